This is an optimization exercise on Yosys and OpenROAD, whose aim is small area, not a production implementation.
RTL that was checked went through simulation tests only; none was proved equivalent to the original.
Runs are listed by start time; runs that overlapped did not see each other's results, and the first one shown may already differ from the original design.
Not every run is shown, and edits may drop behaviour that the tests do not exercise.
Function not checked in runs 1 and 3 to 7: the RTL went through the layout flow alone.
Power is estimated from default activity; no workload was simulated.

[design/flow/config.mk]
export PLATFORM = sky130hd
export DESIGN_NAME = mfe_corr
export DESIGN_NICKNAME = mfe_corr
export VERILOG_FILES = /design/flow/design.v
export SDC_FILE = /design/flow/constraint.sdc
export NUM_CORES = 4
export LEC_CHECK = 0
export CAP_MARGIN = 20
export CORE_MARGIN = 2
export CORE_UTILIZATION = 40
export SLEW_MARGIN = 20
[design/flow/constraint.sdc]
create_clock -name core_clock -period 10.0 [get_ports {clk}]
set_input_delay 2.0000 -clock core_clock [delete_from_list [all_inputs] [get_ports {clk}]]
set_output_delay 2.0000 -clock core_clock [all_outputs]
set_load 0.01 [all_outputs]
[design/flow/design.v]
module mfe_corr (
    input  wire        clk,
    input  wire        rst,         
    input  wire        cfg_we,
    input  wire [4:0]  cfg_addr,    
    input  wire [31:0] cfg_wdata,
    input  wire        in_valid,
    output wire        in_ready,
    input  wire [23:0] in_x,        
    input  wire [2:0]  in_g,        
    input  wire [2:0]  in_band,     
    input  wire [4:0]  in_flags,
    output wire        out_valid,
    input  wire        out_ready,
    output wire [23:0] out_y,
    output wire [2:0]  out_g,
    output wire [4:0]  out_flags,
    output wire        out_last,    
    output wire [31:0] out_crc      
);
    reg signed [31:0] gain_tab [0:4];
    reg signed [23:0] ofs_tab  [0:4];
    reg signed [31:0] tbg_tab  [0:7];
    integer i;
    always @(posedge clk) begin
        if (cfg_we) begin
            for (i = 0; i < 5; i = i + 1) begin
                if (cfg_addr == i)
                    gain_tab[i] <= cfg_wdata;
                if (cfg_addr == i + 5)
                    ofs_tab[i] <= cfg_wdata[23:0];
            end
            for (i = 0; i < 8; i = i + 1) begin
                if (cfg_addr == i + 15)
                    tbg_tab[i] <= cfg_wdata;
            end
        end
    end
    reg        v1, v2, v3;
    wire       stall = v3 && !out_ready;
    assign in_ready = !stall;
    reg signed [24:0] d1;
    reg signed [32:0] gf1;    
    reg signed [32:0] tf1;    
    reg        [2:0]  g1;
    reg        [4:0]  f1;
    reg signed [26:0] y1_2;
    reg signed [32:0] tf2;
    reg        [2:0]  g2;
    reg        [4:0]  f2;
    reg signed [23:0] y3;
    reg        [2:0]  g3;
    reg        [4:0]  f3;
    wire [2:0] gsel = (in_g > 3'd4) ? 3'd4 : in_g;
    wire signed [57:0] p1 = d1 * gf1;
    wire signed [57:0] r1 = p1 + 58'sd536870912;
    wire signed [26:0] y1 = r1[56:30];
    wire signed [59:0] p2 = y1_2 * tf2;
    wire signed [59:0] r2 = p2 + 60'sd536870912;
    wire signed [29:0] y2 = r2[59:30];
    wire signed [23:0] y2_sat = (y2 > 30'sd8388607)  ? 24'sh7fffff :
                                (y2 < -30'sd8388608) ? 24'sh800000 :
                                y2[23:0];
    always @(posedge clk) begin
        if (rst) begin
            v1 <= 1'b0;
            v2 <= 1'b0;
            v3 <= 1'b0;
        end else if (!stall) begin
            v1 <= in_valid;
            v2 <= v1;
            v3 <= v2;
        end
    end
    always @(posedge clk) begin
        if (!stall) begin
            d1   <= $signed({in_x[23], in_x}) - $signed({ofs_tab[gsel][23], ofs_tab[gsel]});
            gf1  <= $signed({gain_tab[gsel][31], gain_tab[gsel]}) + 33'sh040000000;
            tf1  <= $signed({tbg_tab[in_band][31], tbg_tab[in_band]}) + 33'sh040000000;
            g1   <= in_g;
            f1   <= in_flags;
            y1_2 <= y1;
            tf2  <= tf1;
            g2   <= g1;
            f2   <= f1;
            y3   <= y2_sat;
            g3   <= g2;
            f3   <= f2;
        end
    end
    reg [4:0]  blk_cnt;
    reg [31:0] crc_acc;
    wire [31:0] word = {f3, g3, y3};
    function [31:0] crc32c_word;
        input [31:0] c;
        input [31:0] w;
        integer k;
        reg [31:0] s;
        begin
            s = c;
            for (k = 0; k < 32; k = k + 1)
                s = (s[0] ^ w[k]) ? ((s >> 1) ^ 32'h82F63B78) : (s >> 1);
            crc32c_word = s;
        end
    endfunction
    wire [31:0] crc_next = crc32c_word(crc_acc, word);
    always @(posedge clk) begin
        if (rst) begin
            blk_cnt <= 5'd0;
            crc_acc <= 32'hFFFFFFFF;
        end else if (v3 && out_ready) begin
            blk_cnt <= blk_cnt + 5'd1;
            crc_acc <= (blk_cnt == 5'd31) ? 32'hFFFFFFFF : crc_next;
        end
    end
    assign out_valid = v3;
    assign out_y     = y3;
    assign out_g     = g3;
    assign out_flags = f3;
    assign out_last  = (blk_cnt == 5'd31);
    assign out_crc   = ~crc_next;
endmodule
[design/flow/run.sh]
#!/bin/bash
# synth_recipe.tcl (not shown) runs the flow's synth.tcl, then flattens the netlist and writes it again
# the make line also repeats each setting of config.mk as NAME=value (left out here)
make -C /OpenROAD-flow-scripts/flow DESIGN_CONFIG=/design/flow/config.mk WORK_HOME=/design/flow/orfs CLKGATE_MAP_FILE= SYNTH_SCRIPT=/design/flow/synth_recipe.tcl finish
==> results.yml, run 1 <==
cells_and_area:
  layout.cells.most_common_list: "fa_1, inv_1, nand2_1"
  fillers: 20800
  final_layout_size_suffix_gt1_frac: 0.0553
  finalNetCount: 10500
  syn_to_final_growth_pct: 9.28
  layoutNonFillerInstCount: 11300
  final_common_cell: "fa_1"
  final_core_utilization: 0.439
outcome:
  run_status: "no timing/DRC/antenna violations"
sta:
  fmaxAchievable_mhz: 105
  finalWorstPathRequiredPeriod_ps: 9540
  actual_slew_at_the_worst_max_slew_pin_ps: 1110
  grt_setup_unrepaired: "false"
  setup_total_negative_slack_ps: 0
  timing.final.hold_violations: 0
  slew_violations: 0
  fin_hold_ws_ps: 404
  clock-skew-final_ps: 109
  setup_viol: 0
  worst_slew_margin_rel: 0.262
  final_min_period_over_clock_period: 0.954
floorplan:
  die-height_um: 477
  floorplan.initialDensity: 0.402
  die_area_um2: 227000
  core_area_um2: 222000
  dieWidth_um: 477
  floorplan.rows: 173
  num_io_pins: 144
synthesis:
  postSynthCellCount: 8242
  syn-num-nets: 10400
  yosys_register_bits: 775
  ys_dominant_reg_cell: "edfxtp_1"
  synth.yosys.warnings: 4
  synth_async_reset_ratio: 0
  synth.cell_area_um2: 89300
  synth_enable_flop_cells: 735
  syn_avg_cell_area_um2: 10.8
  synth.lib_cells_used.distinct: 70
  seq_area_frac_synth: 0.256
cts:
  cts_root_buffer: "clkbuf_16"
  clkTransAtPathRegs_ps: 80
  cts-htree-levels: 3
  tritoncts_sink_count: 775
  cts_buffers: 79
  clock_insertion_delay_worst_skew_ps: 750
  cts_tree: "built"
  worst_case_clock_buffer_depth: 3
worst_hold_path:
  hold_path_startpoint: "g1[0]"
  hold_path.class: "flip-flop to flip-flop"
  holdPathEnd: "g2[0]"
  min_delay_path_depth: 0
drt:
  routed_wirelength_mm: 240
  route.detailed.vias_per_inst: 5.05
  initialDrtViolationCount: 4226
  pre_antenna_drt_iters: 5
  avgRoutedWirePerCell_um: 21.1
  ant_nets: 0
  count_of_unresolved_drc_violations_after_routing: 0
  route.vias.total: 57300
worst_setup_path:
  worstPathBufferInverterCount: 5
  timing.rr.end: "y1_2[26]"
  crit_path_max_fanout: 16
  timing.reg2reg.setup_slack_ps: 460
  end_kind: "flip-flop"
  critPathMostFrequentCell: "fa_1"
  critPathMaxStageDelay_ps: 1020
  crit_arrival_ps: 9960
  crit_type: "flip-flop to flip-flop"
  worst_setup_path_start_kind: "flip-flop"
  path_delay_family: "adder cells"
  r2r.worst_path.cells: 25
  critical-path-slowest-cell: "edfxtp_1"
  worst_ep_required_ps: 10420
  crit_start: "gf1[14]"
  crit-reg2reg-launch: "gf1[14]"
global_route:
  initial_antenna_violation_count: 5
  pin_count_of_the_biggest_net_entering_global_routing: 97
  first_global_vias: 62900
  grt_pass1_wl_mm: 375
  globalRouteOverflowTotal: 0
  global_route.usage.total: 0.214
placed_design:
  placement.io_buffers: 143
  dpl.cell_count: 11200
  dp_hpwl_mm: 188
  gp_congestion: 0.896
run:
  drv.max_cap_violation_count: 0
==> per-stage QoR <==
stage                     area, um2  setup slack [ps]
after CTS                     97500               162
after global routing          97600              72.6
after global placement        94800               331
after floorplan               89300              1530
final                         97600               460
after detailed placement      94800               142
==> Yosys cell counts (12+ instances only) <==
| cell | number | share of area |
|---|---|---|
| a211oi_1 | 27 | 0.0023 |
| a21o_1 | 51 | 0.0043 |
| a21oi_1 | 185 | 0.010 |
| a221oi_1 | 53 | 0.0052 |
| a22o_1 | 12 | 0.0012 |
| a22oi_1 | 28 | 0.0024 |
| and2_1 | 673 | 0.047 |
| and3_1 | 14 | 0.00098 |
| buf_1 | 15 | 0.00063 |
| clkbuf_1 | 369 | 0.016 |
| dfxtp_1 | 40 | 0.0090 |
| edfxtp_1 | 735 | 0.25 |
| fa_1 | 1744 | 0.39 |
| ha_1 | 345 | 0.048 |
| inv_1 | 1711 | 0.072 |
| mux2i_1 | 26 | 0.0029 |
| mux4_2 | 13 | 0.0033 |
| nand2_1 | 1099 | 0.046 |
| nand2b_1 | 55 | 0.0039 |
| nand3_1 | 19 | 0.0011 |
| nand4_1 | 15 | 0.0011 |
| nor2_1 | 275 | 0.012 |
| nor2b_1 | 23 | 0.0016 |
| nor3_1 | 21 | 0.0012 |
| o21ai_0 | 144 | 0.0081 |
| xnor2_1 | 283 | 0.028 |
| xnor2_2 | 25 | 0.0046 |
| xnor2_4 | 12 | 0.0037 |
| xor2_1 | 65 | 0.0064 |
==> kinds of logic (layout without fill, tap and decap cells) <==
| group | after synthesis | count (layout) | share of synthesized area |
|---|---|---|---|
| and+or+nand+nor | 2221 | 2221 | 0.117 |
| other | 0 | 5 | 0 |
| xor gates and xnor gates | 417 | 417 | 0.0502 |
| AOI/OAI and AO/OA | 592 | 592 | 0.0420 |
| DFF | 775 | 775 | 0.256 |
| buffers and inverters | 2098 | 2223 | 0.0882 |
| muxes | 50 | 50 | 0.00758 |
| adders and majority gates | 2089 | 2089 | 0.439 |
==> sequential cells by signal, indices dropped and copies added, names as in the netlist, 25 cells and up <==
name      cells
tbg_tab     256
gain_tab    160
ofs_tab     120
gf1          33
tf1          33
tf2          33
crc_acc      32
y1_2         27
d1           25
==> worst max-delay path by stage <==
stage / to / cells past startpoint
5_1_grt: y3[13] / 31
2_1_floorplan: y3[0] / 31
3_5_place_dp: y3[13] / 29
4_1_cts: y3[13] / 29
3_3_place_gp: y3[0] / 31
6_report: y1_2[26] / 25
==> worst register-to-register path, stage by stage, from the launching register on <==
cell,delay (ps)
edfxtp_1,1020
nand2_1,230
fa_1,590
inv_1,50
fa_1,510
fa_1,590
fa_1,450
fa_1,550
inv_1,50
fa_1,520
inv_1,60
fa_1,460
ha_1,310
nand2_1,80
a221oi_1,370
nand4_1,280
o21ai_0,530
buf_4,250
a31oi_1,180
nor4_1,650
o21ai_0,230
buf_4,210
o31ai_1,580
o41a_1,250
a21oi_1,90
xnor2_1,130
==> layer usage <==
layer	up-vias	GRT usage	wire length, um	part of all wire
li1	25000	-	-	-
met1	30100	0.299	105000	0.44
met2	1810	0.353	114000	0.48
met3	318	0.0300	14800	0.062
met4	2	0.0539	6230	0.026
met5	-	0	11	0.000046
==> what timing repair did <==
action | CTS | global route
gates resized for setup | 0 | 3
setup endpoints to repair | 0 | 22
setup buffers | 0 | 7
hold endpoints to repair | 0 | 0
hold buffers | 0 | 0
==> layout make-up <==
type,count,area (um2),area share
Multi-Input combinational cell,5369,58700,0.602
Clock inverter,48,669,0.00686
Inverter,1714,6440,0.0660
Sequential cell,775,22900,0.234
Tap cell,2975,3720,0.0381
Clock buffer,96,2050,0.0210
Timing Repair Buffer,365,3120,0.0319
Antenna cell,5,12.5,0.000128
Power of run 1 is not shown: default switching activity piles up to over one toggle a cycle in this logic, so the estimate is an artifact.
==> run 2, diff against run 1 <==
==> design/flow/design.v (replaced) <==
module mfe_corr (
    input  wire        clk,
    input  wire        rst,         
    input  wire        cfg_we,
    input  wire [4:0]  cfg_addr,    
    input  wire [31:0] cfg_wdata,
    input  wire        in_valid,
    output wire        in_ready,
    input  wire [23:0] in_x,        
    input  wire [2:0]  in_g,        
    input  wire [2:0]  in_band,     
    input  wire [4:0]  in_flags,
    output wire        out_valid,
    input  wire        out_ready,
    output wire [23:0] out_y,
    output wire [2:0]  out_g,
    output wire [4:0]  out_flags,
    output wire        out_last,    
    output wire [31:0] out_crc      
);
    reg signed [31:0] gain_tab [0:4];
    reg signed [23:0] ofs_tab  [0:4];
    reg signed [31:0] tbg_tab  [0:7];
    integer i;
    always @(posedge clk) begin
        if (cfg_we) begin
            for (i = 0; i < 5; i = i + 1) begin
                if (cfg_addr == i)
                    gain_tab[i] <= cfg_wdata;
                if (cfg_addr == i + 5)
                    ofs_tab[i] <= cfg_wdata[23:0];
            end
            for (i = 0; i < 8; i = i + 1) begin
                if (cfg_addr == i + 15)
                    tbg_tab[i] <= cfg_wdata;
            end
        end
    end
    wire [2:0]  gsel = in_g[2] ? 3'd4 : in_g;
    wire [31:0] gw   = gain_tab[gsel];
    wire [23:0] ow   = ofs_tab[gsel];
    wire [31:0] tw   = tbg_tab[in_band];
    localparam IDLE = 2'd0, S1 = 2'd1, WT = 2'd2, S2 = 2'd3;
    reg [1:0] st;
    reg [5:0] cnt;           
    reg       full;          
    reg [5:0] ccnt;          
    reg [4:0] blk_cnt;
    wire crc_idle = ccnt[5];
    wire last     = (blk_cnt == 5'd31);
    assign out_valid = full & (~last | crc_idle);
    wire deliver  = out_valid & out_ready;
    wire free2    = crc_idle & (~full | out_ready);
    wire s1_last  = (cnt == 6'd32);
    wire s2_last  = (cnt == 6'd26);
    wire run1     = (st == S1) | ((st == IDLE) & in_valid);
    wire go2      = ((st == S1) & s1_last | (st == WT)) & free2;
    wire run2     = (st == S2);
    wire acc_n    = run2 & s2_last;
    assign in_ready = acc_n;
    always @(posedge clk) begin
        if (rst) begin
            st <= IDLE;
            cnt <= 6'd0;
        end else begin
            case (st)
                IDLE: if (in_valid) begin st <= S1; cnt <= 6'd1; end
                S1:   if (s1_last) begin
                          st <= free2 ? S2 : WT;
                          cnt <= 6'd0;
                      end else cnt <= cnt + 6'd1;
                WT:   if (free2) st <= S2;
                S2:   if (s2_last) begin st <= IDLE; cnt <= 6'd0; end
                      else cnt <= cnt + 6'd1;
            endcase
        end
    end
    reg  signed [25:0] acc1;
    reg         [2:0]  e;
    wire signed [24:0] d  = $signed({in_x[23], in_x}) - $signed({ow[23], ow});
    wire [32:0] m1 = {gw[31] & ~gw[30], gw[31] ^ gw[30], ~gw[30], gw[29:0]};
    wire        first1 = (st == IDLE);
    wire        mb1 = m1[cnt];
    wire        neg1 = (cnt == 6'd32);
    wire [25:0] a1_op = first1 ? 26'd0 : acc1;
    wire [25:0] a1_add = mb1 ? (neg1 ? ~{d[24], d} : {d[24], d}) : 26'd0;
    wire        a1_cin = (cnt == 6'd29) | (neg1 & mb1);
    wire [25:0] s1 = run2 ? acc1 : (a1_op + a1_add + {25'd0, a1_cin});
    always @(posedge clk) begin
        if (run1 | run2) begin
            acc1 <= {s1[25], s1[25:1]};
            e    <= {s1[0], e[2:1]};
        end
    end
    reg  signed [32:0] acc2;
    wire [32:0] m2 = {tw[31] & ~tw[30], tw[31] ^ tw[30], ~tw[30], tw[29:0]};
    wire        mb2 = e[0];
    wire        neg2 = s2_last;
    wire        first2 = (cnt == 6'd0);
    wire [33:0] a2_op = first2 ? 34'h0_2000_0000 : {acc2[32], acc2};
    wire [33:0] a2_add = mb2 ? (neg2 ? ~{m2[32], m2} : {m2[32], m2}) : 34'd0;
    wire [33:0] s2 = a2_op + a2_add + {33'd0, neg2 & mb2};
    always @(posedge clk) begin
        if (run2)
            acc2 <= s2[33:1];
    end
    wire        ovf = ~((&acc2[32:26]) | ~(|acc2[32:26]));
    wire [23:0] ysat = ovf ? {acc2[32], {23{~acc2[32]}}} : acc2[26:3];
    reg [2:0] og;
    reg [4:0] of;
    always @(posedge clk) begin
        if (acc_n) begin
            og <= in_g;
            of <= in_flags;
        end
    end
    reg  [31:0] crc;
    wire [31:0] word = {of, og, ysat};
    wire        fb = crc[0] ^ word[ccnt[4:0]];    
    wire [31:0] crc_step = {fb, crc[31:1]} ^ ({32{~fb}} & {1'b0, 31'h02F63B78});
    always @(posedge clk) begin
        if (rst) begin
            ccnt <= 6'd32;
            crc <= 32'd0;
            full <= 1'b0;
            blk_cnt <= 5'd0;
        end else begin
            if (acc_n) ccnt <= 6'd0;
            else if (!crc_idle) ccnt <= ccnt + 6'd1;
            if (!crc_idle) crc <= crc_step;
            else if (deliver & last) crc <= 32'd0;
            if (acc_n) full <= 1'b1;
            else if (deliver) full <= 1'b0;
            if (deliver) blk_cnt <= blk_cnt + 5'd1;
        end
    end
    assign out_y     = ysat;
    assign out_g     = og;
    assign out_flags = of;
    assign out_last  = last;
    assign out_crc   = crc;
endmodule
==> results.yml, run 2 <==
outcome:
  run_status: "no timing/DRC/antenna violations"
global_route:
  pin_count_of_the_biggest_net_entering_global_routing: 85
  first_global_vias: 18900
  globalRouteOverflowTotal: 0
  initial_antenna_violation_count: 2
  global_route.usage.total: 0.187
  grt_pass1_wl_mm: 114
cts:
  cts_buffers: 69
  worst_case_clock_buffer_depth: 3
  cts_root_buffer: "clkbuf_16"
  post_cts.resized_instances: 0
  hold_buffers: 0
  clkTransAtPathRegs_ps: 60
  clock_insertion_delay_worst_skew_ps: 610
  cts-htree-levels: 3
  cts_tree: "built"
  post-cts-setup-buffers: 0
  tritoncts_sink_count: 657
synthesis:
  synth_area_leader_cell: "edfxtp_1"
  ys_dominant_reg_cell: "edfxtp_1"
  main_combinational_cell_family_by_area_after_synthesis: "compound AO/OA/AOI/OAI gates"
  syn-num-nets: 2484
  synth.lib_cells_used.distinct: 81
  synth_enable_flop_cells: 605
  yosys_register_bits: 657
  syn_avg_cell_area_um2: 13.4
  synth_compound_area_frac: 0.113
  yosys.area_share.adder: 0.0410
  netlist_top_cells_count: "edfxtp_1, o21ai_0, nor2_1, nand2_1, a21oi_1"
  synth.area.mux_share: 0.0737
  synth.yosys.warnings: 4
  synth_largest_type_area_fraction: 0.587
  seq_area_frac_synth: 0.620
  synth.cell_area_um2: 31000
  synth_simple_gate_area_share: 0.0832
  yosysMostFrequentCell: "edfxtp_1"
  postSynthCellCount: 2308
  synth_async_reset_ratio: 0
  post_synth_xor_area_fraction: 0.0461
  synth_area_leaders: "edfxtp_1, mux4_2, ha_1"
placed_design:
  dp_hpwl_mm: 49.7
  gp_congestion: 0.853
  placement.io_buffers: 143
  cell_area_placed_um2: 33600
  dpl.cell_count: 3421
floorplan:
  floorplan.rows: 102
  dieWidth_um: 282
  die_area_um2: 79600
  die-height_um: 282
  core_area_um2: 77100
  num_io_pins: 144
  floorplan.initialDensity: 0.402
drt:
  route.detailed.vias_per_inst: 5.44
  route.vias.total: 19300
  pre_antenna_drt_iters: 5
  avgRoutedWirePerCell_um: 21.2
  initialDrtViolationCount: 1578
  routed_wirelength_mm: 75.2
  ant_nets: 0
  count_of_unresolved_drc_violations_after_routing: 0
sta:
  finalWorstPathRequiredPeriod_ps: 7700
  actual_slew_at_the_worst_max_slew_pin_ps: 1080
  timing.final.hold_violations: 0
  fmaxAchievable_mhz: 130
  clock-skew-final_ps: 21.2
  worst_slew_margin_rel: 0.278
  final_min_period_over_clock_period: 0.770
  setup_total_negative_slack_ps: 0
  setup_viol: 0
  slew_violations: 0
  grt_setup_unrepaired: "false"
worst_setup_path:
  crit_path_max_fanout: 29
  r2r.worst_path.cells: 21
  timing.rr.end: "acc1[13]"
  worst_setup_path_start_kind: "input pin"
  worst_ep_required_ps: 10300
  end_kind: "flip-flop"
  timing.reg2reg.setup_slack_ps: 3850
  crit_type: "input pin to flip-flop"
  crit_arrival_ps: 8000
  crit_start: "in_g[0]"
  crit-reg2reg-launch: "cnt[0]"
cells_and_area:
  finalNetCount: 2629
  syn_to_final_growth_pct: 16.0
  largest_reg_flops: 256
  layout.cells.most_common_list: "edfxtp_1, o21ai_0, nor2_1"
  postLayoutCellArea_um2: 35900
  layoutNonFillerInstCount: 3541
  fillers: 6766
  diodes: 0
  largest-register: "tbg_tab"
  reg.largest.list: "tbg_tab (256), gain_tab (160), ofs_tab (120)"
  final_layout_size_suffix_gt1_frac: 0.107
  final_common_cell: "edfxtp_1"
pwr:
  powerDensity_nw_per_um2: 211
  worst_ir_drop_vdd_v: 0.000126
  leakagePower_nw: 12.4
worst_hold_path:
  hold_path_startpoint: "e[1]"
  hold_path.class: "flip-flop to flip-flop"
  holdPathEnd: "e[0]"
  min_delay_path_depth: 0
run:
  drv.max_cap_violation_count: 0
run 2: cell count changes in the layout (fill, tap and decap cells not counted), moves of 175 or more:
cell / before / now
and2_1: 673 / 41
buf_4: 219 / 44
fa_1: 1744 / 4
ha_1: 344 / 93
inv_1: 1710 / 49
nand2_1: 1098 / 138
xnor2_1: 283 / 85
run 2: layer usage:
metal / vias to the layer above / track usage / routed length [um]
li1: 9035 / - / -
met4: 4 / 0.0492 / 1340
met3: 89 / 0.0301 / 4470
met2: 500 / 0.301 / 35100
met1: 9652 / 0.263 / 34200
met5: - / 0 / 22
run 2: cell families (layout without fill, tap and decap cells):
logic type,count (synthesis),in the layout
adders and majority gates,99,99
DFF,657,657
and+or+nand+nor,532,532
AOI/OAI and AO/OA,549,549
muxes,145,145
buffers and inverters,163,356
xor gates and xnor gates,163,163
run 2: where the power goes:
part           total [W]  switching (W)  internal (W)
combinational    0.00172        0.00102      0.000693
sequential       0.00328      0.0000690       0.00321
clock            0.00259        0.00106       0.00153
total            0.00758        0.00216       0.00543
run 2: final cells by class:
cell class              instances  area [um2]  share of cell area
clock inverters                36         474              0.0132
well taps                    1040        1300              0.0362
flip-flops and latches        657       19200               0.535
repair buffers                186        1750              0.0487
inverters                      51         191             0.00533
multi-input cells            1488       11200               0.311
clock buffers                  83        1800              0.0502
run 2: how the worst max path moves through the flow:
stage	slack, ps	depth (start not counted)	endpoint
6_report	2300	21	acc1[13]
3_5_place_dp	1630	21	acc1[23]
3_3_place_gp	1740	21	acc1[23]
4_1_cts	2280	21	acc1[23]
5_1_grt	1830	21	acc1[23]
2_1_floorplan	2260	30	acc1[20]
run 2: stage by stage:
| step | total power [W] | hold WS, ps | util | worst slack (ps) |
|---|---|---|---|---|
| final | 0.00758 | 422 | 0.466 | 2300 |
| after global routing | 0.00795 | 428 | 0.466 | 1830 |
| after CTS | 0.00764 | 419 | 0.465 | 2280 |
| after detailed placement | 0.00504 | 405 | 0.436 | 1630 |
| after global placement | 0.00500 | 410 | 0.436 | 1740 |
| after floorplan | 0.00457 | 400 | - | 2260 |
run 2: worst max-delay path: stages:
cell       delay, ps
buf_2            340
or3_1            790
buf_4            350
o221ai_1         190
o311ai_0         160
a221oi_1         590
a2111oi_4         90
a211oi_4         260
buf_4            340
nor2_1           120
fa_1             460
fa_1             430
a21oi_1          210
o21ai_0          140
a221oi_1         520
o31ai_1          160
a21oi_1          250
o21bai_1          90
a21oi_1          190
xor2_1           160
o21ai_0          100
==> run 3, diff against run 2 <==
--- a/design/flow/design.v
+++ b/design/flow/design.v
@@ -38,9 +38,5 @@
     end
-    wire [2:0]  gsel = in_g[2] ? 3'd4 : in_g;
-    wire [31:0] gw   = gain_tab[gsel];
-    wire [23:0] ow   = ofs_tab[gsel];
-    wire [31:0] tw   = tbg_tab[in_band];
     localparam IDLE = 2'd0, S1 = 2'd1, WT = 2'd2, S2 = 2'd3;
     reg [1:0] st;
-    reg [5:0] cnt;           
+    reg [4:0] cnt;           
     reg       full;          
@@ -53,6 +49,5 @@
     wire free2    = crc_idle & (~full | out_ready);
-    wire s1_last  = (cnt == 6'd32);
-    wire s2_last  = (cnt == 6'd26);
+    wire s1_last  = (cnt == 5'd24);
+    wire s2_last  = (cnt == 5'd26);
     wire run1     = (st == S1) | ((st == IDLE) & in_valid);
-    wire go2      = ((st == S1) & s1_last | (st == WT)) & free2;
     wire run2     = (st == S2);
@@ -63,13 +58,13 @@
             st <= IDLE;
-            cnt <= 6'd0;
+            cnt <= 5'd0;
         end else begin
             case (st)
-                IDLE: if (in_valid) begin st <= S1; cnt <= 6'd1; end
+                IDLE: if (in_valid) begin st <= S1; cnt <= 5'd1; end
                 S1:   if (s1_last) begin
                           st <= free2 ? S2 : WT;
-                          cnt <= 6'd0;
-                      end else cnt <= cnt + 6'd1;
+                          cnt <= 5'd0;
+                      end else cnt <= cnt + 5'd1;
                 WT:   if (free2) st <= S2;
-                S2:   if (s2_last) begin st <= IDLE; cnt <= 6'd0; end
-                      else cnt <= cnt + 6'd1;
+                S2:   if (s2_last) begin st <= IDLE; cnt <= 5'd0; end
+                      else cnt <= cnt + 5'd1;
             endcase
@@ -77,30 +72,34 @@
     end
-    reg  signed [25:0] acc1;
-    reg         [2:0]  e;
-    wire signed [24:0] d  = $signed({in_x[23], in_x}) - $signed({ow[23], ow});
-    wire [32:0] m1 = {gw[31] & ~gw[30], gw[31] ^ gw[30], ~gw[30], gw[29:0]};
-    wire        first1 = (st == IDLE);
-    wire        mb1 = m1[cnt];
-    wire        neg1 = (cnt == 6'd32);
-    wire [25:0] a1_op = first1 ? 26'd0 : acc1;
-    wire [25:0] a1_add = mb1 ? (neg1 ? ~{d[24], d} : {d[24], d}) : 26'd0;
-    wire        a1_cin = (cnt == 6'd29) | (neg1 & mb1);
-    wire [25:0] s1 = run2 ? acc1 : (a1_op + a1_add + {25'd0, a1_cin});
+    wire [2:0]  gsel = in_g[2] ? 3'd4 : in_g;
+    wire [23:0] ow   = ofs_tab[gsel];
+    wire [4:0]  xi   = (cnt > 5'd23) ? 5'd23 : cnt;
+    wire        xb   = in_x[xi];
+    wire        ob   = ~ow[xi];
+    reg         dcy;                        
+    wire        dci  = (st == IDLE) | dcy;
+    wire        db   = xb ^ ob ^ dci;
+    always @(posedge clk)
+        if (run1) dcy <= (xb & ob) | (xb & dci) | (ob & dci);
+    reg  [32:0] acc1;
+    reg  [32:0] acc2;
+    wire [31:0] rw  = run2 ? tbg_tab[in_band] : gain_tab[gsel];
+    wire [32:0] m   = {rw[31] & ~rw[30], rw[31] ^ rw[30], ~rw[30], rw[29:0]};
+    wire [26:0] y1  = acc1[31:5];
+    wire        mb  = run2 ? y1[cnt] : db;
+    wire        neg = run2 ? s2_last : s1_last;
+    wire        first = (st == IDLE) | (run2 & (cnt == 5'd0));
+    wire [32:0] accs = run2 ? acc2 : acc1;
+    wire [33:0] a_op = first ? 34'h0_2000_0000 : {accs[32], accs};
+    wire [33:0] b_op = mb ? (neg ? ~{m[32], m} : {m[32], m}) : 34'd0;
+    wire [33:0] sum;
+    wire [34:0] c;
+    assign c[0] = neg & mb;
+    genvar k;
+    generate for (k = 0; k < 34; k = k + 1) begin : g_add
+        assign sum[k] = a_op[k] ^ b_op[k] ^ c[k];
+        assign c[k+1] = (a_op[k] & b_op[k]) | (a_op[k] & c[k]) | (b_op[k] & c[k]);
+    end endgenerate
     always @(posedge clk) begin
-        if (run1 | run2) begin
-            acc1 <= {s1[25], s1[25:1]};
-            e    <= {s1[0], e[2:1]};
-        end
-    end
-    reg  signed [32:0] acc2;
-    wire [32:0] m2 = {tw[31] & ~tw[30], tw[31] ^ tw[30], ~tw[30], tw[29:0]};
-    wire        mb2 = e[0];
-    wire        neg2 = s2_last;
-    wire        first2 = (cnt == 6'd0);
-    wire [33:0] a2_op = first2 ? 34'h0_2000_0000 : {acc2[32], acc2};
-    wire [33:0] a2_add = mb2 ? (neg2 ? ~{m2[32], m2} : {m2[32], m2}) : 34'd0;
-    wire [33:0] s2 = a2_op + a2_add + {33'd0, neg2 & mb2};
-    always @(posedge clk) begin
-        if (run2)
-            acc2 <= s2[33:1];
+        if (run1) acc1 <= sum[33:1];
+        if (run2) acc2 <= sum[33:1];
     end
--- a/design/flow/config.mk
+++ b/design/flow/config.mk
@@ -10,2 +10,3 @@
 export CORE_UTILIZATION = 40
+export CTS_BUF_LIST = sky130_fd_sc_hd__clkbuf_4
 export SLEW_MARGIN = 20
==> results.yml, run 3 <==
placed_design:
  placement.io_buffers: 143
  gp_congestion: 0.839
  dp_hpwl_mm: 44.7
  cell_area_placed_um2: 31700
worst_setup_path:
  crit_type: "input pin to flip-flop"
  worst_setup_path_start_kind: "input pin"
  crit_path_max_fanout: 9
  path_delay_family: "adder cells"
  critical-path-slowest-cell: "fa_1"
  end_kind: "flip-flop"
  worstPathBufferInverterCount: 4
  critPathMostFrequentCell: "fa_2"
  worst_ep_required_ps: 10710
  crit_arrival_ps: 15560
  critPathMaxStageDelay_ps: 490
synthesis:
  synth.yosys.warnings: 4
  synth_area_leaders: "edfxtp_1, mux4_2, dfxtp_1"
  synth_compound_area_frac: 0.0886
  synth_enable_flop_cells: 611
  post_synth_xor_area_fraction: 0.0221
  yosysMostFrequentCell: "edfxtp_1"
  yosys_register_bits: 662
  netlist_top_cells_count: "edfxtp_1, nor2_1, nand2_1, mux2i_1, a21oi_1"
  seq_area_frac_synth: 0.687
  syn_avg_cell_area_um2: 15.4
  syn-num-nets: 1953
  synth_largest_type_area_fraction: 0.651
  synth.area.mux_share: 0.0940
  synth.lib_cells_used.distinct: 70
  yosys.area_share.adder: 0.0290
  ys_dominant_reg_cell: "edfxtp_1"
  synth_simple_gate_area_share: 0.0563
  postSynthCellCount: 1831
  synth_area_leader_cell: "edfxtp_1"
  synth.cell_area_um2: 28200
  main_combinational_cell_family_by_area_after_synthesis: "multiplexers"
  synth_async_reset_ratio: 0
cts:
  clock_insertion_delay_worst_skew_ps: 1000
  clkTransAtPathRegs_ps: 50
  cts-htree-levels: 4
  hold_buffers: 0
  cts_tree: "built"
  cts_root_buffer: "clkbuf_4"
  tritoncts_sink_count: 662
  cts_buffers: 169
  worst_case_clock_buffer_depth: 3
cells_and_area:
  largest-register: "tbg_tab"
  final_layout_size_suffix_gt1_frac: 0.261
  largest_reg_flops: 256
  postLayoutCellArea_um2: 34100
  finalNetCount: 2306
  reg.largest.list: "tbg_tab (256), gain_tab (160), ofs_tab (120)"
  layout.cells.most_common_list: "edfxtp_1, clkbuf_4, buf_4"
  final_common_cell: "edfxtp_1"
  syn_to_final_growth_pct: 21.0
drt:
  initialDrtViolationCount: 1433
  route.vias.total: 17100
  count_of_unresolved_drc_violations_after_routing: 0
  top_layer_used: "met5"
  ant_nets: 0
  avgRoutedWirePerCell_um: 21.6
  pre_antenna_drt_iters: 5
  routedLengthMet1_mm: 30.2
  routed_wirelength_mm: 70.2
  dr_wl_met3_mm: 4.42
  route.met2.wl_mm: 34.1
  route.detailed.vias_per_inst: 5.26
floorplan:
  die_area_um2: 72600
  dieWidth_um: 269
  num_io_pins: 144
  die-height_um: 269
  floorplan.initialDensity: 0.403
  core_area_um2: 69900
  floorplan.rows: 97
pwr:
  powerDensity_nw_per_um2: 208
  leakagePower_nw: 11.6
  worst_ir_drop_vdd_v: 0.0000996
sta:
  setup_viol: 32
  actual_slew_at_the_worst_max_slew_pin_ps: 1040
  timing.final.hold_violations: 0
  fmaxAchievable_mhz: 67.3
  setup_ws_ps: -4850
  slew_violations: 0
  fin_hold_ws_ps: 479
  worst_slew_margin_rel: 0.307
  clock-skew-final_ps: 59.8
  finalWorstPathRequiredPeriod_ps: 14850
  grt_setup_unrepaired: "true"
  final_min_period_over_clock_period: 1.48
global_route:
  grt_pass1_wl_mm: 108
  initial_antenna_violation_count: 4
  global_route.usage.total: 0.195
  globalRouteOverflowTotal: 0
  pin_count_of_the_biggest_net_entering_global_routing: 58
  first_global_vias: 18100
worst_hold_path:
  hold_path.class: "flip-flop to flip-flop"
outcome:
  check-failures: "negative setup slack"
  run_status: "complete, but fails checks"
run:
  drv.max_cap_violation_count: 0
==> run 3: changes by cell type after synthesis, moves of 25 or more <==
cell / previous run / this run
ha_1: 95 / 11
fa_1: 4 / 34
and2_1: 41 / 3
a21oi_1: 123 / 65
buf_2: 13 / 38
xnor2_1: 85 / 44
nor2b_1: 74 / 26
mux2i_1: 63 / 91
xor2_1: 78 / 27
o21ai_0: 155 / 57
nand2_1: 138 / 102
==> run 3: stage by stage <==
stage / setup slack [ps] / std cells / utilization / setup TNS, ps / power [W]
floorplan: -5460 / 1831 / - / -104650 / 0.00426
global placement: -5900 / 2948 / 0.453 / -119990 / 0.00475
detailed placement: -6010 / 2949 / 0.454 / -121930 / 0.00479
CTS: -4710 / 3252 / 0.487 / -77300 / 0.00716
global route: -5100 / 3254 / 0.488 / -87870 / 0.00746
finish: -4850 / 3254 / 0.488 / -82100 / 0.00707
==> run 3: path summary, 6_finish.rpt <==
| check | start | endpoint | slack (ps) | cells after the start |
|---|---|---|---|---|
| worst max-delay path | in_g[1] | acc2[31] | -4850 | 44 |
| worst min-delay path | blk_cnt[4] | blk_cnt[4] | 480 | 2 |
| worst max register to register | cnt[4] | acc2[31] | -4140 | 43 |
| worst min register to register | blk_cnt[4] | blk_cnt[4] | 480 | 2 |
==> run 3: logic make-up after synthesis <==
| group | count (synthesis) |
|---|---|
| simple gates | 358 |
| flops | 662 |
| compound gates | 364 |
| buf+inv | 149 |
| xor+xnor | 71 |
| mux | 182 |
| fa+ha+maj | 45 |
==> run 3: final cells by class <==
type | instances | area [um2]
antenna | 3 | 7.51
sequential | 662 | 19400
clock buffer | 238 | 1790
inverter | 29 | 109
fill | 6117 | 35800
multi-input combinational | 1020 | 8520
timing repair buffer | 302 | 2720
tap | 940 | 1180
clock inverter | 60 | 405
==> run 3: report_power, final <==
group          internal, W  total (W)  switching, W
Clock              0.00125    0.00233       0.00108
Sequential         0.00328    0.00334     0.0000578
Combinational     0.000595    0.00140      0.000806
Total              0.00513    0.00707       0.00195
==> run 3: routing by layer <==
metal,global-route usage,up-vias
met5,0,-
met4,0.0655,2
met3,0.0476,112
met2,0.319,566
met1,0.255,8583
li1,-,7859
==> run 3: worst register-to-register path, delay by kind of cell, from the launching register on <==
kind	cells	cell delay, ps
buffers and inverters	2	110
AND/OR/NAND/NOR	4	490
AO/OA/AOI/OAI	1	50
adder cells (fa/ha/maj)	33	11550
flip-flops	1	430
multiplexers	3	1200
==> run 3: repair_timing <==
item                                    4_1_cts  5_1_grt
endpoints found under the setup margin       32       32
cloned                                        1        0
pin swaps                                     8        4
resized for setup                            36        8
setup buffers                                 4        0
==> run 4, diff against run 3 <==
--- a/design/flow/config.mk
+++ b/design/flow/config.mk
@@ -9,4 +9,6 @@
 export CORE_MARGIN = 2
-export CORE_UTILIZATION = 40
-export CTS_BUF_LIST = sky130_fd_sc_hd__clkbuf_4
+export CORE_UTILIZATION = 65
+export CTS_BUF_LIST = sky130_fd_sc_hd__clkbuf_8
+export CTS_CLUSTER_SIZE = 30
+export PLACE_DENSITY = 0.75
 export SLEW_MARGIN = 20
==> results.yml, run 4 <==
drt:
  ant_nets: 0
  avgRoutedWirePerCell_um: 23.9
  count_of_unresolved_drc_violations_after_routing: 0
  pre_antenna_drt_iters: 5
  route.vias.total: 17100
  routed_wirelength_mm: 66.2
  route.detailed.vias_per_inst: 6.16
  initialDrtViolationCount: 1620
placed_design:
  gp_congestion: 0.924
  dp_hpwl_mm: 42.9
  placement.io_buffers: 143
  cell_area_placed_um2: 31300
  place_ws_ps: -6180
synthesis:
  synth_async_reset_ratio: 0
  postSynthCellCount: 1831
  synth.cell_area_um2: 28200
  synth_area_leaders: "edfxtp_1, mux4_2, dfxtp_1"
  ys_dominant_reg_cell: "edfxtp_1"
  seq_area_frac_synth: 0.687
  netlist_top_cells_count: "edfxtp_1, nor2_1, nand2_1, mux2i_1, a21oi_1"
  syn-num-nets: 1953
  synth.lib_cells_used.distinct: 70
  synth.yosys.warnings: 4
  yosys_register_bits: 662
  synth_area_leader_cell: "edfxtp_1"
  syn_avg_cell_area_um2: 15.4
  yosysMostFrequentCell: "edfxtp_1"
  synth_enable_flop_cells: 611
  synth_largest_type_area_fraction: 0.651
global_route:
  global_route.usage.total: 0.302
  first_global_vias: 17400
  pin_count_of_the_biggest_net_entering_global_routing: 66
  globalRouteOverflowTotal: 0
  initial_antenna_violation_count: 0
  grt_pass1_wl_mm: 100
floorplan:
  num_io_pins: 144
  dieWidth_um: 212
  core_area_um2: 43000
  die-height_um: 212
  die_area_um2: 45000
  floorplan.initialDensity: 0.656
  floorplan.rows: 76
worst_setup_path:
  critPathMaxStageDelay_ps: 480
  end_kind: "flip-flop"
  crit_path_max_fanout: 6
  worst_setup_path_start_kind: "input pin"
  crit_arrival_ps: 15640
  critical-path-slowest-cell: "fa_2"
  critPathMostFrequentCell: "fa_2"
  worst_ep_required_ps: 10400
  crit_type: "input pin to flip-flop"
cells_and_area:
  postLayoutCellArea_um2: 33300
  layout.cells.most_common_list: "edfxtp_1, buf_4, nor2_1"
  syn_to_final_growth_pct: 18.1
  diodes: 0
  largest-register: "tbg_tab"
  largest_reg_flops: 256
  fillers: 2548
  reg.largest.list: "tbg_tab (256), gain_tab (160), ofs_tab (120)"
  final_layout_size_suffix_gt1_frac: 0.214
  final_core_utilization: 0.774
  finalNetCount: 2238
  final_common_cell: "edfxtp_1"
cts:
  tritoncts_sink_count: 662
  clkTransAtPathRegs_ps: 60
  cts_root_buffer: "clkbuf_8"
  clock_insertion_delay_worst_skew_ps: 710
  cts_tree: "built"
  cts-htree-levels: 3
  cts_buffers: 103
  worst_case_clock_buffer_depth: 3
sta:
  setup_ws_ps: -5240
  clock-skew-final_ps: 49.7
  grt_setup_unrepaired: "true"
  fin_hold_ws_ps: 471
  slew_violations: 0
  fmaxAchievable_mhz: 65.6
  worst_slew_margin_rel: 0.317
  setup_viol: 34
  actual_slew_at_the_worst_max_slew_pin_ps: 1020
  final_min_period_over_clock_period: 1.52
  finalWorstPathRequiredPeriod_ps: 15240
  timing.final.hold_violations: 0
outcome:
  check-failures: "negative setup slack"
  run_status: "complete, but fails checks"
worst_hold_path:
  hold_path.class: "flip-flop to flip-flop"
pwr:
  powerDensity_nw_per_um2: 204
  leakagePower_nw: 11.4
  worst_ir_drop_vdd_v: 0.000166
run:
  drv.max_cap_violation_count: 0
## run 4: final timing paths
| kind | startpoint | to | slack [ps] | depth (start not counted) |
|---|---|---|---|---|
| worst max-delay path | in_g[2] | acc2[31] | -5240 | 45 |
| worst min-delay path | blk_cnt[4] | blk_cnt[4] | 470 | 2 |
| worst max register to register | cnt[4] | acc2[31] | -4190 | 43 |
| worst min register to register | blk_cnt[4] | blk_cnt[4] | 470 | 2 |
## run 4: what timing repair did
item | 4_1_cts | 5_1_grt
setup buffers | 4 | 0
cloned | 0 | 0
pin swaps | 6 | 4
hold endpoints to repair | 0 | 0
setup endpoints to repair | 34 | 34
gates resized for setup | 23 | 18
hold buffers | 0 | 0
## run 4: worst max-delay path, delay by kind of cell
family,cells,cell delay (ps)
AND/OR/NAND/NOR,2,490
adder cells (fa/ha/maj),33,11630
AO/OA/AOI/OAI,5,900
multiplexers,1,270
buffers and inverters,4,380
## run 4: area by class of cell
type	instances	area, um2	share of cell area
clock buffers	106	1460	0.0438
clock inverters	71	359	0.0108
flip-flops and latches	662	19400	0.582
repair buffers	300	2720	0.0816
multi-input cells	1020	8530	0.256
inverters	29	109	0.00327
well taps	585	732	0.0220
## run 4: layer usage
layer,share of wire,up-vias,wire (um),GRT usage
met5,0,-,0,0
met2,0.49,856,32600,0.498
met3,0.086,138,5700,0.0648
met4,0.028,0,1850,0.105
li1,-,7597,-,-
met1,0.39,8498,26000,0.403
## run 4: cells by family (layout without fill, tap and decap cells)
family / after synthesis / after routing / share of synthesized area
adder cells (fa/ha/maj): 45 / 45 / 0.0290
AND/OR/NAND/NOR: 358 / 358 / 0.0563
AO/OA/AOI/OAI: 364 / 364 / 0.0886
flip-flops: 662 / 662 / 0.687
multiplexers: 182 / 182 / 0.0940
XOR/XNOR: 71 / 71 / 0.0221
buffers and inverters: 149 / 506 / 0.0228
## run 4: through the flow
stage	setup TNS, ps	cells	power (W)
4_1_cts	-93030	2772	0.00680
6_report	-95330	2773	0.00678
5_1_grt	-101620	2773	0.00706
3_5_place_dp	-130550	2591	0.00477
3_3_place_gp	-124970	2590	0.00471
2_1_floorplan	-104650	1831	0.00426
## run 4: report_power, final
group / switching (W) / internal [W] / total [W]
logic: 0.000820 / 0.000597 / 0.00142
clock network: 0.00101 / 0.00101 / 0.00202
registers: 0.0000550 / 0.00329 / 0.00334
total: 0.00189 / 0.00489 / 0.00678
==> run 5, diff against run 4 <==
--- a/design/flow/design.v
+++ b/design/flow/design.v
@@ -38,5 +38,5 @@
     end
-    localparam IDLE = 2'd0, S1 = 2'd1, WT = 2'd2, S2 = 2'd3;
+    localparam IDLE = 2'd0, S1 = 2'd1, WP = 2'd2, S2 = 2'd3;
     reg [1:0] st;
-    reg [4:0] cnt;           
+    reg [4:0] cnt;
     reg       full;          
@@ -44,2 +44,3 @@
     reg [4:0] blk_cnt;
+    reg       ldo;           
     wire crc_idle = ccnt[5];
@@ -48,8 +49,9 @@
     wire deliver  = out_valid & out_ready;
-    wire free2    = crc_idle & (~full | out_ready);
-    wire s1_last  = (cnt == 5'd24);
-    wire s2_last  = (cnt == 5'd26);
-    wire run1     = (st == S1) | ((st == IDLE) & in_valid);
+    wire free2    = crc_idle & ~ldo & (~full | out_ready);
+    wire run1     = (st == S1);
     wire run2     = (st == S2);
+    wire s1_last  = (cnt == 5'd25);
+    wire s2_last  = (cnt == 5'd27);
     wire acc_n    = run2 & s2_last;
+    wire ld2      = (st == WP) & free2;
     assign in_ready = acc_n;
@@ -62,7 +64,5 @@
                 IDLE: if (in_valid) begin st <= S1; cnt <= 5'd1; end
-                S1:   if (s1_last) begin
-                          st <= free2 ? S2 : WT;
-                          cnt <= 5'd0;
-                      end else cnt <= cnt + 5'd1;
-                WT:   if (free2) st <= S2;
+                S1:   if (s1_last) begin st <= WP; cnt <= 5'd0; end
+                      else cnt <= cnt + 5'd1;
+                WP:   if (free2) begin st <= S2; cnt <= 5'd1; end
                 S2:   if (s2_last) begin st <= IDLE; cnt <= 5'd0; end
@@ -80,29 +80,27 @@
     wire        db   = xb ^ ob ^ dci;
+    wire        dgo  = ((st == IDLE) & in_valid) | run1;
     always @(posedge clk)
-        if (run1) dcy <= (xb & ob) | (xb & dci) | (ob & dci);
-    reg  [32:0] acc1;
-    reg  [32:0] acc2;
+        if (dgo) dcy <= (xb & ob) | (xb & dci) | (ob & dci);
+    reg  [32:0] r1;
+    reg  [26:0] r2;
+    reg         mbr;                        
     wire [31:0] rw  = run2 ? tbg_tab[in_band] : gain_tab[gsel];
     wire [32:0] m   = {rw[31] & ~rw[30], rw[31] ^ rw[30], ~rw[30], rw[29:0]};
-    wire [26:0] y1  = acc1[31:5];
-    wire        mb  = run2 ? y1[cnt] : db;
     wire        neg = run2 ? s2_last : s1_last;
-    wire        first = (st == IDLE) | (run2 & (cnt == 5'd0));
-    wire [32:0] accs = run2 ? acc2 : acc1;
-    wire [33:0] a_op = first ? 34'h0_2000_0000 : {accs[32], accs};
-    wire [33:0] b_op = mb ? (neg ? ~{m[32], m} : {m[32], m}) : 34'd0;
-    wire [33:0] sum;
-    wire [34:0] c;
-    assign c[0] = neg & mb;
-    genvar k;
-    generate for (k = 0; k < 34; k = k + 1) begin : g_add
-        assign sum[k] = a_op[k] ^ b_op[k] ^ c[k];
-        assign c[k+1] = (a_op[k] & b_op[k]) | (a_op[k] & c[k]) | (b_op[k] & c[k]);
-    end endgenerate
+    wire        first = (cnt == 5'd1);
+    wire [33:0] a_op = first ? 34'h0_2000_0000 : {r1[32], r1};
+    wire [33:0] b_op = mbr ? (neg ? ~{m[32], m} : {m[32], m}) : 34'd0;
+    wire [33:0] sum  = a_op + b_op + {33'd0, neg & mbr};
     always @(posedge clk) begin
-        if (run1) acc1 <= sum[33:1];
-        if (run2) acc2 <= sum[33:1];
+        if (dgo) mbr <= db;
+        else if (ld2) mbr <= r1[5];
+        else if (run2) mbr <= r2[cnt];
     end
-    wire        ovf = ~((&acc2[32:26]) | ~(|acc2[32:26]));
-    wire [23:0] ysat = ovf ? {acc2[32], {23{~acc2[32]}}} : acc2[26:3];
+    wire        ovf = ~((&r1[32:26]) | ~(|r1[32:26]));
+    wire [23:0] ysat = ovf ? {r1[32], {23{~r1[32]}}} : r1[26:3];
+    always @(posedge clk) begin
+        if (run1 | run2) r1 <= sum[33:1];
+        if (ldo) r2[23:0] <= ysat;
+        else if (ld2) r2 <= r1[31:5];
+    end
     reg [2:0] og;
@@ -116,3 +114,3 @@
     reg  [31:0] crc;
-    wire [31:0] word = {of, og, ysat};
+    wire [31:0] word = {of, og, r2[23:0]};
     wire        fb = crc[0] ^ word[ccnt[4:0]];    
@@ -124,5 +122,7 @@
             full <= 1'b0;
+            ldo <= 1'b0;
             blk_cnt <= 5'd0;
         end else begin
-            if (acc_n) ccnt <= 6'd0;
+            ldo <= acc_n;
+            if (ldo) ccnt <= 6'd0;
             else if (!crc_idle) ccnt <= ccnt + 6'd1;
@@ -130,3 +130,3 @@
             else if (deliver & last) crc <= 32'd0;
-            if (acc_n) full <= 1'b1;
+            if (ldo) full <= 1'b1;
             else if (deliver) full <= 1'b0;
@@ -135,3 +135,3 @@
     end
-    assign out_y     = ysat;
+    assign out_y     = r2[23:0];
     assign out_g     = og;
==> design/flow/flow/run.sh (new file) <==
#!/bin/bash
# Standard ORFS layout with two changes: port buffers use the smallest
# buffer cell, and clock tree synthesis inserts no dummy loads.
set -euo pipefail
export BUFFER_PORTS_ARGS="-buffer_cell sky130_fd_sc_hd__buf_1"
export CTS_ARGS="-sink_clustering_enable -repair_clock_nets -dont_use_dummy_load -buf_list sky130_fd_sc_hd__clkbuf_4"
bash standard.sh > standard.log 2>&1
==> design/flow/standard.sh (new file) <==
#!/bin/bash
# synth_recipe.tcl (not shown) runs the flow's synth.tcl, then flattens the netlist and writes it again
# the make line also repeats each setting of config.mk as NAME=value (left out here)
make -C /OpenROAD-flow-scripts/flow DESIGN_CONFIG=/design/flow/config.mk WORK_HOME=/design/flow/orfs CLKGATE_MAP_FILE= SYNTH_SCRIPT=/design/flow/synth_recipe.tcl "${@:-finish}"
--- a/design/flow/config.mk
+++ b/design/flow/config.mk
@@ -9,6 +9,3 @@
 export CORE_MARGIN = 2
-export CORE_UTILIZATION = 65
-export CTS_BUF_LIST = sky130_fd_sc_hd__clkbuf_8
-export CTS_CLUSTER_SIZE = 30
-export PLACE_DENSITY = 0.75
+export CORE_UTILIZATION = 40
 export SLEW_MARGIN = 20
removed: design/flow/run.sh
==> results.yml, run 5 <==
cts:
  hold_buffers: 0
  cts-htree-levels: 4
  tritoncts_sink_count: 658
  cts_tree: "built"
  post_cts.resized_instances: 0
  clock_insertion_delay_worst_skew_ps: 970
  clkTransAtPathRegs_ps: 60
  post-cts-setup-buffers: 0
  cts_root_buffer: "clkbuf_4"
  worst_case_clock_buffer_depth: 3
  cts_buffers: 165
synthesis:
  synth.lib_cells_used.distinct: 63
  synth_largest_type_area_fraction: 0.637
  ys_dominant_reg_cell: "edfxtp_1"
  synth.cell_area_um2: 28600
  seq_area_frac_synth: 0.673
  yosys_register_bits: 658
  postSynthCellCount: 2040
  synth_area_leader_cell: "edfxtp_1"
  synth_area_leaders: "edfxtp_1, mux4_2, dfxtp_1"
  yosysMostFrequentCell: "edfxtp_1"
  synth_async_reset_ratio: 0
  netlist_top_cells_count: "edfxtp_1, o21ai_0, nor2_1, nand2_1, a21oi_1"
  synth.yosys.warnings: 4
  syn_avg_cell_area_um2: 14.0
  syn-num-nets: 2162
  synth_enable_flop_cells: 606
drt:
  pre_antenna_drt_iters: 6
  route.vias.total: 17900
  route.detailed.vias_per_inst: 5.57
  routed_wirelength_mm: 71.1
  avgRoutedWirePerCell_um: 22.2
  count_of_unresolved_drc_violations_after_routing: 0
  ant_nets: 0
  initialDrtViolationCount: 1597
sta:
  setup_viol: 0
  fmaxAchievable_mhz: 162
  timing.final.hold_violations: 0
  slew_violations: 0
  final_min_period_over_clock_period: 0.618
  grt_setup_unrepaired: "false"
  finalWorstPathRequiredPeriod_ps: 6180
  actual_slew_at_the_worst_max_slew_pin_ps: 1090
  clock-skew-final_ps: 93.1
  worst_slew_margin_rel: 0.275
  setup_total_negative_slack_ps: 0
floorplan:
  core_area_um2: 71100
  dieWidth_um: 271
  floorplan.initialDensity: 0.402
  num_io_pins: 144
  floorplan.rows: 98
  die-height_um: 271
  die_area_um2: 73600
placed_design:
  dp_hpwl_mm: 44.9
  placement.io_buffers: 143
  gp_congestion: 0.863
global_route:
  first_global_vias: 18200
  initial_antenna_violation_count: 7
  globalRouteOverflowTotal: 0
  grt_pass1_wl_mm: 108
  pin_count_of_the_biggest_net_entering_global_routing: 76
  global_route.usage.total: 0.194
worst_hold_path:
  hold_path.class: "flip-flop to flip-flop"
  min_delay_path_depth: 2
  hold_path_startpoint: "blk_cnt[4]"
  holdPathEnd: "blk_cnt[4]"
cells_and_area:
  final_layout_size_suffix_gt1_frac: 0.149
  fillers: 6457
  syn_to_final_growth_pct: 10.1
  reg.largest.list: "tbg_tab (256), gain_tab (160), ofs_tab (120)"
  final_core_utilization: 0.442
  largest-register: "tbg_tab"
  final_common_cell: "edfxtp_1"
  largest_reg_flops: 256
  layout.cells.most_common_list: "edfxtp_1, clkbuf_4, o21ai_0"
  finalNetCount: 2379
worst_setup_path:
  timing.rr.end: "r1[30]"
  critical-path-slowest-cell: "clkbuf_4"
  crit_type: "input pin to flip-flop"
  end_kind: "flip-flop"
  crit_arrival_ps: 6870
  worst_ep_required_ps: 10700
  r2r.worst_path.cells: 18
  crit_path_max_fanout: 38
  timing.reg2reg.setup_slack_ps: 4590
  cp_cell_sequence: "clkbuf_4 > buf_4 > nand2b_1 > nor2_1 > a211oi_1 > a21oi_1 > o21ai_0 > o21ai_0 > xnor2_1 > and2_1 > ha_1 > a21oi_1 > o21ai_0 > o31ai_1 > o211ai_1 > and3_1 > o31a_1 > o211ai_1 > o311ai_1 > a21oi_1 > xnor2_1"
  critPathMaxStageDelay_ps: 500
  crit-reg2reg-launch: "cnt[1]"
  worst_setup_path_start_kind: "input pin"
pwr:
  powerDensity_nw_per_um2: 205
  worst_ir_drop_vdd_v: 0.0000948
  leakagePower_nw: 10.5
run:
  drv.max_cap_violation_count: 0
outcome:
  run_status: "no timing/DRC/antenna violations"
-- run 5: worst max-delay path by stage --
stage,to,startpoint,slack [ps],cells past startpoint
after floorplan,r1[31],in_band[0],3720,21
after global placement,r1[30],in_band[0],2880,21
after detailed placement,r1[30],in_band[0],2890,20
after CTS,r1[30],in_band[0],3960,21
after global routing,r1[30],in_band[0],3530,20
final,r1[30],in_band[0],3820,21
-- run 5: worst max-delay path, delay by kind of cell --
family	cells	cell delay (ps)
AOI/OAI and AO/OA	12	2520
xor gates and xnor gates	2	180
adders and majority gates	1	360
buffers and inverters	2	970
and+or+nand+nor	4	820
-- run 5: cell families (layout without fill, tap and decap cells) --
family                     after synthesis  after routing  share of synthesized area
xor gates and xnor gates                85             85                     0.0263
adders and majority gates               45             45                     0.0202
DFF                                    658            658                      0.673
other                                    0              4                          0
and+or+nand+nor                        430            430                     0.0693
AOI/OAI and AO/OA                      500            500                      0.111
muxes                                  127            127                     0.0701
buffers and inverters                  195            410                     0.0296
-- run 5: area by class of cell --
cell class / count / area [um2] / area share
inverter: 54 / 203 / 0.00644
timing repair buffer: 191 / 912 / 0.0290
multi-input combinational: 1187 / 8670 / 0.276
tap: 950 / 1190 / 0.0378
clock buffer: 165 / 1240 / 0.0394
antenna: 4 / 10.0 / 0.000318
sequential: 658 / 19200 / 0.612
-- run 5: metal layers --
layer	routed length [um]	vias to the layer above	global-route usage
met4	1910	0	0.0763
li1	-	8206	-
met2	32700	741	0.305
met3	5360	128	0.0427
met5	0	-	0
met1	31200	8814	0.262
-- run 5: through the flow --
step	setup WS, ps	hold slack [ps]	total power (W)	area (um2)	cells
after detailed placement	2890	480	0.00482	30200	3040
after global placement	2880	447	0.00481	30200	3040
after CTS	3960	489	0.00651	31400	3205
after floorplan	3720	441	0.00442	28600	2040
final	3820	486	0.00645	31500	3209
after global routing	3530	517	0.00682	31500	3206
-- run 5: where the power goes --
| part | internal [W] | switching (W) | leakage (nW) | total [W] |
|---|---|---|---|---|
| clock network | 0.000746 | 0.000933 | 0.759 | 0.00168 |
| logic | 0.000574 | 0.000885 | 3.85 | 0.00146 |
| registers | 0.00322 | 0.0000933 | 5.89 | 0.00332 |
| total | 0.00454 | 0.00191 | 10.5 | 0.00645 |
==> run 6, diff against run 5 <==
==> design/flow/flow/run.sh (replaced) <==
#!/bin/bash
# ORFS layout with: synthesis by the standard script but with an
# area-oriented ABC mapping script, the smallest buffer cell for port
# buffers, and clock tree synthesis without dummy loads.
set -euo pipefail
cp -r "$FLOW_HOME/scripts" scripts_mod
cp flow/abc_map.script scripts_mod/abc_speed.script
bash standard.sh SCRIPTS_DIR="$PWD/scripts_mod" synth > synth.log 2>&1
export BUFFER_PORTS_ARGS="-buffer_cell sky130_fd_sc_hd__buf_1"
export CTS_ARGS="-sink_clustering_enable -repair_clock_nets -dont_use_dummy_load -buf_list sky130_fd_sc_hd__clkbuf_8 -sink_clustering_size 12 -sink_clustering_max_diameter 40"
bash standard.sh > standard.log 2>&1
==> design/flow/flow/abc_map.script (new file) <==
strash
&get -n
&fraig -x
&put
scorr
dc2
dretime
strash
&get -n
&dch -f
&nf
&put
--- a/design/flow/config.mk
+++ b/design/flow/config.mk
@@ -9,3 +9,4 @@
 export CORE_MARGIN = 2
-export CORE_UTILIZATION = 40
+export CORE_UTILIZATION = 60
+export PLACE_DENSITY = 0.7
 export SLEW_MARGIN = 20
==> results.yml, run 6 <==
outcome:
  run_status: "no timing/DRC/antenna violations"
sta:
  fmaxAchievable_mhz: 120
  setup_viol: 0
  worst_slew_margin_rel: 0.268
  final_min_period_over_clock_period: 0.834
  finalWorstPathRequiredPeriod_ps: 8340
  actual_slew_at_the_worst_max_slew_pin_ps: 1100
  clock-skew-final_ps: 70.8
  timing.final.hold_violations: 0
  grt_setup_unrepaired: "false"
  setup_total_negative_slack_ps: 0
  slew_violations: 0
synthesis:
  synth.lib_cells_used.distinct: 47
  syn_avg_cell_area_um2: 14.6
  synth_async_reset_ratio: 0
  postSynthCellCount: 1826
  ys_dominant_reg_cell: "edfxtp_1"
  yosysMostFrequentCell: "edfxtp_1"
  synth_area_leader_cell: "edfxtp_1"
  synth.cell_area_um2: 26600
  netlist_top_cells_count: "edfxtp_1, a21oi_1, o21ai_0, nor2_1, nand2_1"
  synth.yosys.warnings: 4
  yosys.area_share.adder: 0.0217
  seq_area_frac_synth: 0.722
  post_synth_xor_area_fraction: 0.0151
  yosys_register_bits: 658
  synth.area.mux_share: 0.0163
  syn-num-nets: 1948
  synth_enable_flop_cells: 606
  synth_largest_type_area_fraction: 0.683
  synth_area_leaders: "edfxtp_1, dfxtp_1, a21oi_1"
  synth_compound_area_frac: 0.150
  synth_simple_gate_area_share: 0.0643
  main_combinational_cell_family_by_area_after_synthesis: "compound AO/OA/AOI/OAI gates"
placed_design:
  placement.io_buffers: 143
  dp_hpwl_mm: 41.4
  gp_congestion: 0.863
drt:
  pre_antenna_drt_iters: 7
  count_of_unresolved_drc_violations_after_routing: 0
  route.vias.total: 17400
  avgRoutedWirePerCell_um: 25.1
  initialDrtViolationCount: 2217
  route.detailed.vias_per_inst: 6.52
  routed_wirelength_mm: 67.2
  ant_nets: 0
worst_setup_path:
  crit_type: "input pin to flip-flop"
  critPathMaxStageDelay_ps: 400
  critical-path-slowest-cell: "a222oi_1"
  crit-reg2reg-launch: "cnt[1]"
  crit_path_max_fanout: 9
  crit_arrival_ps: 8740
  timing.reg2reg.setup_slack_ps: 2180
  worst_ep_required_ps: 10390
  r2r.worst_path.cells: 32
  worst_setup_path_start_kind: "input pin"
  path_delay_family: "compound AO/OA/AOI/OAI gates"
  critPathMostFrequentCell: "o21ai_0"
  worstPathBufferInverterCount: 1
  cp_num_cells: 34
  end_kind: "flip-flop"
  timing.rr.end: "r1[31]"
worst_hold_path:
  hold_path.class: "flip-flop to flip-flop"
  hold_path_startpoint: "blk_cnt[3]"
  min_delay_path_depth: 1
  holdPathEnd: "blk_cnt[3]"
cts:
  clkTransAtPathRegs_ps: 60
  worst_case_clock_buffer_depth: 3
  post-cts-setup-buffers: 0
  cts-htree-levels: 3
  hold_buffers: 0
  post_cts.resized_instances: 0
  cts_root_buffer: "clkbuf_8"
  tritoncts_sink_count: 658
  cts_tree: "built"
  cts_buffers: 88
  clock_insertion_delay_worst_skew_ps: 690
cells_and_area:
  layout.area.seq_um2: 19200
  finalNetCount: 2206
  final_common_cell: "edfxtp_1"
  layout.cells.most_common_list: "edfxtp_1, a21oi_1, o21ai_0"
  syn_to_final_growth_pct: 11.3
  final_core_utilization: 0.674
  multi_input_logic_area_um2: 7330
  reg.largest.list: "tbg_tab (256), gain_tab (160), ofs_tab (120)"
  largest_reg_flops: 256
  fillers: 3121
  largest-register: "tbg_tab"
  diodes: 0
  final_layout_size_suffix_gt1_frac: 0.0889
floorplan:
  floorplan.initialDensity: 0.605
  die-height_um: 215
  core_area_um2: 44000
  dieWidth_um: 215
  floorplan.rows: 77
  num_io_pins: 144
  die_area_um2: 46100
run:
  drv.max_cap_violation_count: 0
pwr:
  leakagePower_nw: 9.53
  powerDensity_nw_per_um2: 221
  totalPowerFinal_w: 0.00656
  worst_ir_drop_vdd_v: 0.000147
global_route:
  grt_pass1_wl_mm: 102
  grt_busiest_layer: "met2"
  grt_util_met3: 0.0528
  pin_count_of_the_biggest_net_entering_global_routing: 57
  globalRouteOverflowTotal: 0
  first_global_vias: 17400
  use_met2: 0.468
  initial_antenna_violation_count: 2
  global_route.usage.total: 0.292
  groute.layer.met1.usage: 0.406
[run 6: cell types whose count changed in the layout (fill, tap and decap cells not counted), moves of 26 or more]
| cell | before | now |
|---|---|---|
| nand2_1 | 132 | 104 |
| mux2i_1 | 46 | 20 |
| mux4_2 | 56 | 9 |
| a22oi_1 | 60 | 90 |
| and2_1 | 35 | 0 |
| clkbuf_8 | 0 | 88 |
| inv_1 | 52 | 0 |
| a21oi_1 | 124 | 167 |
| a222oi_1 | 0 | 57 |
| clkbuf_4 | 166 | 0 |
[run 6: layout make-up]
class,count,area share
Sequential cell,658,0.649
Multi-Input combinational cell,1118,0.247
Clock buffer,88,0.0408
Timing Repair Buffer,192,0.0351
Tap cell,592,0.0250
Inverter,26,0.00329
[run 6: power breakdown]
group	internal [W]	total, W	switching (W)
clock network	0.000775	0.00164	0.000866
registers	0.00327	0.00339	0.000117
logic	0.000565	0.00153	0.000965
total	0.00461	0.00656	0.00195
[run 6: kinds of logic (layout without fill, tap and decap cells)]
kind of cell / after synthesis / in the layout
mux: 32 / 32
buf+inv: 50 / 306
flops: 658 / 658
compound gates: 617 / 617
simple gates: 378 / 378
xor+xnor: 46 / 46
fa+ha+maj: 45 / 45
[run 6: worst max path at each step]
stage                    start  endpoint  slack [ps]
floorplan           in_band[1]    r1[31]         600
finish              in_band[2]    r1[31]        1660
CTS                 in_band[2]    r1[31]        1810
global route        in_band[1]    r1[31]         940
detailed placement  in_band[2]    r1[31]        1170
global placement    in_band[2]    r1[31]        1450
[run 6: per-layer routing]
metal | part of all wire | up-vias
met2 | 0.47 | 862
met1 | 0.41 | 8626
met5 | 0 | -
li1 | - | 7827
met3 | 0.083 | 130
met4 | 0.029 | 0
[run 6: stage by stage]
stage               hold WS, ps  worst slack (ps)  cell area (um2)  cells
floorplan                   455               605            26700   1826
finish                      485              1660            29700   2674
CTS                         485              1810            29600   2670
detailed placement          470              1170            28400   2582
global route                514               940            29700   2674
global placement            472              1450            28200   2577
==> run 7, diff against run 6 <==
--- a/design/flow/flow/run.sh
+++ b/design/flow/flow/run.sh
@@ -9,3 +9,3 @@
 export BUFFER_PORTS_ARGS="-buffer_cell sky130_fd_sc_hd__buf_1"
-export CTS_ARGS="-sink_clustering_enable -repair_clock_nets -dont_use_dummy_load -buf_list sky130_fd_sc_hd__clkbuf_8 -sink_clustering_size 12 -sink_clustering_max_diameter 40"
+export CTS_ARGS="-sink_clustering_enable -repair_clock_nets -dont_use_dummy_load -buf_list sky130_fd_sc_hd__clkbuf_4 -sink_clustering_size 10 -sink_clustering_max_diameter 30"
 bash standard.sh > standard.log 2>&1
==> results.yml, run 7 <==
synthesis:
  synth_enable_flop_cells: 606
  synth_area_leader_cell: "edfxtp_1"
  post_synth_xor_area_fraction: 0.0151
  synth_largest_type_area_fraction: 0.683
  postSynthCellCount: 1826
  yosysMostFrequentCell: "edfxtp_1"
  synth.area.mux_share: 0.0163
  synth.lib_cells_used.distinct: 47
  synth.yosys.warnings: 4
  netlist_top_cells_count: "edfxtp_1, a21oi_1, o21ai_0, nor2_1, nand2_1"
  synth_async_reset_ratio: 0
  syn_avg_cell_area_um2: 14.6
  syn-num-nets: 1948
  synth.cell_area_um2: 26600
  synth_compound_area_frac: 0.150
  yosys.area_share.adder: 0.0217
  yosys_register_bits: 658
  seq_area_frac_synth: 0.722
  synth_simple_gate_area_share: 0.0643
  ys_dominant_reg_cell: "edfxtp_1"
  main_combinational_cell_family_by_area_after_synthesis: "compound AO/OA/AOI/OAI gates"
  synth_area_leaders: "edfxtp_1, dfxtp_1, a21oi_1"
pwr:
  leakagePower_nw: 9.46
  worst_ir_drop_vdd_v: 0.000130
  totalPowerFinal_w: 0.00630
  powerDensity_nw_per_um2: 214
sta:
  timing.final.hold_violations: 0
  setup_total_negative_slack_ps: 0
  actual_slew_at_the_worst_max_slew_pin_ps: 1120
  fmaxAchievable_mhz: 122
  finalWorstPathRequiredPeriod_ps: 8200
  final_min_period_over_clock_period: 0.820
  slew_violations: 0
  fin_hold_ws_ps: 484
  worst_slew_margin_rel: 0.250
  grt_setup_unrepaired: "false"
  clock-skew-final_ps: 105
  setup_viol: 0
cts:
  hold_buffers: 0
  clock_insertion_delay_worst_skew_ps: 880
  post-cts-setup-buffers: 0
  clkTransAtPathRegs_ps: 60
  tritoncts_sink_count: 658
  cts-htree-levels: 3
  cts_root_buffer: "clkbuf_4"
  post_cts.resized_instances: 0
  cts_tree: "built"
  cts_buffers: 121
  worst_case_clock_buffer_depth: 3
global_route:
  initial_antenna_violation_count: 3
  globalRouteOverflowTotal: 0
  use_met2: 0.467
  first_global_vias: 17700
  global_route.usage.total: 0.293
  grt_pass1_wl_mm: 102
  pin_count_of_the_biggest_net_entering_global_routing: 57
  grt_util_met3: 0.0512
  grt_busiest_layer: "met2"
  groute.layer.met1.usage: 0.402
drt:
  route.detailed.vias_per_inst: 6.52
  avgRoutedWirePerCell_um: 24.8
  initialDrtViolationCount: 2243
  count_of_unresolved_drc_violations_after_routing: 0
  ant_nets: 0
  route.vias.total: 17700
  pre_antenna_drt_iters: 7
  routed_wirelength_mm: 67.2
outcome:
  run_status: "no timing/DRC/antenna violations"
cells_and_area:
  largest_reg_flops: 256
  syn_to_final_growth_pct: 10.2
  final_core_utilization: 0.667
  fillers: 3200
  reg.largest.list: "tbg_tab (256), gain_tab (160), ofs_tab (120)"
  largest-register: "tbg_tab"
  finalNetCount: 2239
  final_common_cell: "edfxtp_1"
  layout.cells.most_common_list: "edfxtp_1, a21oi_1, o21ai_0"
  final_layout_size_suffix_gt1_frac: 0.103
  postLayoutCellArea_um2: 29400
worst_setup_path:
  crit_path_max_fanout: 9
  critical-path-slowest-cell: "a222oi_1"
  path_delay_family: "compound AO/OA/AOI/OAI gates"
  end_kind: "flip-flop"
  worst_setup_path_start_kind: "input pin"
  worst_ep_required_ps: 10570
  critPathMostFrequentCell: "o21ai_0"
  crit_arrival_ps: 8770
  worstPathBufferInverterCount: 1
  critPathMaxStageDelay_ps: 390
  crit_type: "input pin to flip-flop"
floorplan:
  die-height_um: 215
  die_area_um2: 46100
  num_io_pins: 144
  dieWidth_um: 215
  floorplan.rows: 77
  core_area_um2: 44000
  floorplan.initialDensity: 0.605
placed_design:
  placement.io_buffers: 143
  cell_area_placed_um2: 28400
  dp_hpwl_mm: 41.4
  gp_congestion: 0.863
worst_hold_path:
  hold_path.class: "flip-flop to flip-flop"
run:
  drv.max_cap_violation_count: 0
run 7: cell families after synthesis:
group           count (synthesis)
simple gates                  378
flops                         658
fa+ha+maj                      45
mux                            32
xor+xnor                       46
buf+inv                        50
compound gates                617
run 7: metal layers:
metal  part of all wire  vias up  wire (um)
met5                  0        -          0
met1               0.41     8634      27400
met2               0.47      968      31500
li1                   -     7943          -
met4              0.031        0       2060
met3              0.093      122       6250
run 7: final timing paths:
kind / startpoint / to / slack (ps) / cells after the start
hold / removal: blk_cnt[3] / blk_cnt[3] / 480 / 1
setup reg to reg: cnt[1] / r1[31] / 2130 / 32
hold reg to reg: blk_cnt[3] / blk_cnt[3] / 480 / 1
setup / recovery: in_band[1] / r1[31] / 1800 / 34
run 7: power breakdown:
part / switching, W / internal (W)
Combinational: 0.000967 / 0.000565
Clock: 0.000835 / 0.000546
Sequential: 0.000117 / 0.00327
run 7: stage by stage:
step                worst slack, ps  instances
floorplan                       605       1826
global placement               1450       2577
detailed placement             1170       2582
CTS                            2050       2703
global route                   1110       2708
finish                         1800       2709
run 7: layout make-up:
class | count | area, um2 | share of cell area
tap | 592 | 741 | 0.0252
sequential | 658 | 19200 | 0.655
multi-input combinational | 1118 | 7330 | 0.250
antenna | 2 | 5.00 | 0.000170
timing repair buffer | 192 | 1040 | 0.0355
clock buffer | 121 | 908 | 0.0309
inverter | 26 | 97.6 | 0.00332
==> run 8, diff against run 7 <==
--- a/design/flow/design.v
+++ b/design/flow/design.v
@@ -47,3 +47,3 @@
     wire last     = (blk_cnt == 5'd31);
-    assign out_valid = full & (~last | crc_idle);
+    assign out_valid = full & crc_idle;
     wire deliver  = out_valid & out_ready;
@@ -84,3 +84,3 @@
     reg  [32:0] r1;
-    reg  [26:0] r2;
+    reg  [31:0] z;
     reg         mbr;                        
@@ -96,3 +96,3 @@
         else if (ld2) mbr <= r1[5];
-        else if (run2) mbr <= r2[cnt];
+        else if (run2) mbr <= z[1];
     end
@@ -102,16 +102,9 @@
         if (run1 | run2) r1 <= sum[33:1];
-        if (ldo) r2[23:0] <= ysat;
-        else if (ld2) r2 <= r1[31:5];
-    end
-    reg [2:0] og;
-    reg [4:0] of;
-    always @(posedge clk) begin
-        if (acc_n) begin
-            og <= in_g;
-            of <= in_flags;
-        end
+        if (acc_n) z[31:24] <= {in_flags, in_g};
+        else if (ld2) z[26:0] <= r1[31:5];
+        else if (run2 | ~crc_idle) z <= {z[0], z[31:1]};
+        if (ldo) z[23:0] <= ysat;
     end
     reg  [31:0] crc;
-    wire [31:0] word = {of, og, r2[23:0]};
-    wire        fb = crc[0] ^ word[ccnt[4:0]];    
+    wire        fb = crc[0] ^ z[0];               
     wire [31:0] crc_step = {fb, crc[31:1]} ^ ({32{~fb}} & {1'b0, 31'h02F63B78});
@@ -135,5 +128,5 @@
     end
-    assign out_y     = r2[23:0];
-    assign out_g     = og;
-    assign out_flags = of;
+    assign out_y     = z[23:0];
+    assign out_g     = z[26:24];
+    assign out_flags = z[31:27];
     assign out_last  = last;
==> results.yml, run 8 <==
floorplan:
  num_io_pins: 144
  dieWidth_um: 213
  floorplan.rows: 76
  die-height_um: 213
  die_area_um2: 45200
  core_area_um2: 43100
  floorplan.initialDensity: 0.607
pwr:
  worst_ir_drop_vdd_v: 0.000115
  p_int_w: 0.00435
  switching_share_of_total_power: 0.304
  totalPowerFinal_w: 0.00624
  clkPwrFrac: 0.216
  seq_pwr_share: 0.543
  powerDensity_nw_per_um2: 216
  power.share.combinational: 0.241
  leakagePower_nw: 9.34
  netSwitchingPower_w: 0.00189
cts:
  post_cts.resized_instances: 0
  tritoncts_sink_count: 655
  hold_buffers: 0
  worst_case_clock_buffer_depth: 3
  cts_root_buffer: "clkbuf_4"
  cts-htree-levels: 3
  cts_tree: "built"
  clock_insertion_delay_worst_skew_ps: 860
  post-cts-setup-buffers: 0
  cts_buffers: 115
  clkTransAtPathRegs_ps: 60
synthesis:
  synth_async_reset_ratio: 0
  synth.yosys.warnings: 4
  synth_largest_type_area_fraction: 0.693
  ys_dominant_reg_cell: "edfxtp_1"
  synth_area_leaders: "edfxtp_1, a21oi_1, dfxtp_1"
  yosysMostFrequentCell: "edfxtp_1"
  syn_avg_cell_area_um2: 14.5
  syn-num-nets: 1930
  postSynthCellCount: 1808
  synth_area_leader_cell: "edfxtp_1"
  synth_enable_flop_cells: 603
  synth.cell_area_um2: 26100
  seq_area_frac_synth: 0.733
  yosys_register_bits: 655
  synth.lib_cells_used.distinct: 49
  netlist_top_cells_count: "edfxtp_1, a21oi_1, o21ai_0, nand2_1, nor2_1"
cells_and_area:
  postLayoutCellArea_um2: 28900
  largest-register: "tbg_tab"
  fillers: 3130
  reg.largest.list: "tbg_tab (256), gain_tab (160), ofs_tab (120)"
  layout.cells.most_common_list: "edfxtp_1, a21oi_1, o21ai_0"
  syn_to_final_growth_pct: 10.6
  final_common_cell: "edfxtp_1"
  largest_reg_flops: 256
  finalNetCount: 2236
  final_layout_size_suffix_gt1_frac: 0.0938
worst_setup_path:
  worstPathBufferInverterCount: 1
  critPathMostFrequentCell: "o21ai_0"
  worst_ep_required_ps: 10580
  end_kind: "flip-flop"
  worst_setup_path_start_kind: "input pin"
  crit_arrival_ps: 8660
  crit_type: "input pin to flip-flop"
  crit_path_max_fanout: 20
  critical-path-slowest-cell: "and3b_2"
  critPathMaxStageDelay_ps: 600
  path_delay_family: "compound AO/OA/AOI/OAI gates"
drt:
  route.detailed.vias_per_inst: 6.43
  ant_nets: 0
  count_of_unresolved_drc_violations_after_routing: 0
  route.vias.total: 17400
  avgRoutedWirePerCell_um: 24.0
  routed_wirelength_mm: 64.7
  initialDrtViolationCount: 1965
  pre_antenna_drt_iters: 6
sta:
  fmaxAchievable_mhz: 124
  worst_slew_margin_rel: 0.276
  clock-skew-final_ps: 71.1
  setup_total_negative_slack_ps: 0
  grt_setup_unrepaired: "false"
  finalWorstPathRequiredPeriod_ps: 8070
  timing.final.hold_violations: 0
  slew_violations: 0
  actual_slew_at_the_worst_max_slew_pin_ps: 1080
  final_min_period_over_clock_period: 0.807
  setup_viol: 0
worst_hold_path:
  hold_path.class: "flip-flop to flip-flop"
global_route:
  initial_antenna_violation_count: 2
  global_route.usage.total: 0.289
  grt_pass1_wl_mm: 97.4
  first_global_vias: 16900
  globalRouteOverflowTotal: 0
  pin_count_of_the_biggest_net_entering_global_routing: 59
run:
  drv.max_cap_violation_count: 0
placed_design:
  cell_area_placed_um2: 27900
  dp_hpwl_mm: 39.9
  placement.io_buffers: 143
  gp_congestion: 0.857
outcome:
  run_status: "no timing/DRC/antenna violations"
[run 8: changes by cell type in the layout (fill, tap and decap cells not counted), sizes merged, moves of 8 or more]
cell,change
mux2i,-10
mux4,-8
nor2,-44
nor3,-12
nand2,+32
a21oi,+93
a221o,-8
o22ai,-11
xnor2,-16
[run 8: cells by family (layout without fill, tap and decap cells)]
kind of cell	count (synthesis)	in the layout	share of synthesized area
AO/OA/AOI/OAI	697	697	0.167
flip-flops	655	655	0.733
AND/OR/NAND/NOR	351	351	0.0607
adder cells (fa/ha/maj)	45	45	0.0221
XOR/XNOR	28	28	0.00938
buffers and inverters	19	323	0.00273
multiplexers	13	13	0.00551
other	0	1	0
[run 8: routing by layer]
layer  share of wire  up-vias  track usage
li1                -     7961            -
met3           0.088       90       0.0450
met4           0.024        0        0.104
met5               0        -            0
met1            0.42     8441        0.411
met2            0.47      868        0.460
[run 8: worst paths after layout]
kind                              start      end  slack [ps]  cells past startpoint
worst max register to register   cnt[0]   r1[31]        2470                     32
worst max-delay path            in_g[0]   r1[31]        1930                     33
worst min register to register  ccnt[4]  ccnt[5]         460                      2
worst min-delay path            ccnt[4]  ccnt[5]         460                      2
[run 8: final cells by class]
type                       instances  area [um2]  share of cell area
sequential                       655       19100               0.663
clock buffer                     115         863              0.0299
tap                              585         732              0.0253
antenna                            1        2.50           0.0000866
multi-input combinational       1134        7110               0.246
inverter                          19        71.3             0.00247
timing repair buffer             189         968              0.0335
[run 8: worst register-to-register path, delay by kind of cell, from the launching register on]
family,cells,cell delay [ps]
AO/OA/AOI/OAI,24,4670
adder cells (fa/ha/maj),3,850
buffers and inverters,2,850
AND/OR/NAND/NOR,2,510
flip-flops,1,310
XOR/XNOR,1,90
[run 8: power by group through the flow]
stage               sequential, W  combinational (W)  clock, W
finish                    0.00339            0.00151   0.00135
global route              0.00341            0.00168   0.00148
CTS                       0.00339            0.00149   0.00138
detailed placement        0.00344            0.00148         0
global placement          0.00344            0.00146         0
floorplan                 0.00345            0.00100         0
[run 8: per-stage QoR]
step	utilization	hold slack, ps	cells	setup slack [ps]
CTS	0.668	458	2693	2130
detailed placement	0.648	459	2578	1210
floorplan	-	435	1808	707
global placement	0.647	445	2576	1440
global route	0.671	496	2698	1210
finish	0.671	462	2698	1930
==> run 9, diff against run 8 <==
--- a/design/flow/flow/run.sh
+++ b/design/flow/flow/run.sh
@@ -9,3 +9,3 @@
 export BUFFER_PORTS_ARGS="-buffer_cell sky130_fd_sc_hd__buf_1"
-export CTS_ARGS="-sink_clustering_enable -repair_clock_nets -dont_use_dummy_load -buf_list sky130_fd_sc_hd__clkbuf_4 -sink_clustering_size 10 -sink_clustering_max_diameter 30"
+export CTS_ARGS="-sink_clustering_enable -repair_clock_nets -dont_use_dummy_load -buf_list sky130_fd_sc_hd__clkbuf_4 -sink_clustering_size 14 -sink_clustering_max_diameter 28"
 bash standard.sh > standard.log 2>&1
==> results.yml, run 9 <==
synthesis:
  yosysMostFrequentCell: "edfxtp_1"
  postSynthCellCount: 1808
  synth_area_leaders: "edfxtp_1, a21oi_1, dfxtp_1"
  syn-num-nets: 1930
  synth_area_leader_cell: "edfxtp_1"
  synth_largest_type_area_fraction: 0.693
  synth_enable_flop_cells: 603
  synth.cell_area_um2: 26100
  yosys_register_bits: 655
  netlist_top_cells_count: "edfxtp_1, a21oi_1, o21ai_0, nand2_1, nor2_1"
  seq_area_frac_synth: 0.733
  synth_async_reset_ratio: 0
  syn_avg_cell_area_um2: 14.5
  synth.lib_cells_used.distinct: 49
  synth.yosys.warnings: 4
  ys_dominant_reg_cell: "edfxtp_1"
worst_setup_path:
  end_kind: "flip-flop"
  crit_path_max_fanout: 9
  crit_type: "input pin to flip-flop"
  r2r.worst_path.cells: 32
  critPathMaxStageDelay_ps: 400
  worst_ep_required_ps: 10610
  crit_arrival_ps: 8680
  worst_setup_path_start_kind: "input pin"
  timing.reg2reg.setup_slack_ps: 2420
  crit-reg2reg-launch: "cnt[0]"
  critical-path-slowest-cell: "a21oi_1"
  timing.rr.end: "r1[31]"
cells_and_area:
  fillers: 3151
  largest-register: "tbg_tab"
  final_layout_size_suffix_gt1_frac: 0.0946
  syn_to_final_growth_pct: 10.7
  finalNetCount: 2238
  largest_reg_flops: 256
  reg.largest.list: "tbg_tab (256), gain_tab (160), ofs_tab (120)"
  final_common_cell: "edfxtp_1"
  layout.cells.most_common_list: "edfxtp_1, a21oi_1, o21ai_0"
cts:
  tritoncts_sink_count: 655
  cts-htree-levels: 3
  post-cts-setup-buffers: 0
  post_cts.resized_instances: 0
  clkTransAtPathRegs_ps: 60
  cts_root_buffer: "clkbuf_4"
  cts_buffers: 117
  worst_case_clock_buffer_depth: 3
  cts_tree: "built"
  clock_insertion_delay_worst_skew_ps: 890
  hold_buffers: 0
sta:
  final_min_period_over_clock_period: 0.807
  actual_slew_at_the_worst_max_slew_pin_ps: 1080
  grt_setup_unrepaired: "false"
  slew_violations: 0
  clock-skew-final_ps: 105
  timing.final.hold_violations: 0
  fmaxAchievable_mhz: 124
  setup_total_negative_slack_ps: 0
  setup_viol: 0
  setup_ws_ps: 1930
  finalWorstPathRequiredPeriod_ps: 8070
  worst_slew_margin_rel: 0.279
drt:
  route.vias.total: 17400
  top_layer_used: "met4"
  initialDrtViolationCount: 1945
  avgRoutedWirePerCell_um: 23.9
  dr_wl_met3_mm: 6.01
  ant_nets: 0
  routed_wirelength_mm: 64.6
  routedLengthMet1_mm: 26.6
  pre_antenna_drt_iters: 6
  route.met2.wl_mm: 30.4
  count_of_unresolved_drc_violations_after_routing: 0
  route.detailed.vias_per_inst: 6.42
global_route:
  pin_count_of_the_biggest_net_entering_global_routing: 59
  initial_antenna_violation_count: 2
  grt_pass1_wl_mm: 97.6
  global_route.usage.total: 0.290
  first_global_vias: 16900
  globalRouteOverflowTotal: 0
worst_hold_path:
  holdPathEnd: "blk_cnt[4]"
  min_delay_path_depth: 2
  hold_path_startpoint: "blk_cnt[4]"
  hold_path.class: "flip-flop to flip-flop"
pwr:
  worst_ir_drop_vdd_v: 0.000113
  netSwitchingPower_w: 0.00190
  power.share.combinational: 0.241
  seq_pwr_share: 0.542
  powerDensity_nw_per_um2: 216
  p_int_w: 0.00435
  clkPwrFrac: 0.217
  leakagePower_nw: 9.35
  switching_share_of_total_power: 0.304
placed_design:
  dp_hpwl_mm: 39.9
  place_ws_ps: 1210
  placement.io_buffers: 143
  gp_congestion: 0.857
floorplan:
  floorplan.rows: 76
  die-height_um: 213
  core_area_um2: 43100
  die_area_um2: 45200
  floorplan.initialDensity: 0.607
  num_io_pins: 144
  dieWidth_um: 213
outcome:
  run_status: "no timing/DRC/antenna violations"
run:
  drv.max_cap_violation_count: 0
-- run 9: cell count changes in the layout (fill, tap and decap cells not counted), sizes merged --
cell    before  now
clkbuf     119  121
diode        1    3
-- run 9: through the flow --
step | cell area (um2) | utilization | cells | total power, W | hold WS, ps
after global routing | 28900 | 0.671 | 2702 | 0.00659 | 500
after floorplan | 26100 | - | 1808 | 0.00445 | 435
after global placement | 27900 | 0.647 | 2576 | 0.00490 | 445
final | 28900 | 0.671 | 2702 | 0.00625 | 465
after CTS | 28800 | 0.669 | 2695 | 0.00627 | 466
after detailed placement | 27900 | 0.648 | 2578 | 0.00493 | 459
-- run 9: worst max-delay path: cells and delay by family --
family          cells  cell delay [ps]
compound gates     26             5380
xor+xnor            1               90
buf+inv             1              180
simple gates        3              430
fa+ha+maj           2              590
-- run 9: worst max-delay path by stage --
stage / from / cells past startpoint / slack, ps / endpoint
final: in_band[0] / 33 / 1930 / r1[31]
after global routing: in_g[0] / 33 / 1270 / r1[29]
after floorplan: in_g[2] / 32 / 710 / r1[31]
after CTS: in_g[0] / 33 / 2150 / r1[31]
after global placement: in_g[0] / 33 / 1440 / r1[31]
after detailed placement: in_g[0] / 33 / 1210 / r1[31]
-- run 9: cell type report --
class	instances	area (um2)	share of cell area
flip-flops and latches	655	19100	0.662
repair buffers	189	968	0.0335
diodes	3	7.51	0.000260
clock buffers	117	878	0.0304
multi-input cells	1134	7110	0.246
inverters	19	71.3	0.00247
well taps	585	732	0.0253
-- run 9: power by group through the flow --
| stage | Clock, W | Sequential, W | Combinational [W] |
|---|---|---|---|
| floorplan | 0 | 0.00345 | 0.00100 |
| global route | 0.00151 | 0.00341 | 0.00168 |
| global placement | 0 | 0.00344 | 0.00146 |
| detailed placement | 0 | 0.00344 | 0.00148 |
| finish | 0.00136 | 0.00339 | 0.00151 |
| CTS | 0.00139 | 0.00339 | 0.00149 |
-- run 9: layer usage --
layer	vias to the layer above	global-route usage
met1	8437	0.411
met2	858	0.459
li1	7962	-
met4	0	0.0981
met5	-	0
met3	101	0.0521
-- run 9: logic make-up (layout without fill, tap and decap cells) --
group	count (synthesis)	in the layout	share of synthesized area
compound gates	697	697	0.167
simple gates	351	351	0.0607
xor+xnor	28	28	0.00938
other cells	0	3	0
flops	655	655	0.733
buf+inv	19	325	0.00273
mux	13	13	0.00551
fa+ha+maj	45	45	0.0221
==> run 10, diff against run 9 <==
--- a/design/flow/design.v
+++ b/design/flow/design.v
@@ -86,4 +86,12 @@
     reg         mbr;                        
-    wire [31:0] rw  = run2 ? tbg_tab[in_band] : gain_tab[gsel];
-    wire [32:0] m   = {rw[31] & ~rw[30], rw[31] ^ rw[30], ~rw[30], rw[29:0]};
+    reg  [31:0] rw;
+    integer     w;
+    always @* begin
+        rw = 32'd0;
+        for (w = 0; w < 5; w = w + 1)
+            rw = rw | (gain_tab[w] & {32{mbr & ~run2 & (gsel == w)}});
+        for (w = 0; w < 8; w = w + 1)
+            rw = rw | (tbg_tab[w] & {32{mbr & run2 & (in_band == w)}});
+    end
+    wire [32:0] m   = {rw[31] & ~rw[30], rw[31] ^ rw[30], mbr & ~rw[30], rw[29:0]};
     wire        neg = run2 ? s2_last : s1_last;
@@ -91,3 +99,3 @@
     wire [33:0] a_op = first ? 34'h0_2000_0000 : {r1[32], r1};
-    wire [33:0] b_op = mbr ? (neg ? ~{m[32], m} : {m[32], m}) : 34'd0;
+    wire [33:0] b_op = {m[32], m} ^ {34{neg & mbr}};
     wire [33:0] sum  = a_op + b_op + {33'd0, neg & mbr};
--- a/design/flow/flow/run.sh
+++ b/design/flow/flow/run.sh
@@ -9,3 +9,3 @@
 export BUFFER_PORTS_ARGS="-buffer_cell sky130_fd_sc_hd__buf_1"
-export CTS_ARGS="-sink_clustering_enable -repair_clock_nets -dont_use_dummy_load -buf_list sky130_fd_sc_hd__clkbuf_4 -sink_clustering_size 14 -sink_clustering_max_diameter 28"
+export CTS_ARGS="-sink_clustering_enable -repair_clock_nets -dont_use_dummy_load -buf_list sky130_fd_sc_hd__clkbuf_4 -sink_clustering_size 10 -sink_clustering_max_diameter 30"
 bash standard.sh > standard.log 2>&1
==> results.yml, run 10 <==
drt:
  route.vias.total: 16400
  route.met2.wl_mm: 29.4
  dr_wl_met3_mm: 7.22
  route.detailed.vias_per_inst: 6.58
  top_layer_used: "met4"
  count_of_unresolved_drc_violations_after_routing: 0
  avgRoutedWirePerCell_um: 25.1
  pre_antenna_drt_iters: 9
  routed_wirelength_mm: 62.4
  initialDrtViolationCount: 2350
  routedLengthMet1_mm: 24.7
  ant_nets: 0
placed_design:
  place_ws_ps: 1150
  placement.io_buffers: 143
  cell_area_placed_um2: 27500
  dp_hpwl_mm: 36.4
  gp_congestion: 0.836
worst_setup_path:
  critPathMostFrequentCell: "a21oi_1"
  crit-reg2reg-launch: "st[0]"
  end_kind: "flip-flop"
  timing.rr.end: "r1[29]"
  critical-path-slowest-cell: "nor2_2"
  crit_start: "in_band[2]"
  crit_arrival_ps: 8660
  crit_path_max_fanout: 12
  critPathMaxStageDelay_ps: 710
  r2r.worst_path.cells: 30
  worst_ep_required_ps: 10600
  timing.reg2reg.setup_slack_ps: 2660
  crit_type: "input pin to flip-flop"
  worst_setup_path_start_kind: "input pin"
worst_hold_path:
  min_delay_path_depth: 2
  hold_path_startpoint: "crc[11]"
  holdPathEnd: "crc[11]"
  hold_path.class: "flip-flop to flip-flop"
cells_and_area:
  layout.cells.most_common_list: "edfxtp_1, buf_1, nand2_1"
  postLayoutCellArea_um2: 28300
  finalNetCount: 2070
  final_common_cell: "edfxtp_1"
  reg.largest.list: "tbg_tab (256), gain_tab (160), ofs_tab (120)"
  fillers: 2971
  final_layout_size_suffix_gt1_frac: 0.101
  syn_to_final_growth_pct: 10.0
  largest-register: "tbg_tab"
  largest_reg_flops: 256
synthesis:
  synth_enable_flop_cells: 603
  postSynthCellCount: 1648
  netlist_top_cells_count: "edfxtp_1, nand2_1, a21oi_1, a22oi_1, a222oi_1"
  syn_avg_cell_area_um2: 15.6
  yosysMostFrequentCell: "edfxtp_1"
  synth.cell_area_um2: 25700
  synth_largest_type_area_fraction: 0.704
  syn-num-nets: 1769
  synth_area_leader_cell: "edfxtp_1"
  synth.yosys.warnings: 4
  yosys_register_bits: 655
  ys_dominant_reg_cell: "edfxtp_1"
  synth_async_reset_ratio: 0
  seq_area_frac_synth: 0.744
  synth_area_leaders: "edfxtp_1, dfxtp_1, a222oi_1"
  synth.lib_cells_used.distinct: 47
global_route:
  initial_antenna_violation_count: 1
  grt_pass1_wl_mm: 93.5
  pin_count_of_the_biggest_net_entering_global_routing: 47
  global_route.usage.total: 0.283
  globalRouteOverflowTotal: 0
  first_global_vias: 15900
floorplan:
  floorplan.rows: 75
  num_io_pins: 144
  die_area_um2: 44500
  dieWidth_um: 211
  die-height_um: 211
  floorplan.initialDensity: 0.610
  core_area_um2: 42100
pwr:
  worst_ir_drop_vdd_v: 0.000106
  powerDensity_nw_per_um2: 221
  leakagePower_nw: 9.27
sta:
  slew_violations: 0
  clock-skew-final_ps: 116
  setup_viol: 0
  final_min_period_over_clock_period: 0.807
  setup_ws_ps: 1930
  finalWorstPathRequiredPeriod_ps: 8070
  actual_slew_at_the_worst_max_slew_pin_ps: 1050
  timing.final.hold_violations: 0
  grt_setup_unrepaired: "false"
  fmaxAchievable_mhz: 124
  worst_slew_margin_rel: 0.291
  setup_total_negative_slack_ps: 0
cts:
  cts-htree-levels: 3
  hold_buffers: 0
  post_cts.resized_instances: 0
  clkTransAtPathRegs_ps: 70
  cts_tree: "built"
  tritoncts_sink_count: 655
  post-cts-setup-buffers: 0
  cts_buffers: 113
  clock_insertion_delay_worst_skew_ps: 910
  cts_root_buffer: "clkbuf_4"
  worst_case_clock_buffer_depth: 3
run:
  drv.max_cap_violation_count: 0
outcome:
  run_status: "no timing/DRC/antenna violations"
==> run 10: changes by cell type in the layout (fill, tap and decap cells not counted), moves of 26 or more <==
cell	delta
and3_1	+26
a221oi_1	-31
a22oi_1	+31
a222oi_1	+50
xor2_1	+36
o21ai_0	-123
a21oi_1	-142
==> run 10: final cells by class <==
cell class / count / area, um2 / share of cell area
flip-flops and latches: 655 / 19100 / 0.677
inverters: 19 / 71.3 / 0.00252
diodes: 1 / 2.50 / 0.0000884
clock buffers: 113 / 848 / 0.0300
multi-input cells: 974 / 6690 / 0.237
well taps: 539 / 674 / 0.0238
repair buffers: 186 / 862 / 0.0305
==> run 10: per-layer routing <==
metal,GRT usage,vias up
met5,0,-
met4,0.0915,0
met3,0.0620,85
met2,0.441,953
met1,0.401,7929
li1,-,7392
==> run 10: critical path, delay by kind of cell <==
family	cells	cell delay, ps
XOR/XNOR	1	90
adder cells (fa/ha/maj)	1	470
AND/OR/NAND/NOR	4	1360
AO/OA/AOI/OAI	23	4480
buffers and inverters	1	260
==> run 10: how the worst max path moves through the flow <==
stage / slack (ps) / end
global route: 1550 / r1[29]
floorplan: 260 / r1[29]
finish: 1930 / r1[29]
detailed placement: 1150 / r1[29]
CTS: 2040 / r1[29]
global placement: 1330 / r1[29]
==> run 10: cells by family after synthesis <==
family          share of synthesized area
simple gates                       0.0708
compound gates                      0.132
flops                               0.744
mux                               0.00598
buf+inv                           0.00277
xor+xnor                           0.0221
fa+ha+maj                          0.0220
==> run 10: report_power, final <==
group / internal (W) / switching, W
sequential: 0.00328 / 0.000114
clock: 0.000512 / 0.000818
combinational: 0.000587 / 0.000958
==> run 10: metrics by stage <==
step / total power, W / hold WS, ps / utilization / std cells
after CTS: 0.00629 / 466 / 0.672 / 2486
after floorplan: 0.00450 / 435 / - / 1648
after global routing: 0.00659 / 494 / 0.672 / 2487
final: 0.00627 / 468 / 0.672 / 2487
after detailed placement: 0.00498 / 458 / 0.651 / 2373
after global placement: 0.00494 / 453 / 0.651 / 2373
==> run 11, diff against run 10 <==
--- a/design/flow/flow/run.sh
+++ b/design/flow/flow/run.sh
@@ -9,3 +9,3 @@
 export BUFFER_PORTS_ARGS="-buffer_cell sky130_fd_sc_hd__buf_1"
-export CTS_ARGS="-sink_clustering_enable -repair_clock_nets -dont_use_dummy_load -buf_list sky130_fd_sc_hd__clkbuf_4 -sink_clustering_size 10 -sink_clustering_max_diameter 30"
+export CTS_ARGS="-sink_clustering_enable -repair_clock_nets -dont_use_dummy_load -buf_list sky130_fd_sc_hd__clkbuf_8 -sink_clustering_size 20 -sink_clustering_max_diameter 50"
 bash standard.sh > standard.log 2>&1
--- a/design/flow/config.mk
+++ b/design/flow/config.mk
@@ -7,3 +7,3 @@
 export LEC_CHECK = 0
-export CAP_MARGIN = 20
+export CAP_MARGIN = 5
 export CORE_MARGIN = 2
@@ -11,2 +11,2 @@
 export PLACE_DENSITY = 0.7
-export SLEW_MARGIN = 20
+export SLEW_MARGIN = 5
==> results.yml, run 11 <==
cells_and_area:
  largest-register: "tbg_tab"
  syn_to_final_growth_pct: 9.30
  fillers: 3010
  layout.cells.most_common_list: "edfxtp_1, buf_1, nand2_1"
  finalNetCount: 2005
  final_common_cell: "edfxtp_1"
  largest_reg_flops: 256
  final_layout_size_suffix_gt1_frac: 0.0696
  postLayoutCellArea_um2: 28100
  reg.largest.list: "tbg_tab (256), gain_tab (160), ofs_tab (120)"
synthesis:
  synth.lib_cells_used.distinct: 47
  yosys_register_bits: 655
  synth_enable_flop_cells: 603
  synth_area_leader_cell: "edfxtp_1"
  synth_area_leaders: "edfxtp_1, dfxtp_1, a222oi_1"
  postSynthCellCount: 1648
  synth.yosys.warnings: 4
  syn-num-nets: 1769
  synth_async_reset_ratio: 0
  seq_area_frac_synth: 0.744
  synth_largest_type_area_fraction: 0.704
  synth.cell_area_um2: 25700
  syn_avg_cell_area_um2: 15.6
  ys_dominant_reg_cell: "edfxtp_1"
  yosysMostFrequentCell: "edfxtp_1"
  netlist_top_cells_count: "edfxtp_1, nand2_1, a21oi_1, a22oi_1, a222oi_1"
cts:
  post-cts-setup-buffers: 0
  cts_buffers: 48
  cts_root_buffer: "clkbuf_8"
  clock_insertion_delay_worst_skew_ps: 700
  tritoncts_sink_count: 655
  worst_case_clock_buffer_depth: 3
  hold_buffers: 0
  cts-htree-levels: 2
  cts_tree: "built"
  clkTransAtPathRegs_ps: 120
  post_cts.resized_instances: 0
pwr:
  leakagePower_nw: 9.09
  powerDensity_nw_per_um2: 218
  worst_ir_drop_vdd_v: 0.000105
floorplan:
  dieWidth_um: 211
  floorplan.initialDensity: 0.610
  num_io_pins: 144
  floorplan.rows: 75
  die-height_um: 211
  core_area_um2: 42100
  die_area_um2: 44500
sta:
  setup_total_negative_slack_ps: 0
  slew_violations: 0
  fmaxAchievable_mhz: 120
  worst_slew_margin_rel: 0.224
  grt_setup_unrepaired: "false"
  timing.final.hold_violations: 0
  final_min_period_over_clock_period: 0.831
  actual_slew_at_the_worst_max_slew_pin_ps: 1160
  finalWorstPathRequiredPeriod_ps: 8310
  setup_viol: 0
  clock-skew-final_ps: 103
drt:
  routed_wirelength_mm: 62.1
  route.vias.total: 16100
  ant_nets: 0
  avgRoutedWirePerCell_um: 25.7
  pre_antenna_drt_iters: 7
  route.detailed.vias_per_inst: 6.66
  count_of_unresolved_drc_violations_after_routing: 0
  initialDrtViolationCount: 2331
global_route:
  first_global_vias: 15500
  grt_pass1_wl_mm: 92.9
  initial_antenna_violation_count: 1
  globalRouteOverflowTotal: 0
  global_route.usage.total: 0.280
  pin_count_of_the_biggest_net_entering_global_routing: 47
worst_setup_path:
  path_delay_family: "compound AO/OA/AOI/OAI gates"
  worst_setup_path_start_kind: "input pin"
  crit_arrival_ps: 8660
  critPathMaxStageDelay_ps: 480
  crit_path_max_fanout: 31
  worst_ep_required_ps: 10350
  end_kind: "flip-flop"
  crit_type: "input pin to flip-flop"
  critical-path-slowest-cell: "buf_4"
  worstPathBufferInverterCount: 3
placed_design:
  placement.io_buffers: 143
  gp_congestion: 0.836
  dp_hpwl_mm: 36.4
  cell_area_placed_um2: 27400
run:
  drv.max_cap_violation_count: 0
outcome:
  run_status: "no timing/DRC/antenna violations"
worst_hold_path:
  hold_path.class: "flip-flop to flip-flop"
-- run 11: changes by cell type in the layout (fill, tap and decap cells not counted) --
cell	previous run	this run
and2_1	1	0
and2_0	1	2
clkbuf_8	0	48
clkbuf_4	113	0
-- run 11: cells by family after synthesis --
| family | after synthesis | share of synthesized area |
|---|---|---|
| adder cells (fa/ha/maj) | 44 | 0.0220 |
| AO/OA/AOI/OAI | 468 | 0.132 |
| flip-flops | 655 | 0.744 |
| AND/OR/NAND/NOR | 383 | 0.0708 |
| multiplexers | 14 | 0.00598 |
| buffers and inverters | 19 | 0.00277 |
| XOR/XNOR | 65 | 0.0221 |
-- run 11: tightest hold or removal path, stage by stage, from the launching register on --
cell and delay [ps]:
dfxtp_1 340, nand2_1 70, o31ai_1 60
-- run 11: per-stage QoR --
stage / utilization / instances / total power, W / setup WS [ps] / hold WS (ps)
after detailed placement: 0.651 / 2373 / 0.00498 / 1170 / 463
after global placement: 0.651 / 2373 / 0.00494 / 1330 / 453
after floorplan: - / 1648 / 0.00450 / 264 / 435
final: 0.667 / 2422 / 0.00614 / 1690 / 465
after CTS: 0.667 / 2421 / 0.00615 / 1780 / 468
after global routing: 0.667 / 2422 / 0.00645 / 1280 / 488
-- run 11: layout make-up --
cell class              count  area, um2  share of cell area
flip-flops and latches    655      19100               0.681
repair buffers            186        862              0.0307
inverters                  19       71.3             0.00254
clock buffers              48        661              0.0235
well taps                 539        674              0.0240
multi-input cells         974       6690               0.238
diodes                      1       2.50           0.0000890
-- run 11: path summary, 6_finish.rpt --
kind,slack (ps),to,startpoint,depth (start not counted)
max,1690,r1[29],in_g[0],31
min,460,ccnt[5],ccnt[3],2
max reg2reg,2650,r1[29],st[0],30
min reg2reg,460,ccnt[5],ccnt[3],2
-- run 11: metal layers --
| metal | up-vias | wire (um) | global-route usage |
|---|---|---|---|
| met5 | - | 0 | 0 |
| met4 | 0 | 1530 | 0.0838 |
| met3 | 89 | 7110 | 0.0648 |
| met2 | 900 | 28500 | 0.433 |
| met1 | 7937 | 25000 | 0.403 |
| li1 | 7215 | - | - |
-- run 11: where the power goes --
group / total, W / switching, W / internal (W)
sequential: 0.00339 / 0.000114 / 0.00327
clock: 0.00121 / 0.000776 / 0.000430
combinational: 0.00154 / 0.000955 / 0.000588
total: 0.00614 / 0.00185 / 0.00429
==> run 12, diff against run 11 <==
--- a/design/flow/design.v
+++ b/design/flow/design.v
@@ -100,3 +100,24 @@
     wire [33:0] b_op = {m[32], m} ^ {34{neg & mbr}};
-    wire [33:0] sum  = a_op + b_op + {33'd0, neg & mbr};
+    wire [33:0] gg0 = a_op & b_op;
+    wire [33:0] pp0 = a_op ^ b_op;
+    wire        cin = neg & mbr;
+    wire [33:0] g_in = {gg0[33:1], gg0[0] | (pp0[0] & cin)};
+    wire [33:0] p_in = pp0;
+    reg  [33:0] G, P;
+    integer lv, ii;
+    always @* begin
+        G = g_in; P = p_in;
+        for (lv = 1; lv < 64; lv = lv * 2)
+            for (ii = 2*lv-1; ii < 34; ii = ii + 2*lv) begin
+                G[ii] = G[ii] | (P[ii] & G[ii-lv]);
+                P[ii] = P[ii] & P[ii-lv];
+            end
+        for (lv = 32; lv >= 1; lv = lv / 2)
+            for (ii = 3*lv-1; ii < 34; ii = ii + 2*lv) begin
+                G[ii] = G[ii] | (P[ii] & G[ii-lv]);
+                P[ii] = P[ii] & P[ii-lv];
+            end
+    end
+    wire [33:0] cy  = {G[32:0], cin};
+    wire [33:0] sum = pp0 ^ cy;
     always @(posedge clk) begin
==> results.yml, run 12 <==
sta:
  fmaxAchievable_mhz: 125
  clock-skew-final_ps: 88.9
  slew_violations: 0
  grt_setup_unrepaired: "false"
  timing.final.hold_violations: 0
  finalWorstPathRequiredPeriod_ps: 8000
  setup_viol: 0
  final_min_period_over_clock_period: 0.800
  actual_slew_at_the_worst_max_slew_pin_ps: 1140
  setup_total_negative_slack_ps: 0
  worst_slew_margin_rel: 0.239
drt:
  ant_nets: 0
  routed_wirelength_mm: 60.7
  route.detailed.vias_per_inst: 6.55
  route.vias.total: 15600
  count_of_unresolved_drc_violations_after_routing: 0
  initialDrtViolationCount: 2329
  avgRoutedWirePerCell_um: 25.4
  pre_antenna_drt_iters: 8
cells_and_area:
  postLayoutCellArea_um2: 28000
  layout.cells.most_common_list: "edfxtp_1, nand2_1, buf_1"
  syn_to_final_growth_pct: 9.28
  final_core_utilization: 0.667
  final_layout_size_suffix_gt1_frac: 0.0703
  diodes: 0
  largest_reg_flops: 256
  finalNetCount: 1986
  final_common_cell: "edfxtp_1"
  largest-register: "tbg_tab"
  reg.largest.list: "tbg_tab (256), gain_tab (160), ofs_tab (120)"
floorplan:
  die_area_um2: 44400
  core_area_um2: 42000
  floorplan.initialDensity: 0.610
  die-height_um: 211
  floorplan.rows: 75
  dieWidth_um: 211
  num_io_pins: 144
worst_setup_path:
  worst_ep_required_ps: 10490
  r2r.worst_path.cells: 29
  cp_num_cells: 30
  critical-path-slowest-cell: "or3_1"
  crit_arrival_ps: 8480
  worst_setup_path_start_kind: "input pin"
  end_kind: "flip-flop"
  critPathMaxStageDelay_ps: 620
  worstPathBufferInverterCount: 3
  path_delay_family: "compound AO/OA/AOI/OAI gates"
  crit_path_max_fanout: 32
  crit_type: "input pin to flip-flop"
outcome:
  run_status: "no timing/DRC/antenna violations"
global_route:
  global_route.usage.total: 0.274
  first_global_vias: 15200
  initial_antenna_violation_count: 2
  globalRouteOverflowTotal: 0
  grt_pass1_wl_mm: 90.7
  pin_count_of_the_biggest_net_entering_global_routing: 48
cts:
  worst_case_clock_buffer_depth: 3
  cts_root_buffer: "clkbuf_8"
  tritoncts_sink_count: 655
  clock_insertion_delay_worst_skew_ps: 680
  post-cts-setup-buffers: 0
  cts_tree: "built"
  cts_buffers: 48
  cts-htree-levels: 2
  hold_buffers: 0
  post_cts.resized_instances: 0
  clkTransAtPathRegs_ps: 100
synthesis:
  yosys_register_bits: 655
  postSynthCellCount: 1614
  synth_enable_flop_cells: 603
  ys_dominant_reg_cell: "edfxtp_1"
  synth.cell_area_um2: 25600
  yosysMostFrequentCell: "edfxtp_1"
  synth_async_reset_ratio: 0
  synth.lib_cells_used.distinct: 46
  seq_area_frac_synth: 0.747
  synth_area_leaders: "edfxtp_1, a222oi_1, dfxtp_1"
  netlist_top_cells_count: "edfxtp_1, nand2_1, a222oi_1, a22oi_1, a21oi_1"
  syn_avg_cell_area_um2: 15.9
  synth_largest_type_area_fraction: 0.706
  syn-num-nets: 1749
  synth.yosys.warnings: 4
  synth_area_leader_cell: "edfxtp_1"
worst_hold_path:
  min_delay_path_depth: 2
  hold_path.class: "flip-flop to flip-flop"
pwr:
  totalPowerFinal_w: 0.00597
  worst_ir_drop_vdd_v: 0.000129
  powerDensity_nw_per_um2: 213
  leakagePower_nw: 9.04
placed_design:
  gp_congestion: 0.801
  dp_hpwl_mm: 35.3
  cell_area_placed_um2: 27400
  placement.io_buffers: 143
run:
  drv.max_cap_violation_count: 0
[run 12: changes by cell type after synthesis, moves of 9 or more]
| cell | previous run | this run |
|---|---|---|
| nor2b_1 | 39 | 5 |
| and2_0 | 2 | 30 |
| a21oi_1 | 120 | 104 |
| clkinv_1 | 19 | 35 |
| fa_1 | 2 | 18 |
| nand2_1 | 133 | 146 |
| nor2_1 | 75 | 64 |
| xor2_1 | 50 | 39 |
| a21o_1 | 14 | 5 |
[run 12: cell families (layout without fill, tap and decap cells)]
kind of cell	Yosys count	in the layout	share of synthesized area
AO/OA/AOI/OAI	436	436	0.125
XOR/XNOR	49	49	0.0167
adder cells (fa/ha/maj)	58	58	0.0336
buffers and inverters	35	270	0.00512
flip-flops	655	655	0.747
multiplexers	13	13	0.00556
AND/OR/NAND/NOR	368	368	0.0676
[run 12: worst paths after layout]
path / startpoint / end / slack [ps]
worst min-delay path: crc[8] / crc[8] / 480
worst min register to register: crc[8] / crc[8] / 480
worst max-delay path: in_g[0] / r1[31] / 2000
worst max register to register: st[1] / r1[31] / 2940
[run 12: power breakdown]
group	switching (W)	internal (W)	total (W)	leakage (nW)
combinational	0.000866	0.000516	0.00138	2.82
clock	0.000770	0.000430	0.00120	0.345
sequential	0.000117	0.00327	0.00339	5.87
[run 12: per-stage QoR]
stage,hold slack [ps],instances,setup slack [ps]
after CTS,476,2387,2100
final,476,2388,2000
after floorplan,435,1614,881
after global placement,453,2339,1650
after detailed placement,463,2339,1460
after global routing,494,2388,1400
[run 12: worst register-to-register path, delay by kind of cell (launching register included)]
kind                       cells  cell delay (ps)
AOI/OAI and AO/OA             19             3440
xor gates and xnor gates       1              180
adders and majority gates      3             1010
buffers and inverters          2              520
DFF                            1              380
and+or+nand+nor                4             1370
[run 12: final cells by class]
type	count	area, um2
well taps	539	674
clock buffers	48	661
repair buffers	187	872
fillers	2928	14000
multi-input cells	924	6540
flip-flops and latches	655	19100
inverters	35	131
[run 12: per-layer routing]
layer	routed length, um	GRT usage	up-vias
met4	1240	0.0702	4
met3	5990	0.0577	85
met5	27	0	-
li1	-	-	7041
met1	24700	0.389	7735
met2	28800	0.441	770
==> run 13, diff against run 12 <==
--- a/design/flow/config.mk
+++ b/design/flow/config.mk
@@ -9,4 +9,4 @@
 export CORE_MARGIN = 2
-export CORE_UTILIZATION = 60
-export PLACE_DENSITY = 0.7
+export CORE_UTILIZATION = 75
+export PLACE_DENSITY = 0.85
 export SLEW_MARGIN = 5
==> results.yml, run 13 <==
sta:
  grt_setup_unrepaired: "false"
  timing.final.hold_violations: 0
  finalWorstPathRequiredPeriod_ps: 8260
  setup_ws_ps: 1740
  final_min_period_over_clock_period: 0.826
  worst_slew_margin_rel: 0.243
  fmaxAchievable_mhz: 121
  setup_viol: 0
  slew_violations: 0
  actual_slew_at_the_worst_max_slew_pin_ps: 1140
  setup_total_negative_slack_ps: 0
  clock-skew-final_ps: 87.2
drt:
  count_of_unresolved_drc_violations_after_routing: 0
  pre_antenna_drt_iters: 9
  route.vias.total: 16600
  initialDrtViolationCount: 2821
  ant_nets: 0
  route.detailed.vias_per_inst: 7.22
  avgRoutedWirePerCell_um: 27.0
  routed_wirelength_mm: 62.2
placed_design:
  cell_area_placed_um2: 27300
  place_ws_ps: 1230
  gp_congestion: 0.812
  dp_hpwl_mm: 37.8
  placement.io_buffers: 143
worst_setup_path:
  r2r.worst_path.cells: 31
  critical-path-slowest-cell: "fa_1"
  crit_type: "input pin to flip-flop"
  cp-endpoint: "r1[31]"
  worstPathBufferInverterCount: 5
  crit-reg2reg-launch: "st[1]"
  worst_setup_path_start_kind: "input pin"
  crit_path_max_fanout: 25
  path_delay_family: "compound AO/OA/AOI/OAI gates"
  end_kind: "flip-flop"
  timing.reg2reg.setup_slack_ps: 2680
  crit_start: "in_g[2]"
  crit_arrival_ps: 8760
  cp_num_cells: 31
  worst_ep_required_ps: 10500
  timing.rr.end: "r1[31]"
  critPathMaxStageDelay_ps: 430
global_route:
  global_route.usage.total: 0.352
  initial_antenna_violation_count: 0
  globalRouteOverflowTotal: 0
  grt_pass1_wl_mm: 93.3
  first_global_vias: 16000
  pin_count_of_the_biggest_net_entering_global_routing: 48
floorplan:
  num_io_pins: 144
  floorplan.rows: 67
  core_area_um2: 33600
  die-height_um: 189
  floorplan.initialDensity: 0.763
  dieWidth_um: 189
  die_area_um2: 35700
pwr:
  switching_share_of_total_power: 0.296
  seq_pwr_share: 0.566
  worst_ir_drop_vdd_v: 0.000159
  netSwitchingPower_w: 0.00178
  power.share.combinational: 0.240
  powerDensity_nw_per_um2: 214
  clkPwrFrac: 0.194
  p_int_w: 0.00422
  leakagePower_nw: 9.08
cts:
  cts_tree: "built"
  cts_root_buffer: "clkbuf_8"
  cts_buffers: 46
  clkTransAtPathRegs_ps: 110
  cts-htree-levels: 2
  post_cts.resized_instances: 0
  clock_insertion_delay_worst_skew_ps: 650
  post-cts-setup-buffers: 0
  tritoncts_sink_count: 655
  worst_case_clock_buffer_depth: 3
  hold_buffers: 0
cells_and_area:
  largest_reg_flops: 256
  largest-register: "tbg_tab"
  reg.largest.list: "tbg_tab (256), gain_tab (160), ofs_tab (120)"
  layout.cells.most_common_list: "edfxtp_1, nand2_1, buf_1"
  postLayoutCellArea_um2: 28000
  final_core_utilization: 0.832
  final_layout_size_suffix_gt1_frac: 0.0738
  diodes: 0
  syn_to_final_growth_pct: 9.01
  final_common_cell: "edfxtp_1"
  finalNetCount: 1993
synthesis:
  synth_enable_flop_cells: 603
  synth_area_leader_cell: "edfxtp_1"
  synth.yosys.warnings: 4
  postSynthCellCount: 1614
  netlist_top_cells_count: "edfxtp_1, nand2_1, a222oi_1, a22oi_1, a21oi_1"
  seq_area_frac_synth: 0.747
  syn_avg_cell_area_um2: 15.9
  yosys_register_bits: 655
  ys_dominant_reg_cell: "edfxtp_1"
  syn-num-nets: 1749
  synth.cell_area_um2: 25600
  synth_largest_type_area_fraction: 0.706
  synth_async_reset_ratio: 0
  synth_area_leaders: "edfxtp_1, a222oi_1, dfxtp_1"
  yosysMostFrequentCell: "edfxtp_1"
  synth.lib_cells_used.distinct: 46
worst_hold_path:
  hold_path_startpoint: "crc[11]"
  hold_path.class: "flip-flop to flip-flop"
run:
  drv.max_cap_violation_count: 0
outcome:
  run_status: "no timing/DRC/antenna violations"
run 13: area by class of cell:
cell class,count,area (um2)
clock buffers,46,633
fillers,1686,5660
inverters,35,131
multi-input cells,924,6540
flip-flops and latches,655,19100
well taps,448,561
repair buffers,196,943
run 13: power by group through the flow:
stage               clock network [W]  registers [W]  logic, W
floorplan                           0        0.00344  0.000923
CTS                           0.00117        0.00339   0.00142
global placement                    0        0.00345   0.00132
global route                  0.00125        0.00341   0.00160
finish                        0.00116        0.00339   0.00144
detailed placement                  0        0.00345   0.00141
run 13: metrics by stage:
step	cells	power, W	hold WS, ps
after floorplan	1614	0.00437	435
after global placement	2257	0.00477	453
after detailed placement	2257	0.00486	470
after CTS	2303	0.00598	481
after global routing	2304	0.00627	501
final	2304	0.00600	478
run 13: worst min-delay path by stage:
stage | endpoint | slack, ps | depth (start not counted)
after global routing | ccnt[5] | 500 | 2
after CTS | crc[11] | 480 | 2
after floorplan | blk_cnt[3] | 430 | 1
after global placement | ccnt[5] | 450 | 2
final | crc[11] | 480 | 2
after detailed placement | crc[8] | 470 | 2
run 13: worst register-to-register path, delay by kind of cell (launching register included):
kind / cells / cell delay [ps]
compound gates: 19 / 3690
simple gates: 6 / 1590
fa+ha+maj: 3 / 990
flops: 1 / 380
buf+inv: 2 / 380
xor+xnor: 1 / 160
run 13: kinds of logic (layout without fill, tap and decap cells):
logic type	count (synthesis)	count (layout)	synth area share
DFF	655	655	0.747
xor gates and xnor gates	49	49	0.0167
buffers and inverters	35	277	0.00512
muxes	13	13	0.00556
AOI/OAI and AO/OA	436	436	0.125
adders and majority gates	58	58	0.0336
and+or+nand+nor	368	368	0.0676
run 13: per-layer routing:
layer | up-vias | wire (um) | GRT usage | share of wire
met2 | 1401 | 29300 | 0.550 | 0.47
met3 | 199 | 8660 | 0.0804 | 0.14
met5 | - | 0 | 0 | 0
met4 | 0 | 2350 | 0.139 | 0.038
met1 | 7963 | 21900 | 0.495 | 0.35
li1 | 7061 | - | - | -
==> run 14, diff against run 13 <==
--- a/design/flow/config.mk
+++ b/design/flow/config.mk
@@ -7,6 +7,6 @@
 export LEC_CHECK = 0
-export CAP_MARGIN = 5
+export CAP_MARGIN = 0
 export CORE_MARGIN = 2
-export CORE_UTILIZATION = 75
-export PLACE_DENSITY = 0.85
-export SLEW_MARGIN = 5
+export CORE_UTILIZATION = 60
+export PLACE_DENSITY = 0.7
+export SLEW_MARGIN = 0
==> results.yml, run 14 <==
outcome:
  run_status: "no timing/DRC/antenna violations"
synthesis:
  yosys_register_bits: 655
  synth.yosys.warnings: 4
  synth_compound_area_frac: 0.125
  synth_async_reset_ratio: 0
  synth_area_leader_cell: "edfxtp_1"
  post_synth_xor_area_fraction: 0.0167
  synth_largest_type_area_fraction: 0.706
  seq_area_frac_synth: 0.747
  yosys.area_share.adder: 0.0336
  syn-num-nets: 1749
  synth_simple_gate_area_share: 0.0676
  main_combinational_cell_family_by_area_after_synthesis: "compound AO/OA/AOI/OAI gates"
  postSynthCellCount: 1614
  syn_avg_cell_area_um2: 15.9
  synth.cell_area_um2: 25600
  synth.lib_cells_used.distinct: 46
  synth_enable_flop_cells: 603
  yosysMostFrequentCell: "edfxtp_1"
  netlist_top_cells_count: "edfxtp_1, nand2_1, a222oi_1, a22oi_1, a21oi_1"
  synth_area_leaders: "edfxtp_1, a222oi_1, dfxtp_1"
  ys_dominant_reg_cell: "edfxtp_1"
  synth.area.mux_share: 0.00556
run:
  drv.max_cap_violation_count: 0
sta:
  setup_total_negative_slack_ps: 0
  clock-skew-final_ps: 86.5
  fmaxAchievable_mhz: 125
  slew_violations: 0
  actual_slew_at_the_worst_max_slew_pin_ps: 1200
  grt_setup_unrepaired: "false"
  setup_viol: 0
  finalWorstPathRequiredPeriod_ps: 7970
  timing.final.hold_violations: 0
  worst_slew_margin_rel: 0.193
  final_min_period_over_clock_period: 0.797
global_route:
  grt_busiest_layer: "met2"
  grt_pass1_wl_mm: 90.7
  use_met2: 0.441
  grt_util_met3: 0.0577
  pin_count_of_the_biggest_net_entering_global_routing: 48
  globalRouteOverflowTotal: 0
  first_global_vias: 15200
  initial_antenna_violation_count: 2
  groute.layer.met1.usage: 0.389
  global_route.usage.total: 0.274
cts:
  hold_buffers: 0
  cts-htree-levels: 2
  post_cts.resized_instances: 0
  cts_buffers: 48
  worst_case_clock_buffer_depth: 3
  post-cts-setup-buffers: 0
  cts_root_buffer: "clkbuf_8"
  clkTransAtPathRegs_ps: 100
  tritoncts_sink_count: 655
  cts_tree: "built"
  clock_insertion_delay_worst_skew_ps: 680
floorplan:
  dieWidth_um: 211
  floorplan.initialDensity: 0.610
  die_area_um2: 44400
  num_io_pins: 144
  die-height_um: 211
  floorplan.rows: 75
  core_area_um2: 42000
cells_and_area:
  fillers: 2929
  diodes: 0
  largest_reg_flops: 256
  reg.largest.list: "tbg_tab (256), gain_tab (160), ofs_tab (120)"
  syn_to_final_growth_pct: 9.24
  layoutNonFillerInstCount: 2387
  final_layout_size_suffix_gt1_frac: 0.0698
  finalNetCount: 1985
  largest-register: "tbg_tab"
  final_common_cell: "edfxtp_1"
  layout.cells.most_common_list: "edfxtp_1, nand2_1, buf_1"
worst_hold_path:
  hold_path.class: "flip-flop to flip-flop"
  hold_path_startpoint: "crc[8]"
worst_setup_path:
  crit_start: "in_g[0]"
  critical-path-slowest-cell: "or3_1"
  crit-reg2reg-launch: "st[1]"
  path_delay_family: "compound AO/OA/AOI/OAI gates"
  crit_type: "input pin to flip-flop"
  end_kind: "flip-flop"
  worst_ep_required_ps: 10490
  worst_setup_path_start_kind: "input pin"
  crit_path_max_fanout: 32
  worstPathBufferInverterCount: 3
  critPathMaxStageDelay_ps: 620
  crit_arrival_ps: 8460
drt:
  count_of_unresolved_drc_violations_after_routing: 0
  pre_antenna_drt_iters: 10
  ant_nets: 0
  routed_wirelength_mm: 60.7
  route.detailed.vias_per_inst: 6.60
  avgRoutedWirePerCell_um: 25.4
  initialDrtViolationCount: 2296
  route.vias.total: 15700
placed_design:
  dpl.cell_count: 2339
  gp_congestion: 0.801
  placement.io_buffers: 143
  dp_hpwl_mm: 35.3
pwr:
  powerDensity_nw_per_um2: 213
  worst_ir_drop_vdd_v: 0.000131
  leakagePower_nw: 9.04
run 14: cell counts after synthesis:
Identical to the previous run, type by type.
run 14: worst min-delay path, cell delays in order (launching register included):
cell and delay, ps:
dfxtp_1 340, nand2_1 60, a21oi_1 50
run 14: power breakdown:
| group | switching [W] | internal, W |
|---|---|---|
| sequential | 0.000117 | 0.00327 |
| clock | 0.000768 | 0.000430 |
| combinational | 0.000867 | 0.000514 |
| total | 0.00175 | 0.00422 |
run 14: cells by family after synthesis:
group                    count (synthesis)
adder cells (fa/ha/maj)                 58
flip-flops                             655
buffers and inverters                   35
AO/OA/AOI/OAI                          436
XOR/XNOR                                49
multiplexers                            13
AND/OR/NAND/NOR                        368
run 14: metrics by stage:
step	power, W	setup slack (ps)	hold slack [ps]	cell area (um2)	util
final	0.00597	2030	477	28000	0.666
after global routing	0.00628	1400	494	28000	0.666
after CTS	0.00601	2100	476	28000	0.666
after detailed placement	0.00484	1460	463	27400	0.651
after global placement	0.00479	1650	453	27400	0.651
after floorplan	0.00437	881	435	25600	-
run 14: cell type report:
cell class / count / area [um2] / share of cell area
timing repair buffer: 186 / 861 / 0.0307
tap: 539 / 674 / 0.0241
clock buffer: 48 / 661 / 0.0236
sequential: 655 / 19100 / 0.684
multi-input combinational: 924 / 6540 / 0.233
inverter: 35 / 131 / 0.00469
run 14: worst paths after layout:
check | endpoint | slack [ps] | cells after the start
setup / recovery | r1[31] | 2030 | 30
hold / removal | crc[8] | 480 | 2
setup reg to reg | r1[31] | 2960 | 29
hold reg to reg | crc[8] | 480 | 2
run 14: layer usage:
layer,vias up,share of wire
li1,7043,-
met1,7819,0.41
met3,79,0.10
met5,-,0.00044
met4,4,0.020
met2,804,0.47
==> run 15, diff against run 14 <==
==> design/flow/flow/abc_map.script (replaced) <==
strash
&get -n
&fraig -x
&put
scorr
dc2
dretime
strash
&get -n
&dch -f
&nf -R 1000
&put
--- a/design/flow/config.mk
+++ b/design/flow/config.mk
@@ -7,3 +7,3 @@
 export LEC_CHECK = 0
-export CAP_MARGIN = 0
+export CAP_MARGIN = 5
 export CORE_MARGIN = 2
@@ -11,2 +11,2 @@
 export PLACE_DENSITY = 0.7
-export SLEW_MARGIN = 0
+export SLEW_MARGIN = 5
==> results.yml, run 15 <==
sta:
  worst_slew_margin_rel: 0.206
  slew_violations: 0
  fmaxAchievable_mhz: 111
  setup_viol: 0
  clock-skew-final_ps: 53.2
  timing.final.hold_violations: 0
  setup_total_negative_slack_ps: 0
  finalWorstPathRequiredPeriod_ps: 9000
  final_min_period_over_clock_period: 0.900
  actual_slew_at_the_worst_max_slew_pin_ps: 1180
  grt_setup_unrepaired: "false"
cts:
  clkTransAtPathRegs_ps: 100
  clock_insertion_delay_worst_skew_ps: 680
  post_cts.resized_instances: 0
  cts_tree: "built"
  post-cts-setup-buffers: 0
  worst_case_clock_buffer_depth: 3
  cts_root_buffer: "clkbuf_8"
  cts-htree-levels: 2
  tritoncts_sink_count: 655
  hold_buffers: 0
  cts_buffers: 50
synthesis:
  synth_enable_flop_cells: 603
  synth_async_reset_ratio: 0
  yosys_register_bits: 655
  ys_dominant_reg_cell: "edfxtp_1"
  synth_largest_type_area_fraction: 0.708
  syn-num-nets: 1737
  yosysMostFrequentCell: "edfxtp_1"
  synth.cell_area_um2: 25600
  syn_avg_cell_area_um2: 16.0
  netlist_top_cells_count: "edfxtp_1, nand2_1, a222oi_1, a22oi_1, a21oi_1"
  synth_area_leader_cell: "edfxtp_1"
  seq_area_frac_synth: 0.749
  synth.lib_cells_used.distinct: 45
  postSynthCellCount: 1602
  synth.yosys.warnings: 4
  synth_area_leaders: "edfxtp_1, a222oi_1, dfxtp_1"
worst_hold_path:
  hold_path.class: "flip-flop to flip-flop"
drt:
  avgRoutedWirePerCell_um: 26.4
  ant_nets: 0
  route.detailed.vias_per_inst: 6.68
  pre_antenna_drt_iters: 8
  routed_wirelength_mm: 63.3
  initialDrtViolationCount: 2606
  route.vias.total: 16000
  count_of_unresolved_drc_violations_after_routing: 0
cells_and_area:
  diodes: 0
  postLayoutCellArea_um2: 28100
  final_layout_size_suffix_gt1_frac: 0.0813
  syn_to_final_growth_pct: 9.96
  final_common_cell: "edfxtp_1"
  layout.cells.most_common_list: "edfxtp_1, nand2_1, buf_1"
  largest-register: "tbg_tab"
  reg.largest.list: "tbg_tab (256), gain_tab (160), ofs_tab (120)"
  finalNetCount: 1995
  largest_reg_flops: 256
pwr:
  netSwitchingPower_w: 0.00180
  clkPwrFrac: 0.204
  switching_share_of_total_power: 0.298
  leakagePower_nw: 9.16
  powerDensity_nw_per_um2: 215
  seq_pwr_share: 0.560
  power.share.combinational: 0.235
  p_int_w: 0.00425
  worst_ir_drop_vdd_v: 0.000173
floorplan:
  num_io_pins: 144
  floorplan.rows: 75
  floorplan.initialDensity: 0.608
  core_area_um2: 42000
  die-height_um: 210
  dieWidth_um: 210
  die_area_um2: 44300
global_route:
  global_route.usage.total: 0.286
  globalRouteOverflowTotal: 0
  first_global_vias: 15400
  pin_count_of_the_biggest_net_entering_global_routing: 48
  initial_antenna_violation_count: 2
  grt_pass1_wl_mm: 94.0
worst_setup_path:
  crit_type: "input pin to flip-flop"
  critPathMaxStageDelay_ps: 720
  critPathMostFrequentCell: "a21o_1"
  crit_arrival_ps: 9510
  worst_ep_required_ps: 10500
  critical-path-slowest-cell: "nor2b_2"
  worst_setup_path_start_kind: "input pin"
  end_kind: "flip-flop"
  crit_path_max_fanout: 23
outcome:
  run_status: "no timing/DRC/antenna violations"
placed_design:
  cell_area_placed_um2: 27400
  gp_congestion: 0.830
  dp_hpwl_mm: 38.4
  placement.io_buffers: 143
run:
  drv.max_cap_violation_count: 0
-- run 15: worst paths after layout --
path,startpoint,to,slack [ps],cells after the start
worst max-delay path,in_g[0],r1[31],1000,35
worst min-delay path,crc[8],crc[8],480,2
worst min register to register,crc[8],crc[8],480,2
worst max register to register,st[0],r1[31],1880,35
-- run 15: power by group through the flow --
stage	clock network (W)	registers [W]	logic, W
2_1_floorplan	0	0.00344	0.000922
4_1_cts	0.00125	0.00339	0.00142
6_report	0.00124	0.00339	0.00142
3_3_place_gp	0	0.00344	0.00137
5_1_grt	0.00134	0.00341	0.00160
3_5_place_dp	0	0.00345	0.00141
-- run 15: critical path: cells and delay by family --
family	cells	cell delay, ps
buffers and inverters	3	850
AO/OA/AOI/OAI	14	3370
XOR/XNOR	1	180
adder cells (fa/ha/maj)	2	710
AND/OR/NAND/NOR	15	2340
-- run 15: through the flow --
step | setup WS (ps) | utilization | hold slack [ps] | power [W] | std cells
detailed placement | 386 | 0.653 | 468 | 0.00486 | 2347
global placement | 606 | 0.653 | 455 | 0.00482 | 2347
global route | 495 | 0.669 | 499 | 0.00635 | 2397
finish | 996 | 0.669 | 479 | 0.00604 | 2397
floorplan | 468 | - | 435 | 0.00437 | 1602
CTS | 1020 | 0.669 | 482 | 0.00606 | 2397
-- run 15: cell type report --
cell class,instances,area [um2]
clock buffers,50,688
fillers,2946,13900
inverters,32,120
multi-input cells,915,6480
flip-flops and latches,655,19100
well taps,539,674
repair buffers,206,1010
-- run 15: kinds of logic after synthesis --
group,Yosys count,share of synthesized area
flops,655,0.749
compound gates,431,0.124
simple gates,364,0.0668
fa+ha+maj,58,0.0337
xor+xnor,49,0.0168
buf+inv,32,0.00470
mux,13,0.00558
-- run 15: layer usage --
layer	global-route usage	up-vias	routed length, um
li1	-	7056	-
met1	0.416	7888	25400
met2	0.449	962	29300
met3	0.0642	96	7310
met4	0.0670	4	1260
met5	0	-	25

==> what the ideal ports hide <==
The flow's constraints put no driver on any port. The routed layouts listed below were extracted and timed again, unchanged, in two steps.
Step 1 (the two cells are an assumption about what drives the block):
set clk [get_ports {clk}]
set_driving_cell -lib_cell sky130_fd_sc_hd__clkbuf_16 $clk
set_driving_cell -lib_cell sky130_fd_sc_hd__buf_2 [delete_from_list [all_inputs] $clk]
Step 2 moves the port delays by t, midway between the first and last clock arrival at a register: inputs arrive t later, outputs are due t later. That takes back most of the time a late clock gives input paths.
Three values: ideal, step 1, step 2; two values: the first two.
run | t, ns | setup WS [ns] | latest minus earliest clock arrival (ns) | worst register clock-pin slew, ns
run 1 | 0.778 | 0.460 / 0.460 / 0.460 | 0.114 / 0.115 | 0.08 / 0.08
run 2 | 0.661 | 2.300 / 2.340 / 1.679 | 0.022 / 0.022 | 0.06 / 0.06
run 3 | 1.031 | -4.848 / -4.858 / -5.889 | 0.060 / 0.060 | 0.08 / 0.08
run 4 | 0.742 | -5.237 / -5.256 / -5.998 | 0.052 / 0.052 | 0.07 / 0.07
run 5 | 0.992 | 3.823 / 3.856 / 2.865 | 0.115 / 0.115 | 0.07 / 0.07
run 6 | 0.704 | 1.657 / 1.687 / 0.984 | 0.079 / 0.079 | 0.08 / 0.08
run 7 | 0.873 | 1.800 / 1.826 / 0.953 | 0.113 / 0.113 | 0.10 / 0.10
run 8 | 0.890 | 1.926 / 1.953 / 1.063 | 0.086 / 0.086 | 0.10 / 0.10
run 9 | 0.909 | 1.932 / 1.942 / 1.033 | 0.134 / 0.134 | 0.11 / 0.11
run 10 | 0.893 | 1.933 / 1.922 / 1.029 | 0.138 / 0.138 | 0.10 / 0.10
run 11 | 0.701 | 1.685 / 1.703 / 1.002 | 0.111 / 0.112 | 0.12 / 0.12
run 12 | 0.688 | 2.003 / 2.034 / 1.346 | 0.090 / 0.090 | 0.12 / 0.12
run 13 | 0.659 | 1.740 / 1.769 / 1.110 | 0.087 / 0.088 | 0.12 / 0.12
run 14 | 0.693 | 2.031 / 2.064 / 1.371 | 0.090 / 0.090 | 0.12 / 0.12
run 15 | 0.702 | 0.996 / 1.030 / 0.328 | 0.066 / 0.066 | 0.12 / 0.12
For run 3, which loses most, drivers alone change the setup slack by -0.010 ns; drivers and shift together by -1.041 ns.
